This is an optimization exercise on Yosys and OpenROAD, whose aim is small area, a short achievable clock period and few clock cycles, not a production implementation.
The RTL was checked by simulation tests, not by an equivalence proof against the original design.
Order is by start time. A run may have started before the one above it ended, and the first run may already hold edits.
Some runs may be left out. An edit can pass the tests and still lose a function that they never use.
Power and IR drop assume default switching activity.

<file path="flow/config.mk">
export PLATFORM = sky130hd
export DESIGN_NAME = feng_regress
export DESIGN_NICKNAME = feng_regress
export VERILOG_FILES = /design/flow/design.v
export SDC_FILE = /design/flow/constraint.sdc
export NUM_CORES = 8
export LEC_CHECK = 0
export CAP_MARGIN = 20
export CORE_MARGIN = 2
export CORE_UTILIZATION = 30
export PLACE_DENSITY = 0.45
export SLEW_MARGIN = 20
</file>
<file path="flow/constraint.sdc">
create_clock -name core_clock -period 25.0 [get_ports {clk}]
set_input_delay 5.0000 -clock core_clock [delete_from_list [all_inputs] [get_ports {clk}]]
set_output_delay 5.0000 -clock core_clock [all_outputs]
set_load 0.01 [all_outputs]
</file>
<file path="flow/design.v">
module feng_mul (
    input  wire         clk,
    input  wire         rst,
    input  wire         start,
    input  wire [255:0] a,
    input  wire [127:0] b,
    output reg          done,
    output reg  [255:0] prod
);
    reg [255:0] ma;
    reg [127:0] mb;
    reg [7:0]   cnt;
    reg         busy;
    always @(posedge clk) begin
        done <= 1'b0;
        if (rst) begin
            busy <= 1'b0;
            cnt  <= 8'd0;
        end else if (start) begin
            ma   <= a;
            mb   <= b;
            prod <= 256'd0;
            cnt  <= 8'd0;
            busy <= 1'b1;
        end else if (busy) begin
            if (mb[0])
                prod <= prod + ma;
            ma  <= ma << 1;
            mb  <= mb >> 1;
            cnt <= cnt + 8'd1;
            if (cnt == 8'd127) begin
                busy <= 1'b0;
                done <= 1'b1;
            end
        end
    end
endmodule
module feng_div (
    input  wire         clk,
    input  wire         rst,
    input  wire         start,
    input  wire [255:0] dvd,
    input  wire [255:0] dvs,
    output reg          done,
    output reg  [255:0] quo,
    output reg  [255:0] rem
);
    reg [255:0] d;
    reg [8:0]   cnt;
    reg         busy;
    wire [256:0] trial = {rem, quo[255]};
    wire [256:0] diff  = trial - {1'b0, d};
    always @(posedge clk) begin
        done <= 1'b0;
        if (rst) begin
            busy <= 1'b0;
            cnt  <= 9'd0;
        end else if (start) begin
            quo  <= dvd;
            rem  <= 256'd0;
            d    <= dvs;
            cnt  <= 9'd0;
            busy <= 1'b1;
        end else if (busy) begin
            if (!diff[256]) begin
                rem <= diff[255:0];
                quo <= {quo[254:0], 1'b1};
            end else begin
                rem <= trial[255:0];
                quo <= {quo[254:0], 1'b0};
            end
            cnt <= cnt + 9'd1;
            if (cnt == 9'd255) begin
                busy <= 1'b0;
                done <= 1'b1;
            end
        end
    end
endmodule
module feng_isqrt (
    input  wire         clk,
    input  wire         rst,
    input  wire         start,
    input  wire [127:0] x,
    output reg          done,
    output reg  [63:0]  root
);
    reg [127:0] xs;
    reg [67:0]  r;
    reg [6:0]   cnt;
    reg         busy;
    wire [67:0] cur   = {r[65:0], xs[127:126]};
    wire [67:0] test  = {2'b00, root, 2'b01};
    wire [68:0] diff  = {1'b0, cur} - {1'b0, test};
    always @(posedge clk) begin
        done <= 1'b0;
        if (rst) begin
            busy <= 1'b0;
            cnt  <= 7'd0;
        end else if (start) begin
            xs   <= x;
            r    <= 68'd0;
            root <= 64'd0;
            cnt  <= 7'd0;
            busy <= 1'b1;
        end else if (busy) begin
            xs <= xs << 2;
            if (!diff[68]) begin
                r    <= diff[67:0];
                root <= {root[62:0], 1'b1};
            end else begin
                r    <= cur;
                root <= {root[62:0], 1'b0};
            end
            cnt <= cnt + 7'd1;
            if (cnt == 7'd63) begin
                busy <= 1'b0;
                done <= 1'b1;
            end
        end
    end
endmodule
module feng_regress (
    input  wire        clk,
    input  wire        rst,           
    input  wire [1:0]  cfg_method,    
    input  wire [3:0]  cfg_prescale,  
    input  wire        in_valid,
    output wire        in_ready,
    input  wire        in_close,      
    input  wire [47:0] in_stamp,      
    input  wire        in_missed,     
    output reg         out_valid,
    output reg  [24:0] out_n,
    output reg  [63:0] out_period,    
    output reg  [87:0] out_freq,      
    output reg  [51:0] out_spread,    
    output reg  [63:0] out_min,       
    output reg  [63:0] out_max,       
    output reg         out_fallback,
    output reg         out_nosignal,
    output reg         out_lost
);
    reg  [24:0]  n;
    reg  [47:0]  t0;
    reg  [42:0]  u_prev;
    reg  [67:0]  s_u;
    reg  [91:0]  s_ku;
    reg  [109:0] s_uu;
    reg  [67:0]  s_d;
    reg  [109:0] s_dd;
    reg  [42:0]  d_min;
    reg  [42:0]  d_max;
    reg          missed;
    wire [47:0]  u_full = (n == 25'd0) ? 48'd0 : in_stamp - t0;
    wire [42:0]  u      = u_full[42:0];
    wire [42:0]  d      = u - u_prev;
    wire [85:0]  uu = u * u;
    wire [67:0]  ku = n * u;
    wire [85:0]  dd = d * d;
    localparam [4:0]
        S_IDLE  = 5'd0,
        S_DEC   = 5'd1,
        S_CHK1  = 5'd2,
        S_CHK2  = 5'd3,
        S_R_NN  = 5'd4,
        S_R_T   = 5'd5,
        S_R_D   = 5'd6,
        S_R_SK  = 5'd7,
        S_R_A1  = 5'd8,
        S_R_B1  = 5'd9,
        S_R_A2  = 5'd10,
        S_R_B2  = 5'd11,
        S_R_A3  = 5'd12,
        S_R_B3  = 5'd13,
        S_R_PER = 5'd14,
        S_R_ND  = 5'd15,
        S_R_DEN = 5'd16,
        S_R_Q   = 5'd17,
        S_SQRT  = 5'd18,
        S_F_PER = 5'd19,
        S_F_A   = 5'd20,
        S_F_B   = 5'd21,
        S_F_DEN = 5'd22,
        S_F_Q   = 5'd23,
        S_FREQ  = 5'd24,
        S_DONE  = 5'd25;
    reg [4:0] state;
    reg       issued;      
    assign in_ready = (state == S_IDLE);
    wire edge_fire  = in_valid && in_ready && !in_close;
    wire close_fire = in_valid && in_ready &&  in_close;
    reg [3:0]   ps;        
    reg [1:0]   method;
    reg [24:0]  nn_n;      
    reg [255:0] ra;        
    reg [255:0] rb;        
    reg [127:0] r_num;
    reg [95:0]  r_d;
    reg [255:0] r_q;       
    reg [255:0] r_den;
    reg         is_fb;
    wire [24:0] m_n = nn_n - 25'd1;    
    reg          mul_start;
    reg  [255:0] mul_a;
    reg  [127:0] mul_b;
    wire         mul_done;
    wire [255:0] mul_p;
    reg          div_start;
    reg  [255:0] div_n;
    reg  [255:0] div_d;
    wire         div_done;
    wire [255:0] div_q;
    wire [255:0] div_r;
    reg          sqrt_start;
    reg  [127:0] sqrt_x;
    wire         sqrt_done;
    wire [63:0]  sqrt_r;
    feng_mul   u_mul  (.clk(clk), .rst(rst), .start(mul_start), .a(mul_a), .b(mul_b),
                       .done(mul_done), .prod(mul_p));
    feng_div   u_div  (.clk(clk), .rst(rst), .start(div_start), .dvd(div_n), .dvs(div_d),
                       .done(div_done), .quo(div_q), .rem(div_r));
    feng_isqrt u_sqrt (.clk(clk), .rst(rst), .start(sqrt_start), .x(sqrt_x),
                       .done(sqrt_done), .root(sqrt_r));
    localparam [255:0] FREQ_NUM = 256'd1953125 << 70;
    wire         div_up  = ({div_r, 1'b0} >= {1'b0, div_d});
    wire [255:0] div_rnd = div_q + {255'd0, div_up};
    wire [4:0]   shift20 = 5'd20 - {1'b0, ps};
    always @(*) begin
        mul_a  = 256'd0;
        mul_b  = 128'd0;
        div_n  = 256'd0;
        div_d  = 256'd1;
        sqrt_x = r_q[127:0];
        case (state)
            S_CHK1:  begin mul_a = {213'd0, d_max}; mul_b = {103'd0, m_n}; end
            S_CHK2:  begin mul_a = {213'd0, d_min}; mul_b = {103'd0, m_n}; end
            S_R_NN:  begin mul_a = {231'd0, nn_n};  mul_b = {103'd0, nn_n}; end
            S_R_T:   begin mul_a = ra;              mul_b = ra[127:0] - 128'd1; end
            S_R_D:   begin div_n = ra;              div_d = 256'd12; end
            S_R_SK:  begin mul_a = {231'd0, nn_n};  mul_b = {103'd0, m_n}; end
            S_R_A1:  begin mul_a = {164'd0, s_ku};  mul_b = {103'd0, nn_n}; end
            S_R_B1:  begin mul_a = {188'd0, s_u};   mul_b = rb[127:0]; end
            S_R_A2:  begin mul_a = {146'd0, s_uu};  mul_b = {103'd0, nn_n}; end
            S_R_B2:  begin mul_a = {188'd0, s_u};   mul_b = {60'd0, s_u}; end
            S_R_A3:  begin mul_a = r_q;             mul_b = {32'd0, r_d}; end
            S_R_B3:  begin mul_a = {128'd0, r_num}; mul_b = r_num; end
            S_R_PER: begin div_n = {128'd0, r_num} << shift20; div_d = {160'd0, r_d}; end
            S_R_ND:  begin mul_a = {160'd0, r_d};   mul_b = {103'd0, nn_n}; end
            S_R_DEN: begin mul_a = ra;              mul_b = {103'd0, nn_n - 25'd2}; end
            S_R_Q:   begin div_n = r_q << 18;       div_d = r_den; end
            S_F_PER: begin div_n = {213'd0, u_prev} << shift20; div_d = {231'd0, m_n}; end
            S_F_A:   begin mul_a = {146'd0, s_dd};  mul_b = {103'd0, m_n}; end
            S_F_B:   begin mul_a = {188'd0, s_d};   mul_b = {60'd0, s_d}; end
            S_F_DEN: begin mul_a = {231'd0, m_n};   mul_b = {103'd0, m_n - 25'd1}; end
            S_F_Q:   begin div_n = r_q << 18;       div_d = r_den; end
            S_FREQ:  begin div_n = FREQ_NUM;        div_d = {192'd0, out_period}; end
            default: ;
        endcase
    end
    wire st_mul  = (state == S_CHK1) || (state == S_CHK2) || (state == S_R_NN) ||
                   (state == S_R_T)  || (state == S_R_SK) || (state == S_R_A1) ||
                   (state == S_R_B1) || (state == S_R_A2) || (state == S_R_B2) ||
                   (state == S_R_A3) || (state == S_R_B3) || (state == S_R_ND) ||
                   (state == S_R_DEN) || (state == S_F_A) || (state == S_F_B) ||
                   (state == S_F_DEN);
    wire st_div  = (state == S_R_D) || (state == S_R_PER) || (state == S_R_Q) ||
                   (state == S_F_PER) || (state == S_F_Q) || (state == S_FREQ);
    wire st_sqrt = (state == S_SQRT);
    always @(*) begin
        mul_start  = st_mul  && !issued;
        div_start  = st_div  && !issued;
        sqrt_start = st_sqrt && !issued;
    end
    wire op_done = issued && ((st_mul && mul_done) || (st_div && div_done) ||
                              (st_sqrt && sqrt_done));
    always @(posedge clk) begin
        out_valid <= 1'b0;
        if (rst) begin
            state     <= S_IDLE;
            issued    <= 1'b0;
            n         <= 25'd0;
            s_u       <= 68'd0;
            s_ku      <= 92'd0;
            s_uu      <= 110'd0;
            s_d       <= 68'd0;
            s_dd      <= 110'd0;
            u_prev    <= 43'd0;
            d_min     <= 43'd0;
            d_max     <= 43'd0;
            missed    <= 1'b0;
        end else begin
            if (state != S_IDLE && !issued)
                issued <= (st_mul || st_div || st_sqrt);
            if (op_done)
                issued <= 1'b0;
            case (state)
            S_IDLE: begin
                if (edge_fire) begin
                    if (n == 25'd0)
                        t0 <= in_stamp;
                    s_u  <= s_u + {25'd0, u};
                    s_ku <= s_ku + {24'd0, ku};
                    s_uu <= s_uu + {24'd0, uu};
                    if (n != 25'd0) begin
                        s_d  <= s_d + {25'd0, d};
                        s_dd <= s_dd + {24'd0, dd};
                        if (n == 25'd1 || d < d_min) d_min <= d;
                        if (n == 25'd1 || d > d_max) d_max <= d;
                    end
                    u_prev <= u;
                    n      <= n + 25'd1;
                    missed <= missed | in_missed;
                end else if (close_fire) begin
                    ps     <= cfg_prescale;
                    method <= cfg_method;
                    nn_n   <= n;
                    state  <= S_DEC;
                end
            end
            S_DEC: begin
                out_n        <= nn_n;
                out_lost     <= missed;
                out_period   <= 64'd0;
                out_freq     <= 88'd0;
                out_spread   <= 52'd0;
                out_min      <= 64'd0;
                out_max      <= 64'd0;
                out_fallback <= 1'b0;
                out_nosignal <= 1'b0;
                if (method == 2'd1) begin
                    if (nn_n < 25'd3) begin
                        out_nosignal <= 1'b1;
                        state <= S_DONE;
                    end else begin
                        state <= S_R_NN;
                    end
                end else if (nn_n < 25'd2) begin
                    out_nosignal <= 1'b1;
                    state <= S_DONE;
                end else if (method == 2'd2 || nn_n < 25'd16 || missed) begin
                    state <= S_F_PER;
                end else begin
                    state <= S_CHK1;
                end
            end
            S_CHK1: if (op_done) begin
                if ({mul_p[254:0], 1'b0} > ({213'd0, u_prev} + {212'd0, u_prev, 1'b0}))
                    state <= S_F_PER;
                else
                    state <= S_CHK2;
            end
            S_CHK2: if (op_done) begin
                if ({mul_p[254:0], 1'b0} < {213'd0, u_prev})
                    state <= S_F_PER;
                else
                    state <= S_R_NN;
            end
            S_R_NN:  if (op_done) begin ra <= mul_p;                state <= S_R_T;   end
            S_R_T:   if (op_done) begin ra <= mul_p;                state <= S_R_D;   end
            S_R_D:   if (op_done) begin r_d <= div_q[95:0];         state <= S_R_SK;  end
            S_R_SK:  if (op_done) begin rb <= mul_p >> 1;           state <= S_R_A1;  end
            S_R_A1:  if (op_done) begin ra <= mul_p;                state <= S_R_B1;  end
            S_R_B1:  if (op_done) begin r_num <= ra[127:0] - mul_p[127:0]; state <= S_R_A2; end
            S_R_A2:  if (op_done) begin ra <= mul_p;                state <= S_R_B2;  end
            S_R_B2:  if (op_done) begin r_q <= ra - mul_p;          state <= S_R_A3;  end
            S_R_A3:  if (op_done) begin ra <= mul_p;                state <= S_R_B3;  end
            S_R_B3:  if (op_done) begin r_q <= ra - mul_p;          state <= S_R_PER; end
            S_R_PER: if (op_done) begin out_period <= div_rnd[63:0]; state <= S_R_ND; end
            S_R_ND:  if (op_done) begin ra <= mul_p;                state <= S_R_DEN; end
            S_R_DEN: if (op_done) begin r_den <= mul_p;             state <= S_R_Q;   end
            S_R_Q:   if (op_done) begin
                is_fb <= 1'b0;
                r_q   <= div_q;
                state <= S_SQRT;
            end
            S_F_PER: if (op_done) begin
                out_period   <= div_rnd[63:0];
                out_fallback <= 1'b1;
                out_min      <= {21'd0, d_min} << shift20;
                out_max      <= {21'd0, d_max} << shift20;
                if (nn_n == 25'd2)
                    state <= S_FREQ;       
                else
                    state <= S_F_A;
            end
            S_F_A:   if (op_done) begin ra <= mul_p;                state <= S_F_B;   end
            S_F_B:   if (op_done) begin r_q <= ra - mul_p;          state <= S_F_DEN; end
            S_F_DEN: if (op_done) begin r_den <= mul_p;             state <= S_F_Q;   end
            S_F_Q:   if (op_done) begin
                is_fb <= 1'b1;
                r_q   <= div_q >> {ps, 1'b0};
                state <= S_SQRT;
            end
            S_SQRT: if (op_done) begin
                out_spread <= sqrt_r[52:1] + {51'd0, sqrt_r[0]};
                state      <= S_FREQ;
            end
            S_FREQ: if (op_done) begin
                out_freq <= div_rnd[87:0];
                state    <= S_DONE;
            end
            S_DONE: begin
                out_valid <= 1'b1;
                n         <= 25'd0;
                s_u       <= 68'd0;
                s_ku      <= 92'd0;
                s_uu      <= 110'd0;
                s_d       <= 68'd0;
                s_dd      <= 110'd0;
                u_prev    <= 43'd0;
                d_min     <= 43'd0;
                d_max     <= 43'd0;
                missed    <= 1'b0;
                state     <= S_IDLE;
            end
            default: state <= S_IDLE;
            endcase
        end
    end
endmodule
</file>
<file path="flow/run.sh">
#!/bin/bash
# synth_recipe.tcl (not shown) runs the flow's synth.tcl, then flattens the netlist and writes it again
# the make line also repeats each setting of config.mk as NAME=value (left out here)
make -C /OpenROAD-flow-scripts/flow DESIGN_CONFIG=/design/flow/config.mk WORK_HOME=/design/flow/orfs CLKGATE_MAP_FILE= SYNTH_SCRIPT=/design/flow/synth_recipe.tcl finish
</file>
==> flow_summary_export.csv, run 1 <==
group,metric,value,unit
floorplan,die_y,1160,µm
synthesis,synth_edf_count,3220,
drt,wl,2140000,µm
synthesis,ys_seq_area_share,27.5,%
final_layout,multiInputGateArea,0.260,mm²
timing,finalMaxSlewViolations,0,
worst_setup_path,start_kind,"input pin",
worst_setup_path,critPathMaxStageDelay,0.80,ns
floorplan,core_area,1.33,mm²
clock_network,cts_setup_buffers,0,
grt,grt-busiest-layer,"met2",
floorplan,die-area,1.34,mm²
final_layout,final_layout_size_suffix_gt1_share,6.64,%
floorplan,start_util,30.1,%
worst_setup_path,crit_slowest_cell,"xor2_1",
synthesis,ys.flop_type,"edfxtp_1",
worst_setup_path,crit_fanout,20,
grt,use_met1,38.9,%
clock_network,cts_max_level,6,
synthesis,async_flop_share,0,%
placement,hpwl,1740000,µm
worst_setup_path,crit_top_cell,"fa_1",
timing,holdWs,0.457,ns
synthesis,ys_ff_latch,3860,
final_layout,seq_area,0.110,mm²
synthesis,netlist_instances,43031,
worst_hold_path,hp-class,"reg2reg",
grt,grtUsageTotal,31.1,%
drt,detail_route.wl_per_cell,35.1,µm
worst_setup_path,worst-r2r-setup-slack,6.48,ns
worst_setup_path,r2r_start,"t0[2]",
worst_hold_path,whs_path_depth,0,
grt,grt_max_degree,138,
floorplan,rows,423,
drt,via_per_inst,5.68,
grt,use_met2,47.5,%
grt,grt_pass1_vias,345764,
synthesis,synth_warnings,4,
drt,drt_iter0_markers,39611,
grt,grt_antenna_before_repair,264,
synthesis,syn_avg_cell_area,9.27,µm²
worst_setup_path,cp.required,26.00,ns
timing,tightestPinTransition,1.37,ns
placement,port_buffers,415,
clock_network,clkTransAtPathRegs,0.05,ns
worst_setup_path,criticalPathCategory,"in2reg",
worst_hold_path,whs_endpoint,"out_n[20]",
grt,gr-total-overflow,0,
clock_network,hold_buffers,0,
worst_hold_path,hold_start,"nn_n[20]",
final_layout,fin_util,33.6,%
timing,rsz0062_at_grt,"false",
clock_network,clockBufferDepth,5,
drt,vias,346194,
timing,slew_headroom,7.78,%
clock_network,cts_sinks,3860,
clock_network,numCtsBuffers,538,
floorplan,die_w,1160,µm
timing,fmax,44.3,MHz
worst_setup_path,rr_worst_depth,61,
grt,use_met3,7.21,%
timing,setup-tns-final,0,ns
timing,setup_viol,0,
synthesis,netlist_area,0.399,mm²
drt,antenna_left,0,
timing,finalHoldViolations,0,
drt,remaining_drc_errors,0,
grt,grt_pass1_wl,2910000,µm
worst_setup_path,crit_path_end_kind,"register",
clock_network,clock_latency,1.19,ns
run,maxCapViolations,0,
placement,gp_congestion,1.02,
outcome,status,"complete, no violations",
final_layout,syn_to_final_growth,11.6,%
timing,post-route-period-util,90.2,%
floorplan,ios,421,
worst_setup_path,crit_arrival,23.56,ns
timing,period_needed,22.56,ns
drt,drt_pass1_iterations,12,
worst_setup_path,timing.rr.end,"s_dd[95]",
final_layout,fill_cells,137134,
clock_network,cts_resized,0,
synthesis,yosysUniqueCellTypes,105,
clock_network,cts_root_buf,"clkbuf_16",
timing,fin_skew,0.106,ns
clock_network,cts_tree,"done",
final_layout,final_nets,49551,
## layout make-up
| class | count | share of cell area, % |
|---|---|---|
| well taps | 17637 | 4.96 |
| clock inverters | 289 | 0.704 |
| clock buffers | 674 | 3.26 |
| repair buffers | 1551 | 2.97 |
| multi-input cells | 30913 | 58.4 |
| inverters | 5863 | 4.95 |
| flip-flops and latches | 3860 | 24.6 |
| diodes | 208 | 0.117 |
## worst max-delay path, delay by kind of cell
family,cells,cell delay (ns)
compound gates,23,5.80
xor+xnor,2,1.55
fa+ha+maj,13,5.68
buf+inv,12,2.68
simple gates,13,2.61
## synth_stat cells (750+ instances only)
library cell	instances	area (µm²)
xor2_1	750	6570
a21o_1	823	6180
clkbuf_1	2108	7910
edfxtp_1	3220	96700
fa_1	4267	85400
nor2_1	3773	14200
o21ai_0	1858	9300
ha_1	2498	31300
xnor2_1	915	8010
nand2_1	5461	20500
a21oi_1	2937	14700
inv_1	5819	21800
## routing by layer
layer / vias up / wire length (µm)
li1: 146573 / -
met1: 178776 / 843000
met2: 16877 / 931000
met3: 3882 / 181000
met4: 86 / 183000
met5: - / 566
## sequential cells by signal, indices dropped and copies added (netlist names), 256 cells and up
signal      flops
u_div.rem     256
r_den         256
ra            256
u_div.quo     256
u_mul.prod    256
r_q           256
u_mul.ma      256
u_div.d       256
## worst max-delay path by stage
stage,from,endpoint,slack [ns]
after floorplan,rst,u_mul.ma[0],2.34
after detailed placement,in_stamp[0],s_dd[95],1.69
after global routing,in_stamp[0],s_dd[95],1.72
final,in_stamp[0],s_dd[95],2.44
after CTS,in_stamp[0],s_dd[95],2.72
after global placement,in_stamp[0],s_dd[95],1.55
## logic make-up (layout without fill, tap and decap cells)
group | after synthesis | count (layout) | synth area share (%)
AND/OR/NAND/NOR | 12414 | 12414 | 13.5
adder cells (fa/ha/maj) | 6765 | 6765 | 29.3
multiplexers | 1080 | 1080 | 3.87
other | 0 | 208 | 0
buffers and inverters | 8258 | 8377 | 7.79
AO/OA/AOI/OAI | 8988 | 8988 | 14.5
flip-flops | 3860 | 3860 | 27.5
XOR/XNOR | 1666 | 1666 | 3.66
## through the flow
| step | setup WS, ns | std cells | cell area (µm²) |
|---|---|---|---|
| finish | 2.44 | 60995 | 445000 |
| global route | 1.72 | 60822 | 444000 |
| CTS | 2.72 | 60783 | 444000 |
| detailed placement | 1.69 | 59820 | 427000 |
| global placement | 1.55 | 59809 | 426000 |
| floorplan | 2.34 | 43031 | 399000 |
## cells in the final DEF (no fill, tap or decap), types with 286 or more instances in the layout
master and count:
o21bai_1 374, fa_1 4266, nand2_1 5448, buf_4 1088
a21o_1 821, dfxtp_1 585, a31oi_1 286, clkbuf_16 553
clkdlybuf4s50_1 414, ha_1 2497, a21oi_1 2931, xor2_1 726
a222oi_1 311, a221oi_1 453, nand3_1 557, xnor2_1 878
mux4_2 368, and3_1 373, edfxtp_1 3220, mux2i_1 694
nor2_1 3728, nand4_1 691, o21ai_0 1848, inv_1 5798
nor3_1 361
Testbench counts, summed over its fixed seeds: cycles 821,610.
Power of run 1 is left out: the tool's default activity adds up to more than one toggle a clock period on the data nets, which glitch-free logic cannot reach.
==> run 2: too many edits to list; what changed since run 1 <==
flow/design.v: 421 -> 2508 lines; modules unchanged: 0
  feng_fa: new, 4 lines
  feng_xnor: new, 3 lines
  feng_or: new, 3 lines
  feng_sqacc: new, 1927 lines, shown in part
  feng_cexp: new, 3 lines
  feng_regress: edited, 299 -> 568 lines
  removed: feng_mul, feng_div, feng_isqrt
==> module feng_fa as of run 2 <==
module feng_fa (input wire a, input wire b, input wire c, output wire s, output wire co);
    assign s  = a ^ b ^ c;
    assign co = (a & b) | (a & c) | (b & c);
endmodule
==> module feng_xnor as of run 2 <==
module feng_xnor (input wire a, input wire b, output wire y);
    assign y = ~(a ^ b);
endmodule
==> module feng_or as of run 2 <==
module feng_or (input wire a, input wire b, output wire y);
    assign y = a | b;
endmodule
==> module feng_sqacc as of run 2, first 56 of 1927 lines <==
module feng_sqacc (
    input  wire [42:0] x,
    input  wire [109:0] accn,
    input  wire [24:0] cinn,
    output wire [109:0] accn_n,
    output wire [24:0] coutn
);
    wire [42:0] xn = ~x;
    wire p0_1 = ~(x[0] & x[1]);
    wire p0_2 = ~(x[0] & x[2]);
    wire p0_3 = ~(x[0] & x[3]);
    wire p0_4 = ~(x[0] & x[4]);
    wire p0_5 = ~(x[0] & x[5]);
    wire p0_6 = ~(x[0] & x[6]);
    wire p0_7 = ~(x[0] & x[7]);
    wire p0_8 = ~(x[0] & x[8]);
    wire p0_9 = ~(x[0] & x[9]);
    wire p0_10 = ~(x[0] & x[10]);
    wire p0_11 = ~(x[0] & x[11]);
    wire p0_12 = ~(x[0] & x[12]);
    wire p0_13 = ~(x[0] & x[13]);
    wire p0_14 = ~(x[0] & x[14]);
    wire p0_15 = ~(x[0] & x[15]);
    wire p0_16 = ~(x[0] & x[16]);
    wire p0_17 = ~(x[0] & x[17]);
    wire p0_18 = ~(x[0] & x[18]);
    wire p0_19 = ~(x[0] & x[19]);
    wire p0_20 = ~(x[0] & x[20]);
    wire p0_21 = ~(x[0] & x[21]);
    wire p0_22 = ~(x[0] & x[22]);
    wire p0_23 = ~(x[0] & x[23]);
    wire p0_24 = ~(x[0] & x[24]);
    wire p0_25 = ~(x[0] & x[25]);
    wire p0_26 = ~(x[0] & x[26]);
    wire p0_27 = ~(x[0] & x[27]);
    wire p0_28 = ~(x[0] & x[28]);
    wire p0_29 = ~(x[0] & x[29]);
    wire p0_30 = ~(x[0] & x[30]);
    wire p0_31 = ~(x[0] & x[31]);
    wire p0_32 = ~(x[0] & x[32]);
    wire p0_33 = ~(x[0] & x[33]);
    wire p0_34 = ~(x[0] & x[34]);
    wire p0_35 = ~(x[0] & x[35]);
    wire p0_36 = ~(x[0] & x[36]);
    wire p0_37 = ~(x[0] & x[37]);
    wire p0_38 = ~(x[0] & x[38]);
    wire p0_39 = ~(x[0] & x[39]);
    wire p0_40 = ~(x[0] & x[40]);
    wire p0_41 = ~(x[0] & x[41]);
    wire p0_42 = ~(x[0] & x[42]);
    wire p1_2 = ~(x[1] & x[2]);
    wire p1_3 = ~(x[1] & x[3]);
    wire p1_4 = ~(x[1] & x[4]);
    wire p1_5 = ~(x[1] & x[5]);
    wire p1_6 = ~(x[1] & x[6]);
    wire p1_7 = ~(x[1] & x[7]);
==> module feng_cexp as of run 2 <==
module feng_cexp (input wire [24:0] cinn, output wire [109:0] c);
    assign c = {1'b0, 1'b0, 1'b0, ~cinn[24], 1'b0, 1'b0, 1'b0, 1'b0, 1'b0, 1'b0, 1'b0, 1'b0, 1'b0, 1'b0, 1'b0, 1'b0, 1'b0, 1'b0, 1'b0, 1'b0, 1'b0, 1'b0, ~cinn[23], 1'b0, 1'b0, 1'b0, 1'b0, 1'b0, 1'b0, ~cinn[22], 1'b0, 1'b0, 1'b0, 1'b0, ~cinn[21], 1'b0, 1'b0, 1'b0, ~cinn[20], 1'b0, 1'b0, 1'b0, ~cinn[19], 1'b0, 1'b0, ~cinn[18], 1'b0, 1'b0, ~cinn[17], 1'b0, 1'b0, ~cinn[16], 1'b0, 1'b0, ~cinn[15], 1'b0, ~cinn[14], 1'b0, ~cinn[13], 1'b0, ~cinn[12], 1'b0, ~cinn[11], 1'b0, ~cinn[10], 1'b0, ~cinn[9], 1'b0, ~cinn[8], 1'b0, 1'b0, ~cinn[7], 1'b0, 1'b0, ~cinn[6], 1'b0, 1'b0, ~cinn[5], 1'b0, 1'b0, ~cinn[4], 1'b0, 1'b0, 1'b0, ~cinn[3], 1'b0, 1'b0, 1'b0, ~cinn[2], 1'b0, 1'b0, 1'b0, ~cinn[1], 1'b0, 1'b0, 1'b0, 1'b0, 1'b0, ~cinn[0], 1'b0, 1'b0, 1'b0, 1'b0, 1'b0, 1'b0, 1'b0, 1'b0, 1'b0, 1'b0, 1'b0};
endmodule
==> module feng_regress as of run 2 <==
module feng_regress (
    input  wire        clk,
    input  wire        rst,           
    input  wire [1:0]  cfg_method,    
    input  wire [3:0]  cfg_prescale,  
    input  wire        in_valid,
    output wire        in_ready,
    input  wire        in_close,      
    input  wire [47:0] in_stamp,      
    input  wire        in_missed,     
    output reg         out_valid,
    output wire [24:0] out_n,
    output wire [63:0] out_period,    
    output wire [87:0] out_freq,      
    output wire [51:0] out_spread,    
    output wire [63:0] out_min,       
    output wire [63:0] out_max,       
    output reg         out_fallback,
    output reg         out_nosignal,
    output reg         out_lost
);
    reg         rdy;
    reg         e0, c0;
    reg  [42:0] st0;
    reg         m0;
    reg  [1:0]  meth0;
    reg  [3:0]  ps0;
    assign in_ready = rdy;
    wire acc_in    = in_valid & rdy;
    wire close_acc = acc_in & in_close;
    always @(posedge clk) begin
        st0 <= in_stamp[42:0];
        m0  <= in_missed;
        if (close_acc) begin
            meth0 <= cfg_method;
            ps0   <= cfg_prescale;
        end
        if (rst) begin
            e0 <= 1'b0;
            c0 <= 1'b0;
        end else begin
            e0 <= acc_in & ~in_close;
            c0 <= close_acc;
        end
    end
    reg         empty;        
    reg  [42:0] t0, tp;       
    reg  [42:0] u1, d1;
    reg         e1, f1, c1, m1;
    reg         c2p;          
    wire        cu_idle, cu_idle_next, snap;
    wire        up_now = (c0 | ((c1 | c2p) & ~snap)) & cu_idle_next;
    wire [42:0] u_new  = (e0 ? st0 : tp) - t0;
    wire [42:0] d_new  = st0 - tp;
    always @(posedge clk) begin
        f1 <= e0 & empty;
        m1 <= m0;
        u1 <= ((e0 & ~empty) | (~e0 & up_now)) ? u_new : 43'd0;
        d1 <= (e0 & ~empty) ? d_new : 43'd0;
        if (e0) begin
            tp <= st0;
            if (empty) t0 <= st0;
        end
        if (rst) begin
            empty <= 1'b1;
            e1    <= 1'b0;
            c1    <= 1'b0;
        end else begin
            e1 <= e0;
            c1 <= c0;
            if (e0)      empty <= 1'b0;
            else if (c0) empty <= 1'b1;
        end
    end
    reg  [24:0]  n_acc;
    reg  [66:0]  su;          
    reg  [90:0]  sw;          
    localparam integer NC = 25;    
    reg  [109:0] suu;         
    reg  [NC-1:0] suu_c;
    reg  [109:0] sdd;         
    reg  [NC-1:0] sdd_c;
    reg  [10:0]  sw_c;        
    reg  [42:0]  dmin, dmax;
    reg          missed;
    reg    rst_q;             
    assign snap = (c1 | c2p) & cu_idle;
    wire   clr  = rst_q | snap;
    wire [109:0] suu_n, sdd_n;
    wire [NC-1:0] suu_cn, sdd_cn;
    wire [90:0]  sw_n;
    wire [90:0]  sw_co_r;
    genvar gi;
    generate
        for (gi = 0; gi < 91; gi = gi + 1) begin : g_sw
            wire ci = (gi % 8 != 0) ? sw_co_r[gi - 1] : ((gi == 0) ? 1'b0 : sw_c[gi / 8 - 1]);
            wire co;
            feng_fa u_fa (.a(sw[gi]), .b((gi < 67) ? su[gi] : 1'b0), .c(ci), .s(sw_n[gi]), .co(co));
            assign sw_co_r[gi] = co;
        end
    endgenerate
    feng_sqacc u_squ (.x(u1), .accn(suu), .cinn(suu_c), .accn_n(suu_n), .coutn(suu_cn));
    feng_sqacc u_sqd (.x(d1), .accn(sdd), .cinn(sdd_c), .accn_n(sdd_n), .coutn(sdd_cn));
    always @(posedge clk) begin
        if (clr) begin
            n_acc  <= 25'd0;
            su     <= 67'd0;
            sw     <= 91'd0;
            suu    <= {110{1'b1}};
            suu_c  <= {NC{1'b1}};
            sdd    <= {110{1'b1}};
            sdd_c  <= {NC{1'b1}};
            sw_c   <= 11'd0;
            dmin   <= {43{1'b1}};
            dmax   <= 43'd0;
            missed <= 1'b0;
        end else begin
            n_acc  <= n_acc + {24'd0, e1};
            su     <= su + {24'd0, u1};
            if (e1) begin
                sw   <= sw_n;
                sw_c <= {sw_co_r[87], sw_co_r[79], sw_co_r[71], sw_co_r[63], sw_co_r[55],
                         sw_co_r[47], sw_co_r[39], sw_co_r[31], sw_co_r[23], sw_co_r[15],
                         sw_co_r[7]};
            end
            suu    <= suu_n;
            suu_c  <= suu_cn;
            sdd    <= sdd_n;
            sdd_c  <= sdd_cn;
            missed <= missed | (e1 & m1);
            if (e1 & ~f1) begin
                if (d1 < dmin) dmin <= d1;
                if (d1 > dmax) dmax <= d1;
            end
        end
        rst_q <= rst;
        if (rst) c2p <= 1'b0;
        else     c2p <= (c1 | c2p) & ~cu_idle;
    end
    always @(posedge clk) begin
        if (rst) rdy <= 1'b0;
        else     rdy <= ~(close_acc | ((c0 | c1 | c2p) & ~cu_idle));
    end
    localparam [6:0]
        P_IDLE = 7'd0,  P_DEC  = 7'd1,  P_NORM = 7'd62,
        P_CK1  = 7'd2,  P_CK1A = 7'd3,  P_CK1B = 7'd4,  P_CK1D = 7'd5,  P_CK1C = 7'd6,
        P_CK2  = 7'd7,  P_CK2A = 7'd8,  P_CK2B = 7'd9,  P_CK1M = 7'd63, P_CK2M = 7'd64,
        P_RV   = 7'd10, P_RV1  = 7'd11, P_RV2  = 7'd12, P_RV3  = 7'd13, P_RV5 = 7'd14, P_RV4 = 7'd15,
        P_RVM  = 7'd65,
        P_RE   = 7'd16, P_RE1  = 7'd17, P_RE2  = 7'd18,
        P_RNE  = 7'd19, P_RNE1 = 7'd20, P_RC   = 7'd21, P_RC2  = 7'd22, P_RC1  = 7'd23,
        P_R3A  = 7'd24, P_R3A1 = 7'd25, P_R3B  = 7'd26, P_R3B1 = 7'd27,
        P_R3M  = 7'd66, P_R3M2 = 7'd67,
        P_RA   = 7'd28, P_RQ   = 7'd29, P_RX0  = 7'd30, P_RX   = 7'd31,
        P_SQ   = 7'd32, P_RSP  = 7'd33, P_RSP1 = 7'd34,
        P_RP0  = 7'd35, P_RP   = 7'd36, P_SH   = 7'd37, P_RND  = 7'd38, P_RND1 = 7'd39,
        P_RF0  = 7'd40, P_RF   = 7'd41, P_DONE = 7'd42,
        P_FB   = 7'd43, P_FMM  = 7'd44, P_FMM1 = 7'd45, P_FBB  = 7'd46,
        P_FMMM = 7'd68, P_FMM2 = 7'd69, P_RV1C = 7'd70,
        P_FY0  = 7'd47, P_FY   = 7'd48, P_FDV  = 7'd49, P_FDV1 = 7'd50, P_FDV2 = 7'd51, P_FDV3 = 7'd52,
        P_FMN  = 7'd53, P_FMN1 = 7'd54, P_FMN2 = 7'd55,
        P_FMX  = 7'd56, P_FMX1 = 7'd57, P_FMX2 = 7'd58,
        P_FP   = 7'd59, P_FP1  = 7'd60, P_NS   = 7'd61;
    reg  [6:0]   ph, ph_n;
    reg  [7:0]   cnt, cnt_n;
    reg          sb, sb_n;    
    reg          ub, ub_n;    
    reg          sc;          
    reg          sbr;         
    reg  [24:0]  mq;          
    reg  [24:0]  nn;          
    reg  [4:0]   lz;          
    reg          fb;          
    reg  [24:0]  rn;          
    reg  [66:0]  ru;          
    reg  [93:0]  rw;          
    reg  [49:0]  re;          
    reg  [109:0] rd;          
    reg  [71:0]  rmax;        
    reg  [63:0]  rmin;        
    reg  [42:0]  rup;         
    reg  [NC-1:0] cu, cd;     
    reg  [10:0]  cw;          
    reg  [1:0]   meth;
    reg  [3:0]   ps;
    reg  [99:0]  H;
    reg  [133:0] L;
    assign cu_idle      = (ph == P_IDLE);
    assign cu_idle_next = (ph == P_IDLE) | (ph == P_DONE);
    assign out_n      = rn;
    assign out_period = ru[64:1];
    assign out_freq   = L[87:0];
    assign out_spread = rd[51:0];
    assign out_min    = rmin;
    assign out_max    = rmax[63:0];
    reg  [24:0] rm;                     
    wire [109:0] cu_x, cd_x;
    feng_cexp u_cxu (.cinn(cu), .c(cu_x));
    feng_cexp u_cxd (.cinn(cd), .c(cd_x));
    wire [109:0] cx    = (ph == P_FBB) ? cd_x : cu_x;
    wire [7:0]   cn1   = cnt + 8'd1;
    wire         la    = ~L[0];
    wire         cb    = (cnt < 8'd110) & cx[cnt[6:0]];
    wire         scn   = (la & cb) | (la & sc) | (cb & sc);
    wire         sbr_n = ~L[1] ^ ((cn1 < 8'd110) & cx[cn1[6:0]]) ^ scn;
    wire        ub_ra = (cn1 < 8'd67) & ru[cn1[6:0]];
    wire        ub_rq = (cn1 < 8'd94) & rw[cn1[6:0]];
    wire        ub_fb = (cn1 < 8'd43) & rup[cn1[5:0]];
    wire last24 = (cnt == 8'd24);
    wire [7:0] clz = {3'd0, lz};
    always @(*) begin
        ph_n  = ph;
        cnt_n = cnt;
        sb_n  = sb;
        ub_n  = ub;
        case (ph)
        P_IDLE: if (snap) ph_n = P_NORM;
        P_NORM: if (nn[24] || lz == 5'd24) ph_n = P_DEC;
        P_DEC: begin
            cnt_n = clz;
            if (meth == 2'd1 ? (rn < 25'd3) : (rn < 25'd2))
                ph_n = P_NS;
            else if (meth == 2'd2 || (meth != 2'd1 && (rn < 25'd16 || out_lost)))
                ph_n = P_FB;
            else if (meth == 2'd1)
                ph_n = P_RV;
            else
                ph_n = P_CK1;
        end
        P_CK1:  begin cnt_n = cnt + 8'd1; if (last24) ph_n = P_CK1M; end
        P_CK1M: ph_n = P_CK1A;
        P_CK1A: ph_n = P_CK1B;
        P_CK1B: ph_n = P_CK1D;
        P_CK1D: ph_n = P_CK1C;
        P_CK1C: begin cnt_n = clz; ph_n = hneg ? P_CK2 : P_FB; end
        P_CK2:  begin cnt_n = cnt + 8'd1; if (last24) ph_n = P_CK2M; end
        P_CK2M: ph_n = P_CK2A;
        P_CK2A: ph_n = P_CK2B;
        P_CK2B: begin cnt_n = clz; ph_n = hneg ? P_FB : P_RV; end
        P_RV:   begin cnt_n = cnt + 8'd1; if (last24) ph_n = P_RVM; end
        P_RVM:  ph_n = P_RV1;
        P_RV1:  ph_n = P_RV1C;
        P_RV1C: ph_n = P_RV2;
        P_RV2:  ph_n = P_RV3;
        P_RV3:  ph_n = P_RV5;
        P_RV5:  ph_n = P_RV4;
        P_RV4:  begin cnt_n = clz; ph_n = P_RE; end
        P_RE:   begin cnt_n = cnt + 8'd1; if (last24) ph_n = P_RE1; end
        P_RE1:  ph_n = P_RE2;
        P_RE2:  begin cnt_n = clz; ph_n = P_RNE; end
        P_RNE:  begin cnt_n = cnt + 8'd1; if (last24) ph_n = P_RNE1; end
        P_RNE1: ph_n = P_RC;
        P_RC:   ph_n = P_RC2;
        P_RC2:  ph_n = P_RC1;
        P_RC1:  begin cnt_n = clz; ph_n = P_R3A; end
        P_R3A:  begin cnt_n = cnt + 8'd1; if (last24) ph_n = P_R3M; end
        P_R3M:  ph_n = P_R3M2;
        P_R3M2: ph_n = P_R3A1;
        P_R3A1: begin cnt_n = clz; ph_n = P_R3B; end
        P_R3B:  begin cnt_n = cnt + 8'd1; if (last24) ph_n = P_R3B1; end
        P_R3B1: begin cnt_n = 8'd0; sb_n = 1'b1; ub_n = ru[0]; ph_n = P_RA; end
        P_RA: begin
            if (sb & ub) sb_n = 1'b0;
            else begin
                sb_n = 1'b1; ub_n = ub_ra; cnt_n = cnt + 8'd1;
                if (cnt == 8'd133) begin cnt_n = 8'd0; ub_n = rw[0]; ph_n = P_RQ; end
            end
        end
        P_RQ: begin
            if (sb & ub) sb_n = 1'b0;
            else begin
                sb_n = 1'b1; ub_n = ub_rq; cnt_n = cnt + 8'd1;
                if (cnt == 8'd133) begin cnt_n = 8'd0; ub_n = 1'b0; ph_n = P_RX0; end
            end
        end
        P_RX0:  begin cnt_n = cnt + 8'd1; if (cnt == 8'd23)  begin cnt_n = 8'd0; ph_n = P_RX; end end
        P_RX:   begin cnt_n = cnt + 8'd1; if (cnt == 8'd103) begin cnt_n = 8'd0; ph_n = P_SQ; end end
        P_SQ:   begin cnt_n = cnt + 8'd1; if (cnt == 8'd51)  begin cnt_n = 8'd0; ph_n = fb ? P_FDV : P_RSP; end end
        P_RSP:  ph_n = P_RSP1;
        P_RSP1: begin cnt_n = 8'd0; ph_n = P_RP0; end
        P_RP0:  begin cnt_n = cnt + 8'd1; if (cnt == 8'd17)  begin cnt_n = 8'd0; ph_n = P_RP; end end
        P_RP:   begin cnt_n = cnt + 8'd1; if (cnt == 8'd79)  begin cnt_n = 8'd0; ph_n = P_SH; end end
        P_SH:   if (cnt[3:0] == ps) ph_n = P_RND; else cnt_n = cnt + 8'd1;
        P_RND:  ph_n = P_RND1;
        P_RND1: begin cnt_n = 8'd0; ph_n = P_RF0; end
        P_RF0:  begin cnt_n = cnt + 8'd1; if (cnt == 8'd1)   begin cnt_n = 8'd0; ph_n = P_RF; end end
        P_RF:   begin cnt_n = cnt + 8'd1; if (cnt == 8'd87)  ph_n = P_DONE; end
        P_DONE: ph_n = P_IDLE;
        P_FB:   begin cnt_n = clz; ph_n = (rn == 25'd2) ? P_FMN : P_FMM; end
        P_FMM:  begin cnt_n = cnt + 8'd1; if (last24) ph_n = P_FMMM; end
        P_FMMM: ph_n = P_FMM2;
        P_FMM2: ph_n = P_FMM1;
        P_FMM1: begin cnt_n = 8'd0; sb_n = 1'b1; ub_n = rup[0]; ph_n = P_FBB; end
        P_FBB: begin
            if (sb & ub) sb_n = 1'b0;
            else begin
                sb_n = 1'b1; ub_n = ub_fb; cnt_n = cnt + 8'd1;
                if (cnt == 8'd109) begin cnt_n = 8'd0; ub_n = 1'b0; ph_n = P_FY0; end
            end
        end
        P_FY0:  begin cnt_n = cnt + 8'd1; if (cnt == 8'd11)  begin cnt_n = 8'd0; ph_n = P_FY; end end
        P_FY:   begin cnt_n = cnt + 8'd1; if (cnt == 8'd103) begin cnt_n = 8'd0; ph_n = P_SQ; end end
        P_FDV:  begin cnt_n = 8'd0; ph_n = P_FDV1; end
        P_FDV1: if (cnt[3:0] == ps) ph_n = P_FDV2; else cnt_n = cnt + 8'd1;
        P_FDV2: ph_n = P_FDV3;
        P_FDV3: ph_n = P_FMN;
        P_FMN:  begin cnt_n = {4'd0, ps}; ph_n = P_FMN1; end
        P_FMN1: if (cnt == 8'd20) ph_n = P_FMN2; else cnt_n = cnt + 8'd1;
        P_FMN2: ph_n = P_FMX;
        P_FMX:  begin cnt_n = {4'd0, ps}; ph_n = P_FMX1; end
        P_FMX1: if (cnt == 8'd20) ph_n = P_FMX2; else cnt_n = cnt + 8'd1;
        P_FMX2: ph_n = P_FP;
        P_FP:   begin cnt_n = 8'd0; ph_n = P_FP1; end
        P_FP1:  begin cnt_n = cnt + 8'd1; if (cnt == 8'd63)  begin cnt_n = 8'd0; ph_n = P_SH; end end
        P_NS:   ph_n = P_DONE;
        default: ph_n = P_IDLE;
        endcase
    end
    localparam integer NB = 12;
    localparam integer B_U = 0, B_W = 1, B_E = 2, B_D = 3, B_MAX = 4, B_MIN = 5,
                       B_UP = 6, B_N = 7, B_M = 8, B_SQ = 9, B_LLO = 10, B_CW = 11;
    reg  [1:0]    ain_sel;    
    reg           divsh;      
    reg           sqtap;      
    reg  [NB-1:0] bsel;
    reg  [1:0]    bgm;        
    reg           divm;       
    reg           binv, cin;
    reg  [1:0]    hop;        
    reg  [1:0]    lop;        
    reg  [1:0]    d_ain;
    reg           d_divsh, d_sqtap, d_divm, d_binv, d_cin;
    reg  [NB-1:0] d_bsel;
    reg  [1:0]    d_bgm, d_hop, d_lop;
    always @(*) begin
        d_ain   = 2'd1;
        d_divsh = 1'b0;
        d_sqtap = 1'b0;
        d_bsel  = {NB{1'b0}};
        d_bgm   = 2'd0;
        d_divm  = 1'b0;
        d_binv  = 1'b0;
        d_cin   = 1'b0;
        d_hop   = 2'd0;
        d_lop   = 2'd0;
        case (ph_n)
            P_CK1: begin d_ain = 2'd2; d_bsel[B_MAX] = 1'b1; d_bgm = 2'd1; d_hop = 2'd1; end
            P_CK2: begin d_ain = 2'd2; d_bsel[B_MIN] = 1'b1; d_bgm = 2'd1; d_hop = 2'd1; end
            P_RV:  begin d_ain = 2'd2; d_bsel[B_U]   = 1'b1; d_bgm = 2'd1; d_hop = 2'd1; end
            P_RE:  begin d_ain = 2'd2; d_bsel[B_N]   = 1'b1; d_bgm = 2'd1; d_hop = 2'd1; end
            P_RNE, P_R3A:
                   begin d_ain = 2'd2; d_bsel[B_E]   = 1'b1; d_bgm = 2'd1; d_hop = 2'd1; end
            P_R3B: begin d_ain = 2'd2; d_bsel[B_D]   = 1'b1; d_bgm = 2'd1; d_hop = 2'd1; end
            P_FMM: begin d_ain = 2'd2; d_bsel[B_M]   = 1'b1; d_bgm = 2'd1; d_hop = 2'd1; end
            P_CK1M: begin d_bsel[B_MAX] = 1'b1; d_binv = 1'b1; d_cin = 1'b1; d_hop = 2'd1; end
            P_CK2M: begin d_bsel[B_MIN] = 1'b1; d_binv = 1'b1; d_cin = 1'b1; d_hop = 2'd1; end
            P_RVM:  begin d_bsel[B_U]   = 1'b1; d_binv = 1'b1; d_cin = 1'b1; d_hop = 2'd1; end
            P_R3M, P_R3M2:
                    begin d_bsel[B_E]   = 1'b1; d_binv = 1'b1; d_cin = 1'b1; d_hop = 2'd1; end
            P_FMMM, P_FMM2:
                    begin d_bsel[B_M]   = 1'b1; d_binv = 1'b1; d_cin = 1'b1; d_hop = 2'd1; end
            P_CK1A: begin d_ain = 2'd2; d_bsel[B_UP] = 1'b1; d_binv = 1'b1; d_hop = 2'd1; end
            P_CK1B, P_CK1D:
                    begin d_bsel[B_UP] = 1'b1; d_binv = 1'b1; d_cin = 1'b1; d_hop = 2'd1; end
            P_CK2A: begin d_ain = 2'd2; d_bsel[B_UP] = 1'b1; d_binv = 1'b1; d_cin = 1'b1; d_hop = 2'd1; end
            P_RV1:  begin d_bsel[B_W] = 1'b1; d_binv = 1'b1; d_cin = 1'b1; d_hop = 2'd1; end
            P_RV1C: begin d_bsel[B_CW] = 1'b1; d_binv = 1'b1; d_cin = 1'b1; d_hop = 2'd1; end
            P_RV3, P_RV5:
                    begin d_bsel[B_W] = 1'b1; d_hop = 2'd1; end
            P_RE1:  begin d_binv = 1'b1; d_hop = 2'd1; end
            P_RNE1: begin d_ain = 2'd0; d_bsel[B_E] = 1'b1; d_hop = 2'd1; end
            P_RC, P_RC2:
                    begin d_bsel[B_E] = 1'b1; d_hop = 2'd1; end
            P_RA: begin
                if (sb_n & ub_n) begin d_bsel[B_U] = 1'b1; d_binv = 1'b1; d_cin = 1'b1; d_hop = 2'd1; end
                else             begin d_bsel[B_N] = 1'b1; d_bgm = 2'd2; d_hop = 2'd2; d_lop = 2'd1; end
            end
            P_RQ: begin
                if (sb_n & ub_n) begin d_bsel[B_W] = 1'b1; d_binv = 1'b1; d_cin = 1'b1; d_hop = 2'd1; end
                else             begin d_bsel[B_E] = 1'b1; d_bgm = 2'd3; d_hop = 2'd2; d_lop = 2'd1; end
            end
            P_FBB: begin
                if (sb_n & ub_n) begin d_bsel[B_UP] = 1'b1; d_binv = 1'b1; d_cin = 1'b1; d_hop = 2'd1; end
                else             begin d_bsel[B_M]  = 1'b1; d_bgm = 2'd2; d_hop = 2'd2; d_lop = 2'd1; end
            end
            P_RX0, P_RP0, P_FY0, P_RF0: begin d_ain = 2'd3; d_hop = 2'd1; d_lop = 2'd3; end
            P_RX:  begin d_ain = 2'd2; d_divsh = 1'b1; d_bsel[B_D]   = 1'b1; d_divm = 1'b1; d_hop = 2'd1; d_lop = 2'd2; end
            P_RP:  begin d_ain = 2'd2; d_divsh = 1'b1; d_bsel[B_MAX] = 1'b1; d_divm = 1'b1; d_hop = 2'd1; d_lop = 2'd2; end
            P_RF:  begin d_ain = 2'd2; d_divsh = 1'b1; d_bsel[B_U]   = 1'b1; d_divm = 1'b1; d_hop = 2'd1; d_lop = 2'd2; end
            P_FY:  begin d_ain = 2'd2; d_divsh = 1'b1; d_bsel[B_E]   = 1'b1; d_divm = 1'b1; d_hop = 2'd1; d_lop = 2'd2; end
            P_FP1: begin d_ain = 2'd2; d_divsh = 1'b1; d_bsel[B_M]   = 1'b1; d_divm = 1'b1; d_hop = 2'd1; d_lop = 2'd2; end
            P_SQ:  begin d_ain = 2'd3; d_sqtap = 1'b1; d_bsel[B_SQ] = 1'b1; d_divm = 1'b1; d_hop = 2'd1; d_lop = 2'd3; end
            P_RSP: begin d_ain = 2'd0; d_bsel[B_U] = 1'b1; d_cin = 1'b1; d_hop = 2'd1; end
            P_SH:  if (cnt_n[3:0] != ps) begin d_hop = 2'd2; d_lop = 2'd1; end
            P_RND: begin d_ain = 2'd0; d_bsel[B_LLO] = 1'b1; d_cin = 1'b1; d_hop = 2'd1; end
            P_FDV:  begin d_ain = 2'd0; d_bsel[B_U] = 1'b1; d_hop = 2'd1; end
            P_FDV1: if (cnt_n[3:0] != ps) d_hop = 2'd2;
            P_FDV2: begin d_cin = 1'b1; d_hop = 2'd1; end
            P_FMN:  begin d_ain = 2'd0; d_bsel[B_MIN] = 1'b1; d_hop = 2'd1; end
            P_FMX:  begin d_ain = 2'd0; d_bsel[B_MAX] = 1'b1; d_hop = 2'd1; end
            P_FMN1, P_FMX1: if (cnt_n != 8'd20) begin d_ain = 2'd2; d_hop = 2'd1; end
            default: ;
        endcase
    end
    always @(posedge clk) begin
        ph      <= rst ? P_IDLE : ph_n;
        cnt     <= cnt_n;
        sb      <= sb_n;
        ub      <= ub_n;
        ain_sel <= d_ain;
        divsh   <= d_divsh;
        sqtap   <= d_sqtap;
        bsel    <= d_bsel;
        bgm     <= d_bgm;
        divm    <= d_divm;
        binv    <= d_binv;
        cin     <= d_cin;
        hop     <= d_hop;
        lop     <= d_lop;
    end
    wire        hneg = H[99];
    reg  [99:0] ain;
    always @(*) begin
        case (ain_sel)
            2'd0:    ain = 100'd0;
            2'd1:    ain = H;
            2'd2:    ain = {H[98:0], divsh & L[133]};
            default: ain = {H[97:0], sqtap ? L[103:102] : L[133:132]};
        endcase
    end
    wire [99:0] bsrc =
          ({100{bsel[B_U]}}   & {33'd0, ru})
        | ({100{bsel[B_W]}}   & {6'd0, rw})
        | ({100{bsel[B_E]}}   & {50'd0, re})
        | ({100{bsel[B_D]}}   & rd[99:0])
        | ({100{bsel[B_MAX]}} & {28'd0, rmax})
        | ({100{bsel[B_MIN]}} & {36'd0, rmin})
        | ({100{bsel[B_UP]}}  & {57'd0, rup})
        | ({100{bsel[B_N]}}   & {75'd0, rn})
        | ({100{bsel[B_M]}}   & {75'd0, rm})
        | ({100{bsel[B_SQ]}}  & {31'd0, ru, hneg, 1'b1})
        | ({100{bsel[B_LLO]}} & {35'd0, L[64:0]})
        | ({100{bsel[B_CW]}}  & cw2);
    wire [99:0] cw2 = {10'd0, cw[10], 7'd0, cw[9], 7'd0, cw[8], 7'd0, cw[7], 7'd0, cw[6], 7'd0,
                       cw[5], 7'd0, cw[4], 7'd0, cw[3], 7'd0, cw[2], 7'd0, cw[1], 7'd0, cw[0],
                       9'd0};
    reg         bgate;
    always @(*) begin
        case (bgm)
            2'd0:    bgate = 1'b1;
            2'd1:    bgate = mq[24];
            2'd2:    bgate = sbr;
            default: bgate = L[0];
        endcase
    end
    wire        inv = divm ? ~hneg : binv;
    wire        ci  = divm ? ~hneg : cin;
    wire [99:0] bop = bgate ? bsrc : 100'd0;
    wire [99:0] bx  = inv ? ~bop : bop;
    wire [99:0] sum = ain + bx + {99'd0, ci};
    wire        qb  = ~sum[99];
    always @(posedge clk) begin
        out_valid <= (ph == P_DONE) & ~rst;
        case (hop)
            2'd1:    H <= sum;
            2'd2:    H <= {sum[99], sum[99:1]};
            default: ;
        endcase
        case (lop)
            2'd1:    L <= {sum[0], L[133:1]};
            2'd2:    L <= {L[132:0], qb};
            2'd3:    L <= {L[131:0], 2'b00};
            default: ;
        endcase
        mq <= {mq[23:0], 1'b0};
        begin
            case (ph)
            P_IDLE: if (snap) begin
                rn    <= n_acc;
                rm    <= n_acc - 25'd1;
                nn    <= n_acc;
                lz    <= 5'd0;
                ru    <= su;
                rw    <= {2'd0, sw, 1'b0};
                cw    <= sw_c;
                L     <= {{24{1'b1}}, suu};
                cu    <= suu_c;
                rd    <= sdd;
                cd    <= sdd_c;
                rmin  <= {21'd0, dmin};
                rmax  <= {29'd0, dmax};
                rup   <= u1;
                meth  <= meth0;
                ps    <= ps0;
                out_lost <= missed;
            end
            P_NORM: if (!(nn[24] || lz == 5'd24)) begin
                nn <= {nn[23:0], 1'b0};
                lz <= lz + 5'd1;
            end
            P_DEC:  begin H <= 100'd0; mq <= nn; end
            P_CK1C: begin H <= 100'd0; mq <= nn; end
            P_CK2B: begin H <= 100'd0; mq <= nn; end
            P_RV2:  rw <= H[93:0];
            P_RV4:  begin rw <= H[93:0]; H <= 100'd0; mq <= nn; end
            P_RE2:  begin re <= H[49:0]; H <= 100'd0; mq <= nn; end
            P_RNE1: rmax <= H[71:0];
            P_RC1:  begin re <= H[49:0]; H <= 100'd0; mq <= nn; end
            P_R3A1: begin rd <= {10'd0, H}; H <= 100'd0; mq <= nn; end
            P_R3B1: begin rd <= {10'd0, H}; H <= 100'd0; sc <= 1'b0; sbr <= ~L[0]; end
            P_RA, P_FBB: if (!(sb & ub)) begin sc <= scn; sbr <= sbr_n; end
            P_RX:   if (cnt == 8'd103) begin H <= 100'd0; ru <= 67'd0; end
            P_FY:   if (cnt == 8'd103) begin H <= 100'd0; ru <= 67'd0; end
            P_SQ:   ru <= {ru[65:0], qb};
            P_RSP1: begin
                rd <= {58'd0, H[52:1]};
                L  <= {rw, 40'd0};
                H  <= 100'd0;
            end
            P_RND1: begin
                ru <= {2'd0, H[64:1], 1'b0};
                L  <= {21'd1953125, 7'd0, H[64:1], 42'd0};
                H  <= 100'd0;
            end
            P_RF: if (cnt == 8'd87 && !fb) begin
                rmin <= 64'd0;
                rmax <= 72'd0;
            end
            P_FB: begin
                H <= 100'd0; mq <= nn;
                if (rn == 25'd2) rd <= 110'd0;
            end
            P_FMM1: begin
                re <= H[49:0];
                L  <= {24'd0, rd};    
                H  <= 100'd0;
                sc <= 1'b0; sbr <= ~rd[0];
            end
            P_FDV3: rd <= {58'd0, H[52:1]};
            P_FMN2: rmin <= H[63:0];
            P_FMX2: rmax <= {8'd0, H[63:0]};
            P_FP: begin
                L <= {rup, 91'd0};
                H <= 100'd0;
            end
            P_NS: begin
                ru   <= 67'd0;
                L    <= 134'd0;
                rd   <= 110'd0;
                rmin <= 64'd0;
                rmax <= 72'd0;
            end
            default: ;
            endcase
        end
    end
    always @(posedge clk) begin
        if (ph == P_DEC) begin
            out_fallback <= 1'b0;
            out_nosignal <= (meth == 2'd1) ? (rn < 25'd3) : (rn < 25'd2);
            fb           <= 1'b0;
        end
        if (ph == P_FB) begin
            out_fallback <= 1'b1;
            fb           <= 1'b1;
        end
    end
endmodule
removed: flow/run.sh
==> flow/flow/run.sh (new file) <==
#!/bin/bash
set -euo pipefail
MARGIN=$(awk -v p="${FLOW_PERIOD_NS:-25}" 'BEGIN { printf "%.2f", p - 6.6 }')
bash standard.sh synth > synth.log 2>&1
bash standard.sh SETUP_SLACK_MARGIN="$MARGIN" MATCH_CELL_FOOTPRINT=0 finish > layout.log 2>&1
==> flow/standard.sh (new file) <==
#!/bin/bash
# synth_recipe.tcl (not shown) runs the flow's synth.tcl, then flattens the netlist and writes it again
# the make line also repeats each setting of config.mk as NAME=value (left out here)
make -C /OpenROAD-flow-scripts/flow DESIGN_CONFIG=/design/flow/config.mk WORK_HOME=/design/flow/orfs CLKGATE_MAP_FILE= SYNTH_SCRIPT=/design/flow/synth_recipe.tcl "${@:-finish}"
--- a/flow/config.mk
+++ b/flow/config.mk
@@ -8,5 +8,7 @@
 export CAP_MARGIN = 20
 export CORE_MARGIN = 2
-export CORE_UTILIZATION = 30
-export PLACE_DENSITY = 0.45
+export CORE_UTILIZATION = 55
+export PLACE_DENSITY = 0.65
 export SLEW_MARGIN = 20
+export SYNTH_HIERARCHICAL = 1
+export SYNTH_MINIMUM_KEEP_SIZE = 0
==> flow_summary_export.csv, run 2 <==
group,metric,value,unit
timing,period_needed,6.85,ns
drt,via_per_inst,7.02,
synthesis,synth_warnings,7,
final_layout,syn_to_final_growth,6.19,%
synthesis,synth_edf_count,700,
worst_setup_path,crit_fanout,46,
synthesis,syn_avg_cell_area,10.5,µm²
synthesis,netlist_instances,14657,
placement,hpwl,519000,µm
synthesis,synth_area_leaders,"fa_1 (26%), edfxtp_1 (14%), dfxtp_1 (14%)",
timing,slew_headroom,12.7,%
floorplan,core_area,0.277,mm²
placement,gp_congestion,1.06,
final_layout,seq_area,0.0422,mm²
final_layout,fin_util,58.8,%
clock_network,cts_max_level,4,
grt,grt_pass1_vias,123987,
final_layout,multiInputGateArea,0.0971,mm²
grt,grtUsageTotal,49.2,%
worst_setup_path,crit_arrival,7.61,ns
floorplan,die_y,532,µm
drt,detail_route.wl_per_cell,39.2,µm
clock_network,numCtsBuffers,208,
grt,grt_max_degree,102,
timing,fin_skew,0.107,ns
drt,vias,127091,
power,intPower,8060,µW
synthesis,yosys-top-cells-count,"nand2_1 (2556), fa_1 (1986), dfxtp_1 (1036), buf_4 (718), edfxtp_1 (700)",
timing,tightestPinTransition,1.31,ns
clock_network,clock_latency,0.95,ns
timing,post-route-period-util,27.4,%
timing,fmax,146,MHz
clock_network,cts_root_buf,"clkbuf_16",
worst_setup_path,cp.required,25.76,ns
timing,finalMaxSlewViolations,0,
floorplan,die-area,0.283,mm²
worst_setup_path,path_delay_family,"multiplexers",
timing,rsz0062_at_grt,"true",
power,seqPwrFrac,30.2,%
worst_setup_path,crit_chain,"inv_1 -> ha_4 -> buf_6 -> mux4_2 -> mux4_2 -> mux2i_1 -> a21oi_1 -> o211ai_1 -> a21oi_1 -> o41ai_1 -> nand3_1 -> nand2_1 -> o211ai_1 -> or4b_1",
synthesis,async_flop_share,0,%
synthesis,synth.most_common_cell,"nand2_1",
final_layout,largest_reg_flops,134,
timing,holdWs,0.332,ns
clock_network,clockBufferDepth,4,
synthesis,ys.flop_type,"dfxtp_1",
synthesis,synth_top_area_share,25.9,%
worst_setup_path,critPathMaxStageDelay,1.00,ns
drt,drt_pass1_iterations,17,
timing,setup-tns-final,0,ns
drt,wl,710000,µm
synthesis,ys_seq_area_share,27.2,%
drt,drt_iter0_markers,21492,
clock_network,clkTransAtPathRegs,0.06,ns
final_layout,final_layout_size_suffix_gt1_share,13.1,%
synthesis,yosysTopAreaCell,"fa_1",
drt,remaining_drc_errors,0,
synthesis,netlist_area,0.153,mm²
run,maxCapViolations,0,
synthesis,ys_ff_latch,1736,
worst_setup_path,criticalPathCategory,"reg2reg",
power,p_per_area,96.7,mW/mm²
synthesis,yosysUniqueCellTypes,105,
worst_setup_path,crit_path_end_kind,"register",
worst_setup_path,crit_slowest_cell,"o41ai_1",
grt,grt_antenna_before_repair,103,
power,leakage,0.0516,µW
power,clockPowerShare,20.0,%
placement,port_buffers,415,
worst_setup_path,start_kind,"register",
timing,finalHoldViolations,0,
power,p_comb_share,49.7,%
final_layout,final_nets,16543,
floorplan,ios,421,
clock_network,cts_tree,"done",
outcome,status,"complete, no violations",
final_layout,fill_cells,22989,
drt,antenna_left,0,
final_layout,final_common_cell,"nand2_1",
worst_hold_path,hp-class,"reg2reg",
grt,gr-total-overflow,0,
timing,setup_viol,0,
final_layout,final_cell_mix,"nand2_1 (2553), fa_1 (1986), dfxtp_1 (849)",
clock_network,cts_sinks,1736,
final_layout,top_register,"L",
floorplan,start_util,55.4,%
power,p_sw,7680,µW
floorplan,rows,193,
worst_setup_path,crit_buf_inv,2,
power,max-vdd-ir-drop,186,µV
grt,grt_pass1_wl,976000,µm
floorplan,die_w,532,µm
power,swShare,48.8,%
## run 2: logic make-up (layout without fill, tap and decap cells)
group                      count (synthesis)  count (layout)  synth area share [%]
other                                      3             259               0.00734
DFF                                     1736            1736                  27.2
muxes                                    606             606                  6.23
AOI/OAI and AO/OA                       2379            2379                  11.2
and+or+nand+nor                         4569            4569                  13.5
buffers and inverters                   2535            2031                  10.3
adders and majority gates               2308            2308                  28.6
xor gates and xnor gates                 521             521                  2.98
## run 2: timing repair
| action | CTS | global route |
|---|---|---|
| setup buffers | 308 | 23 |
| cloned | 0 | 0 |
| hold buffers | 0 | 0 |
| endpoints found under the setup margin | 414 | 138 |
| gates resized for setup | 1066 | 42 |
| pin swaps | 0 | 2 |
## run 2: final timing paths
| kind | from | end | slack (ns) | depth (start not counted) |
|---|---|---|---|---|
| min reg2reg | m0 | m1 | 0.33 | 0 |
| min | m0 | m1 | 0.33 | 0 |
| max | cnt[0] | binv | 18.15 | 14 |
| max reg2reg | cnt[0] | binv | 18.15 | 14 |
## run 2: stage by stage
stage	instances	cell area, µm²	power (µW)	setup WS (ns)
after floorplan	14849	154000	8710	18.70
after global placement	17340	152000	11800	16.96
after detailed placement	17340	152000	11800	17.33
after CTS	18026	162000	15200	18.22
after global routing	18059	163000	16000	18.30
final	18114	163000	15700	18.15
## run 2: modules after synthesis, one instance, submodules excluded
module        cells inside  area (µm²)  times used
feng_regress          9592       96000           1
feng_sqacc            1296        7110           2
feng_cexp              111         736           2
feng_fa                  1        20.0        1981
feng_xnor                1        8.76         136
feng_or                  1        6.26         134
## run 2: final cells by class
cell class | instances | area share, %
antenna | 64 | 0.0984
tap | 3705 | 2.85
timing repair buffer | 1031 | 5.87
sequential | 1736 | 25.9
clock inverter | 91 | 0.626
multi-input combinational | 10578 | 59.6
clock buffer | 287 | 3.56
inverter | 622 | 1.44
## run 2: power groups by stage
stage	clock (µW)	sequential (µW)	combinational, µW
final	3150	4760	7830
after global routing	3240	4690	8030
after detailed placement	0	4940	6860
after CTS	3140	4650	7420
after floorplan	0	4000	4700
after global placement	0	4930	6840
## run 2: layer usage
metal  share of wire, %  GRT usage (%)
met3                 15           20.3
met1                 34           59.4
met4                 10           38.2
met5               0.16           1.13
met2                 41           69.4
Testbench counts for the RTL of run 2, summed over its fixed seeds: cycles 372,675.
==> run 3, diff against run 2 <==
--- a/flow/design.v
+++ b/flow/design.v
@@ -1936,6 +1936,35 @@
     assign coutn = {w2018, w1980, w1966, w1956, w1948, w1940, w1934, w1928, w1922, w1916, w1912, w1908, w1904, w1900, w1896, w1892, w1888, w1882, w1876, w1870, w1864, w1856, w1848, w1840, w1828};
 endmodule
-module feng_cexp (input wire [24:0] cinn, output wire [109:0] c);
-    assign c = {1'b0, 1'b0, 1'b0, ~cinn[24], 1'b0, 1'b0, 1'b0, 1'b0, 1'b0, 1'b0, 1'b0, 1'b0, 1'b0, 1'b0, 1'b0, 1'b0, 1'b0, 1'b0, 1'b0, 1'b0, 1'b0, 1'b0, ~cinn[23], 1'b0, 1'b0, 1'b0, 1'b0, 1'b0, 1'b0, ~cinn[22], 1'b0, 1'b0, 1'b0, 1'b0, ~cinn[21], 1'b0, 1'b0, 1'b0, ~cinn[20], 1'b0, 1'b0, 1'b0, ~cinn[19], 1'b0, 1'b0, ~cinn[18], 1'b0, 1'b0, ~cinn[17], 1'b0, 1'b0, ~cinn[16], 1'b0, 1'b0, ~cinn[15], 1'b0, ~cinn[14], 1'b0, ~cinn[13], 1'b0, ~cinn[12], 1'b0, ~cinn[11], 1'b0, ~cinn[10], 1'b0, ~cinn[9], 1'b0, ~cinn[8], 1'b0, 1'b0, ~cinn[7], 1'b0, 1'b0, ~cinn[6], 1'b0, 1'b0, ~cinn[5], 1'b0, 1'b0, ~cinn[4], 1'b0, 1'b0, 1'b0, ~cinn[3], 1'b0, 1'b0, 1'b0, ~cinn[2], 1'b0, 1'b0, 1'b0, ~cinn[1], 1'b0, 1'b0, 1'b0, 1'b0, 1'b0, ~cinn[0], 1'b0, 1'b0, 1'b0, 1'b0, 1'b0, 1'b0, 1'b0, 1'b0, 1'b0, 1'b0, 1'b0};
+module feng_cbit (input wire [24:0] cinn, input wire [7:0] j, output reg c);
+    always @(*) begin
+        case (j)
+            8'd11: c = ~cinn[0];
+            8'd17: c = ~cinn[1];
+            8'd21: c = ~cinn[2];
+            8'd25: c = ~cinn[3];
+            8'd29: c = ~cinn[4];
+            8'd32: c = ~cinn[5];
+            8'd35: c = ~cinn[6];
+            8'd38: c = ~cinn[7];
+            8'd41: c = ~cinn[8];
+            8'd43: c = ~cinn[9];
+            8'd45: c = ~cinn[10];
+            8'd47: c = ~cinn[11];
+            8'd49: c = ~cinn[12];
+            8'd51: c = ~cinn[13];
+            8'd53: c = ~cinn[14];
+            8'd55: c = ~cinn[15];
+            8'd58: c = ~cinn[16];
+            8'd61: c = ~cinn[17];
+            8'd64: c = ~cinn[18];
+            8'd67: c = ~cinn[19];
+            8'd71: c = ~cinn[20];
+            8'd75: c = ~cinn[21];
+            8'd80: c = ~cinn[22];
+            8'd87: c = ~cinn[23];
+            8'd106: c = ~cinn[24];
+            default: c = 1'b0;
+        endcase
+    end
 endmodule
 module feng_regress (
@@ -2083,5 +2112,5 @@
     end
     localparam [6:0]
-        P_IDLE = 7'd0,  P_DEC  = 7'd1,  P_NORM = 7'd62,
+        P_IDLE = 7'd0,  P_DEC  = 7'd1,
         P_CK1  = 7'd2,  P_CK1A = 7'd3,  P_CK1B = 7'd4,  P_CK1D = 7'd5,  P_CK1C = 7'd6,
         P_CK2  = 7'd7,  P_CK2A = 7'd8,  P_CK2B = 7'd9,  P_CK1M = 7'd63, P_CK2M = 7'd64,
@@ -2108,7 +2137,5 @@
     reg          sc;          
     reg          sbr;         
-    reg  [24:0]  mq;          
-    reg  [24:0]  nn;          
-    reg  [4:0]   lz;          
+    reg          nb;          
     reg          fb;          
     reg  [24:0]  rn;          
@@ -2135,17 +2162,23 @@
     assign out_max    = rmax[63:0];
     reg  [24:0] rm;                     
-    wire [109:0] cu_x, cd_x;
-    feng_cexp u_cxu (.cinn(cu), .c(cu_x));
-    feng_cexp u_cxd (.cinn(cd), .c(cd_x));
-    wire [109:0] cx    = (ph == P_FBB) ? cd_x : cu_x;
+    wire [NC-1:0] cx   = (ph == P_FBB) ? cd : cu;
     wire [7:0]   cn1   = cnt + 8'd1;
+    wire         cb, cb1;
+    feng_cbit u_cb0 (.cinn(cx), .j(cnt), .c(cb));
+    feng_cbit u_cb1 (.cinn(cx), .j(cn1), .c(cb1));
     wire         la    = ~L[0];
-    wire         cb    = (cnt < 8'd110) & cx[cnt[6:0]];
     wire         scn   = (la & cb) | (la & sc) | (cb & sc);
-    wire         sbr_n = ~L[1] ^ ((cn1 < 8'd110) & cx[cn1[6:0]]) ^ scn;
+    wire         sbr_n = ~L[1] ^ cb1 ^ scn;
     wire        ub_ra = (cn1 < 8'd67) & ru[cn1[6:0]];
     wire        ub_rq = (cn1 < 8'd94) & rw[cn1[6:0]];
     wire        ub_fb = (cn1 < 8'd43) & rup[cn1[5:0]];
     wire last24 = (cnt == 8'd24);
+    reg  [4:0] lz;
+    integer    li;
+    always @(*) begin
+        lz = 5'd24;
+        for (li = 0; li < 25; li = li + 1)
+            if (rn[li]) lz = 5'd24 - li[4:0];
+    end
     wire [7:0] clz = {3'd0, lz};
     always @(*) begin
@@ -2155,6 +2188,5 @@
         ub_n  = ub;
         case (ph)
-        P_IDLE: if (snap) ph_n = P_NORM;
-        P_NORM: if (nn[24] || lz == 5'd24) ph_n = P_DEC;
+        P_IDLE: if (snap) ph_n = P_DEC;
         P_DEC: begin
             cnt_n = clz;
@@ -2389,5 +2421,5 @@
         case (bgm)
             2'd0:    bgate = 1'b1;
-            2'd1:    bgate = mq[24];
+            2'd1:    bgate = nb;
             2'd2:    bgate = sbr;
             default: bgate = L[0];
@@ -2413,5 +2445,5 @@
             default: ;
         endcase
-        mq <= {mq[23:0], 1'b0};
+        nb <= rn[5'd24 - cnt_n[4:0]];
         begin
             case (ph)
@@ -2419,6 +2451,4 @@
                 rn    <= n_acc;
                 rm    <= n_acc - 25'd1;
-                nn    <= n_acc;
-                lz    <= 5'd0;
                 ru    <= su;
                 rw    <= {2'd0, sw, 1'b0};
@@ -2435,21 +2465,18 @@
                 out_lost <= missed;
             end
-            P_NORM: if (!(nn[24] || lz == 5'd24)) begin
-                nn <= {nn[23:0], 1'b0};
-                lz <= lz + 5'd1;
-            end
-            P_DEC:  begin H <= 100'd0; mq <= nn; end
-            P_CK1C: begin H <= 100'd0; mq <= nn; end
-            P_CK2B: begin H <= 100'd0; mq <= nn; end
+            P_DEC:  begin H <= 100'd0; end
+            P_CK1C: begin H <= 100'd0; end
+            P_CK2B: begin H <= 100'd0; end
             P_RV2:  rw <= H[93:0];
-            P_RV4:  begin rw <= H[93:0]; H <= 100'd0; mq <= nn; end
-            P_RE2:  begin re <= H[49:0]; H <= 100'd0; mq <= nn; end
+            P_RV4:  begin rw <= H[93:0]; H <= 100'd0; end
+            P_RE2:  begin re <= H[49:0]; H <= 100'd0; end
             P_RNE1: rmax <= H[71:0];
-            P_RC1:  begin re <= H[49:0]; H <= 100'd0; mq <= nn; end
-            P_R3A1: begin rd <= {10'd0, H}; H <= 100'd0; mq <= nn; end
+            P_RC1:  begin re <= H[49:0]; H <= 100'd0; end
+            P_R3A1: begin rd <= {10'd0, H}; H <= 100'd0; end
             P_R3B1: begin rd <= {10'd0, H}; H <= 100'd0; sc <= 1'b0; sbr <= ~L[0]; end
             P_RA, P_FBB: if (!(sb & ub)) begin sc <= scn; sbr <= sbr_n; end
-            P_RX:   if (cnt == 8'd103) begin H <= 100'd0; ru <= 67'd0; end
-            P_FY:   if (cnt == 8'd103) begin H <= 100'd0; ru <= 67'd0; end
+            P_RQ:   if (cnt == 8'd0 && sb) ru <= {2'd0, H[64:1], 1'b0};
+            P_RX:   if (cnt == 8'd103) H <= 100'd0;
+            P_FY:   if (cnt == 8'd103) H <= 100'd0;
             P_SQ:   ru <= {ru[65:0], qb};
             P_RSP1: begin
@@ -2463,11 +2490,12 @@
                 H  <= 100'd0;
             end
-            P_RF: if (cnt == 8'd87 && !fb) begin
-                rmin <= 64'd0;
-                rmax <= 72'd0;
+            P_RF0: if (cnt == 8'd0 && !fb) begin
+                rmin <= H[63:0];
+                rmax <= {8'd0, H[63:0]};
             end
             P_FB: begin
-                H <= 100'd0; mq <= nn;
-                if (rn == 25'd2) rd <= 110'd0;
+                H  <= 100'd0;
+                ru <= {2'd0, H[64:1], 1'b0};
+                if (rn == 25'd2) rd <= {58'd0, H[52:1]};
             end
             P_FMM1: begin
@@ -2485,9 +2513,9 @@
             end
             P_NS: begin
-                ru   <= 67'd0;
-                L    <= 134'd0;
-                rd   <= 110'd0;
-                rmin <= 64'd0;
-                rmax <= 72'd0;
+                ru   <= {2'd0, H[64:1], 1'b0};
+                L    <= {21'd1953125, 7'd0, H[64:1], 42'd0};
+                rd   <= {58'd0, H[52:1]};
+                rmin <= H[63:0];
+                rmax <= {8'd0, H[63:0]};
             end
             default: ;
==> flow_summary_export.csv, run 3 <==
group,metric,value,unit
outcome,status,"complete, no violations",
worst_hold_path,hp-class,"reg2reg",
grt,grt_max_degree,150,
placement,hpwl,468000,µm
worst_setup_path,crit_slowest_cell,"edfxtp_1",
power,p_per_area,97.1,mW/mm²
final_layout,final_layout_size_suffix_gt1_share,12.5,%
worst_setup_path,crit_chain,"buf_2",
placement,port_buffers,415,
synthesis,synth_area_leaders,"fa_1 (27%), dfxtp_1 (14%), edfxtp_1 (14%)",
final_layout,final_cell_mix,"nand2_1 (3022), fa_1 (1986), dfxtp_1 (817)",
clock_network,numCtsBuffers,199,
synthesis,synth_warnings,8,
grt,grt_pass1_wl,913000,µm
final_layout,top_register,"L",
timing,post-route-period-util,26.9,%
synthesis,netlist_area,0.148,mm²
synthesis,ys_ff_latch,1682,
final_layout,fill_cells,22583,
grt,grtUsageTotal,47.3,%
clock_network,cts_tree,"done",
timing,rsz0062_at_grt,"true",
drt,remaining_drc_errors,0,
worst_setup_path,crit_fanout,3,
synthesis,syn_avg_cell_area,10.2,µm²
synthesis,netlist_instances,14459,
placement,gp_congestion,1.08,
final_layout,multiInputGateArea,0.0941,mm²
worst_setup_path,criticalPathCategory,"reg2out",
worst_setup_path,path_delay_family,"flip-flops",
power,leakage,0.0487,µW
floorplan,die_w,522,µm
drt,drt_pass1_iterations,11,
timing,tightestPinTransition,1.38,ns
drt,wl_met3,101000,µm
clock_network,cts_max_level,4,
synthesis,yosysTopAreaCell,"fa_1",
worst_setup_path,crit_buf_inv,1,
final_layout,final_nets,16372,
clock_network,hold_buffers,0,
synthesis,synth.most_common_cell,"nand2_1",
timing,period_needed,6.72,ns
worst_setup_path,cp.required,20.00,ns
timing,fmax,149,MHz
clock_network,clockBufferDepth,4,
floorplan,rows,190,
clock_network,cts_sinks,1682,
run,maxCapViolations,0,
drt,wl_met2,266000,µm
timing,setup_viol,0,
worst_setup_path,start_kind,"register",
worst_setup_path,crit_path_end_kind,"primary output",
clock_network,clkTransAtPathRegs,0.06,ns
floorplan,die-area,0.273,mm²
drt,vias,122506,
worst_setup_path,crit_arrival,1.72,ns
timing,fin_skew,0.0884,ns
clock_network,clock_latency,0.91,ns
grt,grt_antenna_before_repair,99,
floorplan,core_area,0.268,mm²
drt,wl,651000,µm
final_layout,final_common_cell,"nand2_1",
final_layout,syn_to_final_growth,6.64,%
drt,dr.max_layer_used,"met5",
drt,detail_route.wl_per_cell,36.5,µm
timing,finalMaxSlewViolations,0,
clock_network,cts_root_buf,"clkbuf_16",
timing,slew_headroom,7.77,%
floorplan,ios,421,
worst_setup_path,critPathMaxStageDelay,0.60,ns
floorplan,die_y,522,µm
drt,antenna_left,0,
drt,drt_iter0_markers,18947,
synthesis,synth_edf_count,670,
final_layout,largest_reg_flops,134,
power,max-vdd-ir-drop,102,µV
grt,grt_pass1_vias,120828,
drt,m1WireLength,224000,µm
synthesis,ys_seq_area_share,27.3,%
synthesis,async_flop_share,0,%
timing,finalHoldViolations,0,
synthesis,yosysUniqueCellTypes,112,
power,p_total,15300,µW
synthesis,synth_top_area_share,26.9,%
final_layout,seq_area,0.0408,mm²
drt,via_per_inst,6.87,
floorplan,start_util,55.2,%
grt,gr-total-overflow,0,
synthesis,ys.flop_type,"dfxtp_1",
synthesis,yosys-top-cells-count,"nand2_1 (3024), fa_1 (1986), dfxtp_1 (1012), edfxtp_1 (670), clkbuf_1 (614)",
timing,setup-tns-final,0,ns
run 3: cell types whose count changed after synthesis, moves of 35 or more:
| cell | previous run | this run |
|---|---|---|
| nand2_1 | 2556 | 3024 |
| a22o_1 | 214 | 76 |
| a21oi_1 | 390 | 323 |
| inv_1 | 618 | 509 |
| a222oi_1 | 277 | 165 |
| mux4_2 | 265 | 186 |
| o21ai_0 | 353 | 552 |
| o211ai_1 | 26 | 79 |
| nor3_1 | 175 | 106 |
| and3_1 | 83 | 48 |
| mux2i_1 | 207 | 132 |
| a31oi_1 | 160 | 115 |
| a22oi_1 | 157 | 273 |
| buf_4 | 718 | 546 |
run 3: report_power, final:
| part | internal (µW) | switching (µW) |
|---|---|---|
| combinational | 2560 | 4740 |
| sequential | 3510 | 1320 |
| clock | 1860 | 1310 |
| total | 7930 | 7370 |
run 3: metal layers:
layer | track usage, % | vias to the layer above
li1 | - | 48179
met1 | 57.7 | 61791
met2 | 65.8 | 10080
met3 | 21.3 | 2400
met4 | 34.6 | 56
met5 | 0 | -
run 3: path summary, 6_finish.rpt:
| kind | startpoint | to | slack [ns] | depth (start not counted) |
|---|---|---|---|---|
| max | rd[8] | out_spread[8] | 18.28 | 1 |
| min reg2reg | m0 | m1 | 0.34 | 0 |
| max reg2reg | bsel[5] | H[85] | 18.29 | 19 |
| min | m0 | m1 | 0.34 | 0 |
run 3: cell families after synthesis:
group	after synthesis	synth area share, %
adder cells (fa/ha/maj)	2306	29.6
multiplexers	420	4.50
other	1	0.00254
AND/OR/NAND/NOR	4899	14.7
AO/OA/AOI/OAI	2410	11.3
buffers and inverters	2214	9.42
XOR/XNOR	527	3.13
flip-flops	1682	27.3
run 3: modules after synthesis, one instance, submodules excluded:
| module | flops+latches | cells | copies in the design | area (µm²) |
|---|---|---|---|---|
| feng_fa | 0 | 1 | 1981 | 20.0 |
| feng_sqacc | 0 | 1296 | 2 | 7110 |
| feng_regress | 1682 | 9504 | 1 | 91100 |
| feng_xnor | 0 | 1 | 136 | 8.76 |
| feng_cbit | 0 | 56 | 2 | 414 |
| feng_or | 0 | 1 | 134 | 6.26 |
run 3: repair_timing:
item / CTS / global route
gates cloned: 0 / 0
setup endpoints to repair: 405 / 161
gates resized for setup: 928 / 59
pin swaps: 0 / 2
hold endpoints to repair: 0 / 0
setup buffers: 317 / 37
run 3: final cells by class:
cell class / instances / area share [%]
antenna: 100 / 0.159
clock inverter: 96 / 0.770
sequential: 1682 / 25.9
timing repair buffer: 1023 / 5.83
tap: 3552 / 2.82
clock buffer: 267 / 3.61
inverter: 514 / 1.23
multi-input combinational: 10587 / 59.7
run 3: metrics by stage:
step           setup slack (ns)  area (µm²)  instances  utilization (%)  hold slack (ns)
2_1_floorplan             18.50      148000      14483                -            0.310
3_3_place_gp              17.26      147000      16999             54.9            0.315
3_5_place_dp              17.21      147000      17000             54.9            0.327
4_1_cts                   18.32      157000      17680             58.6            0.340
5_1_grt                   18.30      157000      17732             58.8            0.350
6_report                  18.28      158000      17821             58.9            0.339
Testbench counts for the RTL of run 3, summed over its fixed seeds: cycles 372,387.
==> run 4, diff against run 3 <==
==> flow/flow/run.sh (replaced) <==
#!/bin/bash
set -euo pipefail
MARGIN=$(awk -v p="${FLOW_PERIOD_NS:-25}" 'BEGIN { printf "%.2f", p - 6.5 }')
bash standard.sh synth > synth.log 2>&1
bash standard.sh SETUP_SLACK_MARGIN="$MARGIN" MATCH_CELL_FOOTPRINT=0 \
    "BUFFER_PORTS_ARGS=-buffer_cell sky130_fd_sc_hd__buf_4" finish > layout.log 2>&1
--- a/flow/config.mk
+++ b/flow/config.mk
@@ -8,6 +8,9 @@
 export CAP_MARGIN = 20
 export CORE_MARGIN = 2
-export CORE_UTILIZATION = 55
-export PLACE_DENSITY = 0.65
+export CORE_UTILIZATION = 60
+export CTS_BUF_LIST = sky130_fd_sc_hd__clkbuf_16
+export CTS_CLUSTER_DIAMETER = 200
+export CTS_CLUSTER_SIZE = 22
+export PLACE_DENSITY = 0.68
 export SLEW_MARGIN = 20
 export SYNTH_HIERARCHICAL = 1
==> flow_summary_export.csv, run 4 <==
group,metric,value,unit
outcome,status,"complete, no violations",
floorplan,core_area,0.245,mm²
power,p_sw,7320,µW
grt,grt_pass1_wl,922000,µm
synthesis,ys_seq_area_share,27.3,%
final_layout,multiInputGateArea,0.0942,mm²
synthesis,async_flop_share,0,%
synthesis,synth_top_area_share,26.9,%
placement,dp_cells,16657,
drt,antenna_left,0,
power,intPower,6800,µW
timing,period_needed,6.78,ns
final_layout,instances_no_fill,17242,
power,swShare,51.8,%
synthesis,yosysUniqueCellTypes,112,
drt,via_per_inst,7.25,
power,clockPowerShare,12.2,%
timing,finalHoldViolations,0,
synthesis,yosys-top-cells-count,"nand2_1 (3024), fa_1 (1986), dfxtp_1 (1012), edfxtp_1 (670), clkbuf_1 (614)",
clock_network,numCtsBuffers,87,
clock_network,cts_max_level,3,
final_layout,largest_reg_flops,134,
floorplan,ios,421,
placement,hpwl,473000,µm
drt,wl,666000,µm
synthesis,synth_warnings,8,
worst_setup_path,crit_fanout,4,
clock_network,cts_sinks,1682,
final_layout,final_cell_mix,"nand2_1 (3022), fa_1 (1986), dfxtp_1 (829)",
final_layout,seq_area,0.0408,mm²
drt,drt_iter0_markers,22858,
synthesis,netlist_area,0.148,mm²
timing,setup_viol,0,
timing,fin_skew,0.0532,ns
synthesis,syn_avg_cell_area,10.2,µm²
grt,grtUsageTotal,52.4,%
worst_setup_path,crit_path_end_kind,"register",
clock_network,cts_tree,"done",
worst_setup_path,worst-r2r-setup-slack,18.22,ns
drt,detail_route.wl_per_cell,38.6,µm
timing,finalMaxSlewViolations,0,
grt,grt_pass1_vias,120364,
clock_network,cts_root_buf,"clkbuf_16",
grt,grt_antenna_before_repair,92,
final_layout,final_layout_size_suffix_gt1_share,12.4,%
clock_network,clkTransAtPathRegs,0.11,ns
drt,drt_pass1_iterations,13,
power,seqPwrFrac,34.6,%
final_layout,top_register,"L",
drt,remaining_drc_errors,0,
power,leakage,0.0454,µW
worst_setup_path,criticalPathCategory,"reg2reg",
run,maxCapViolations,0,
timing,fmax,148,MHz
power,max-vdd-ir-drop,127,µV
worst_setup_path,crit_arrival,7.49,ns
final_layout,fin_util,62.3,%
timing,rsz0062_at_grt,"true",
synthesis,yosysTopAreaCell,"fa_1",
final_layout,syn_to_final_growth,3.41,%
synthesis,synth.most_common_cell,"nand2_1",
floorplan,start_util,60.2,%
floorplan,die_y,500,µm
synthesis,ys.flop_type,"dfxtp_1",
worst_setup_path,start_kind,"register",
power,p_total,14100,µW
worst_hold_path,hp-class,"reg2reg",
grt,gr-total-overflow,0,
synthesis,ys_ff_latch,1682,
final_layout,final_nets,16249,
floorplan,die_w,500,µm
floorplan,die-area,0.250,mm²
power,p_comb_share,53.2,%
placement,gp_congestion,1.09,
timing,setup-tns-final,0,ns
timing,slew_headroom,1.78,%
clock_network,clockBufferDepth,3,
worst_setup_path,cp.required,25.71,ns
final_layout,final_common_cell,"nand2_1",
clock_network,clock_latency,0.86,ns
timing,tightestPinTransition,1.47,ns
final_layout,fill_cells,19924,
grt,grt_max_degree,121,
power,p_per_area,92.3,mW/mm²
timing,post-route-period-util,27.1,%
floorplan,rows,182,
synthesis,synth_edf_count,670,
drt,vias,125022,
synthesis,synth_area_leaders,"fa_1 (27%), dfxtp_1 (14%), edfxtp_1 (14%)",
synthesis,netlist_instances,14459,
placement,port_buffers,415,
==> run 4: cell count changes in the layout (fill, tap and decap cells not counted), sizes merged, moves of 47 or more <==
cell	previous run	this run
buf	678	1012
clkbuf	410	88
dlymetal6s2s	149	0
inv	524	583
clkdlybuf4s50	53	0
clkinv	53	6
==> run 4: path summary, 6_finish.rpt <==
| kind | from | to | cells past startpoint |
|---|---|---|---|
| setup / recovery | rup[8] | H[74] | 16 |
| hold / removal | m0 | m1 | 0 |
| hold reg to reg | m0 | m1 | 0 |
| setup reg to reg | rup[8] | H[74] | 16 |
==> run 4: kinds of logic after synthesis <==
kind of cell	Yosys count	synth area share (%)
fa+ha+maj	2306	29.6
buf+inv	2214	9.42
xor+xnor	527	3.13
other cells	1	0.00254
simple gates	4899	14.7
flops	1682	27.3
mux	420	4.50
compound gates	2410	11.3
==> run 4: area by class of cell <==
type	count	share of cell area (%)
antenna	64	0.105
timing repair buffer	1012	6.01
sequential	1682	26.7
clock buffer	88	1.44
tap	3220	2.63
multi-input combinational	10587	61.6
inverter	514	1.27
clock inverter	75	0.280
==> run 4: what timing repair did <==
item | in CTS | in global routing
setup endpoints to repair | 392 | 253
pin swaps | 1 | 1
resized for setup | 403 | 38
setup buffers | 310 | 47
hold endpoints to repair | 0 | 0
hold buffers | 0 | 0
==> run 4: per-module statistics from Yosys (local to each module, per instance) <==
module	area, µm²	cells	copies in the design	flip-flops and latches
feng_cbit	414	56	2	0
feng_regress	91100	9504	1	1682
feng_sqacc	7110	1296	2	0
feng_xnor	8.76	1	136	0
feng_or	6.26	1	134	0
feng_fa	20.0	1	1981	0
==> run 4: power by group through the flow <==
| stage | clock network, µW | logic (µW) | registers (µW) |
|---|---|---|---|
| 2_1_floorplan | 0 | 4740 | 3850 |
| 3_3_place_gp | 0 | 6420 | 4930 |
| 3_5_place_dp | 0 | 6450 | 4940 |
| 4_1_cts | 1700 | 7030 | 4720 |
| 5_1_grt | 1780 | 7730 | 4780 |
| 6_report | 1720 | 7510 | 4880 |
==> run 4: per-layer routing <==
| layer | vias to the layer above | share of wire [%] | track usage [%] | wire length [µm] |
|---|---|---|---|---|
| met1 | 62182 | 34 | 64.5 | 224000 |
| met3 | 2815 | 17 | 25.7 | 116000 |
| li1 | 47744 | - | - | - |
| met2 | 12210 | 39 | 70.8 | 262000 |
| met4 | 71 | 9.5 | 38.2 | 63400 |
| met5 | - | 0.16 | 0.926 | 1040 |
==> run 4: critical path, cell delays in order (launching register included) <==
cell	delay, ns
edfxtp_1	0.81
a221oi_1	0.99
a31oi_1	0.32
xor2_1	0.24
ha_1	0.31
a21oi_1	0.23
o21bai_1	0.12
nor3_1	0.78
nand2_1	0.21
a211oi_4	0.49
o31a_1	0.49
o31ai_2	0.14
a21boi_0	0.46
o21ai_1	0.23
mux2i_1	0.28
o21ai_0	0.17
a221oi_1	0.37
==> run 4: stage by stage <==
step,hold slack (ns),worst slack [ns],instance area [µm²]
6_report,0.349,18.22,153000
5_1_grt,0.354,18.36,153000
4_1_cts,0.350,18.37,152000
3_5_place_dp,0.319,17.34,146000
3_3_place_gp,0.313,17.39,145000
2_1_floorplan,0.310,18.60,148000
## Run 5: large edit since run 4, in outline
flow/design.v: 2536 -> 4475 lines; modules unchanged: 5
  feng_sqaccd: new, 1903 lines, shown in part
  feng_cbitd: new, 30 lines
  feng_regress: edited, 567 -> 573 lines
==> module feng_sqaccd as of run 5, first 56 of 1903 lines <==
module feng_sqaccd (
    input  wire [42:0] x,
    input  wire [85:0] accn,
    input  wire [22:0] cinn,
    output wire [85:0] accn_n,
    output wire [22:0] coutn
);
    wire [42:0] xn = ~x;
    wire p0_1 = ~(x[0] & x[1]);
    wire p0_2 = ~(x[0] & x[2]);
    wire p0_3 = ~(x[0] & x[3]);
    wire p0_4 = ~(x[0] & x[4]);
    wire p0_5 = ~(x[0] & x[5]);
    wire p0_6 = ~(x[0] & x[6]);
    wire p0_7 = ~(x[0] & x[7]);
    wire p0_8 = ~(x[0] & x[8]);
    wire p0_9 = ~(x[0] & x[9]);
    wire p0_10 = ~(x[0] & x[10]);
    wire p0_11 = ~(x[0] & x[11]);
    wire p0_12 = ~(x[0] & x[12]);
    wire p0_13 = ~(x[0] & x[13]);
    wire p0_14 = ~(x[0] & x[14]);
    wire p0_15 = ~(x[0] & x[15]);
    wire p0_16 = ~(x[0] & x[16]);
    wire p0_17 = ~(x[0] & x[17]);
    wire p0_18 = ~(x[0] & x[18]);
    wire p0_19 = ~(x[0] & x[19]);
    wire p0_20 = ~(x[0] & x[20]);
    wire p0_21 = ~(x[0] & x[21]);
    wire p0_22 = ~(x[0] & x[22]);
    wire p0_23 = ~(x[0] & x[23]);
    wire p0_24 = ~(x[0] & x[24]);
    wire p0_25 = ~(x[0] & x[25]);
    wire p0_26 = ~(x[0] & x[26]);
    wire p0_27 = ~(x[0] & x[27]);
    wire p0_28 = ~(x[0] & x[28]);
    wire p0_29 = ~(x[0] & x[29]);
    wire p0_30 = ~(x[0] & x[30]);
    wire p0_31 = ~(x[0] & x[31]);
    wire p0_32 = ~(x[0] & x[32]);
    wire p0_33 = ~(x[0] & x[33]);
    wire p0_34 = ~(x[0] & x[34]);
    wire p0_35 = ~(x[0] & x[35]);
    wire p0_36 = ~(x[0] & x[36]);
    wire p0_37 = ~(x[0] & x[37]);
    wire p0_38 = ~(x[0] & x[38]);
    wire p0_39 = ~(x[0] & x[39]);
    wire p0_40 = ~(x[0] & x[40]);
    wire p0_41 = ~(x[0] & x[41]);
    wire p0_42 = ~(x[0] & x[42]);
    wire p1_2 = ~(x[1] & x[2]);
    wire p1_3 = ~(x[1] & x[3]);
    wire p1_4 = ~(x[1] & x[4]);
    wire p1_5 = ~(x[1] & x[5]);
    wire p1_6 = ~(x[1] & x[6]);
    wire p1_7 = ~(x[1] & x[7]);
==> module feng_cbitd as of run 5 <==
module feng_cbitd (input wire [22:0] cinn, input wire [7:0] j, output reg c);
    always @(*) begin
        case (j)
            8'd11: c = ~cinn[0];
            8'd17: c = ~cinn[1];
            8'd21: c = ~cinn[2];
            8'd25: c = ~cinn[3];
            8'd29: c = ~cinn[4];
            8'd32: c = ~cinn[5];
            8'd35: c = ~cinn[6];
            8'd38: c = ~cinn[7];
            8'd41: c = ~cinn[8];
            8'd43: c = ~cinn[9];
            8'd45: c = ~cinn[10];
            8'd47: c = ~cinn[11];
            8'd49: c = ~cinn[12];
            8'd51: c = ~cinn[13];
            8'd53: c = ~cinn[14];
            8'd55: c = ~cinn[15];
            8'd58: c = ~cinn[16];
            8'd61: c = ~cinn[17];
            8'd64: c = ~cinn[18];
            8'd67: c = ~cinn[19];
            8'd71: c = ~cinn[20];
            8'd75: c = ~cinn[21];
            8'd80: c = ~cinn[22];
            default: c = 1'b0;
        endcase
    end
endmodule
==> module feng_regress, changes in run 5 <==
@@ -76,9 +76,10 @@
     reg  [66:0]  su;          
     reg  [90:0]  sw;          
-    localparam integer NC = 25;    
+    localparam integer NC  = 25;   
+    localparam integer NCD = 23;   
     reg  [109:0] suu;         
     reg  [NC-1:0] suu_c;
-    reg  [109:0] sdd;         
-    reg  [NC-1:0] sdd_c;
+    reg  [85:0]  sdd;         
+    reg  [NCD-1:0] sdd_c;
     reg  [10:0]  sw_c;        
     reg  [42:0]  dmin, dmax;
@@ -87,6 +88,8 @@
     assign snap = (c1 | c2p) & cu_idle;
     wire   clr  = rst_q | snap;
-    wire [109:0] suu_n, sdd_n;
-    wire [NC-1:0] suu_cn, sdd_cn;
+    wire [109:0] suu_n;
+    wire [85:0]  sdd_n;
+    wire [NC-1:0] suu_cn;
+    wire [NCD-1:0] sdd_cn;
     wire [90:0]  sw_n;
     wire [90:0]  sw_co_r;
@@ -101,5 +104,5 @@
     endgenerate
     feng_sqacc u_squ (.x(u1), .accn(suu), .cinn(suu_c), .accn_n(suu_n), .coutn(suu_cn));
-    feng_sqacc u_sqd (.x(d1), .accn(sdd), .cinn(sdd_c), .accn_n(sdd_n), .coutn(sdd_cn));
+    feng_sqaccd u_sqd (.x(d1), .accn(sdd), .cinn(sdd_c), .accn_n(sdd_n), .coutn(sdd_cn));
     always @(posedge clk) begin
         if (clr) begin
@@ -109,6 +112,6 @@
             suu    <= {110{1'b1}};
             suu_c  <= {NC{1'b1}};
-            sdd    <= {110{1'b1}};
-            sdd_c  <= {NC{1'b1}};
+            sdd    <= {86{1'b1}};
+            sdd_c  <= {NCD{1'b1}};
             sw_c   <= 11'd0;
             dmin   <= {43{1'b1}};
@@ -158,5 +161,5 @@
         P_FB   = 7'd43, P_FMM  = 7'd44, P_FMM1 = 7'd45, P_FBB  = 7'd46,
         P_FMMM = 7'd68, P_FMM2 = 7'd69, P_RV1C = 7'd70,
-        P_FY0  = 7'd47, P_FY   = 7'd48, P_FDV  = 7'd49, P_FDV1 = 7'd50, P_FDV2 = 7'd51, P_FDV3 = 7'd52,
+        P_FY   = 7'd48, P_FDV  = 7'd49, P_FDV1 = 7'd50, P_FDV2 = 7'd51, P_FDV3 = 7'd52,
         P_FMN  = 7'd53, P_FMN1 = 7'd54, P_FMN2 = 7'd55,
         P_FMX  = 7'd56, P_FMX1 = 7'd57, P_FMX2 = 7'd58,
@@ -174,9 +177,10 @@
     reg  [93:0]  rw;          
     reg  [49:0]  re;          
-    reg  [109:0] rd;          
+    reg  [99:0]  rd;          
     reg  [71:0]  rmax;        
     reg  [63:0]  rmin;        
     reg  [42:0]  rup;         
-    reg  [NC-1:0] cu, cd;     
+    reg  [NC-1:0] cu;         
+    reg  [NCD-1:0] cd;        
     reg  [10:0]  cw;          
     reg  [1:0]   meth;
@@ -193,9 +197,12 @@
     assign out_max    = rmax[63:0];
     reg  [24:0] rm;                     
-    wire [NC-1:0] cx   = (ph == P_FBB) ? cd : cu;
     wire [7:0]   cn1   = cnt + 8'd1;
-    wire         cb, cb1;
-    feng_cbit u_cb0 (.cinn(cx), .j(cnt), .c(cb));
-    feng_cbit u_cb1 (.cinn(cx), .j(cn1), .c(cb1));
+    wire         cbu0, cbu1, cbd0, cbd1;
+    feng_cbit  u_cbu0 (.cinn(cu), .j(cnt), .c(cbu0));
+    feng_cbit  u_cbu1 (.cinn(cu), .j(cn1), .c(cbu1));
+    feng_cbitd u_cbd0 (.cinn(cd), .j(cnt), .c(cbd0));
+    feng_cbitd u_cbd1 (.cinn(cd), .j(cn1), .c(cbd1));
+    wire         cb    = (ph == P_FBB) ? cbd0 : cbu0;
+    wire         cb1   = (ph == P_FBB) ? cbd1 : cbu1;
     wire         la    = ~L[0];
     wire         scn   = (la & cb) | (la & sc) | (cb & sc);
@@ -299,8 +306,7 @@
             else begin
                 sb_n = 1'b1; ub_n = ub_fb; cnt_n = cnt + 8'd1;
-                if (cnt == 8'd109) begin cnt_n = 8'd0; ub_n = 1'b0; ph_n = P_FY0; end
+                if (cnt == 8'd85) begin cnt_n = 8'd0; ub_n = 1'b0; ph_n = P_FY; end
             end
         end
-        P_FY0:  begin cnt_n = cnt + 8'd1; if (cnt == 8'd11)  begin cnt_n = 8'd0; ph_n = P_FY; end end
         P_FY:   begin cnt_n = cnt + 8'd1; if (cnt == 8'd103) begin cnt_n = 8'd0; ph_n = P_SQ; end end
         P_FDV:  begin cnt_n = 8'd0; ph_n = P_FDV1; end
@@ -387,5 +393,5 @@
                 else             begin d_bsel[B_M]  = 1'b1; d_bgm = 2'd2; d_hop = 2'd2; d_lop = 2'd1; end
             end
-            P_RX0, P_RP0, P_FY0, P_RF0: begin d_ain = 2'd3; d_hop = 2'd1; d_lop = 2'd3; end
+            P_RX0, P_RP0, P_RF0: begin d_ain = 2'd3; d_hop = 2'd1; d_lop = 2'd3; end
             P_RX:  begin d_ain = 2'd2; d_divsh = 1'b1; d_bsel[B_D]   = 1'b1; d_divm = 1'b1; d_hop = 2'd1; d_lop = 2'd2; end
             P_RP:  begin d_ain = 2'd2; d_divsh = 1'b1; d_bsel[B_MAX] = 1'b1; d_divm = 1'b1; d_hop = 2'd1; d_lop = 2'd2; end
@@ -436,5 +442,5 @@
         | ({100{bsel[B_W]}}   & {6'd0, rw})
         | ({100{bsel[B_E]}}   & {50'd0, re})
-        | ({100{bsel[B_D]}}   & rd[99:0])
+        | ({100{bsel[B_D]}}   & rd)
         | ({100{bsel[B_MAX]}} & {28'd0, rmax})
         | ({100{bsel[B_MIN]}} & {36'd0, rmin})
@@ -487,5 +493,5 @@
                 L     <= {{24{1'b1}}, suu};
                 cu    <= suu_c;
-                rd    <= sdd;
+                rd    <= {14'd0, sdd};
                 cd    <= sdd_c;
                 rmin  <= {21'd0, dmin};
@@ -504,6 +510,6 @@
             P_RNE1: rmax <= H[71:0];
             P_RC1:  begin re <= H[49:0]; H <= 100'd0; end
-            P_R3A1: begin rd <= {10'd0, H}; H <= 100'd0; end
-            P_R3B1: begin rd <= {10'd0, H}; H <= 100'd0; sc <= 1'b0; sbr <= ~L[0]; end
+            P_R3A1: begin rd <= H; H <= 100'd0; end
+            P_R3B1: begin rd <= H; H <= 100'd0; sc <= 1'b0; sbr <= ~L[0]; end
             P_RA, P_FBB: if (!(sb & ub)) begin sc <= scn; sbr <= sbr_n; end
             P_RQ:   if (cnt == 8'd0 && sb) ru <= {2'd0, H[64:1], 1'b0};
@@ -512,5 +518,5 @@
             P_SQ:   ru <= {ru[65:0], qb};
             P_RSP1: begin
-                rd <= {58'd0, H[52:1]};
+                rd <= {48'd0, H[52:1]};
                 L  <= {rw, 40'd0};
                 H  <= 100'd0;
@@ -528,13 +534,13 @@
                 H  <= 100'd0;
                 ru <= {2'd0, H[64:1], 1'b0};
-                if (rn == 25'd2) rd <= {58'd0, H[52:1]};
+                if (rn == 25'd2) rd <= {48'd0, H[52:1]};
             end
             P_FMM1: begin
                 re <= H[49:0];
-                L  <= {24'd0, rd};    
+                L  <= {48'd0, rd[85:0]};    
                 H  <= 100'd0;
                 sc <= 1'b0; sbr <= ~rd[0];
             end
-            P_FDV3: rd <= {58'd0, H[52:1]};
+            P_FDV3: rd <= {48'd0, H[52:1]};
             P_FMN2: rmin <= H[63:0];
             P_FMX2: rmax <= {8'd0, H[63:0]};
@@ -546,5 +552,5 @@
                 ru   <= {2'd0, H[64:1], 1'b0};
                 L    <= {21'd1953125, 7'd0, H[64:1], 42'd0};
-                rd   <= {58'd0, H[52:1]};
+                rd   <= {48'd0, H[52:1]};
                 rmin <= H[63:0];
                 rmax <= {8'd0, H[63:0]};
--- a/flow/config.mk
+++ b/flow/config.mk
@@ -8,9 +8,9 @@
 export CAP_MARGIN = 20
 export CORE_MARGIN = 2
-export CORE_UTILIZATION = 60
+export CORE_UTILIZATION = 58
 export CTS_BUF_LIST = sky130_fd_sc_hd__clkbuf_16
-export CTS_CLUSTER_DIAMETER = 200
-export CTS_CLUSTER_SIZE = 22
-export PLACE_DENSITY = 0.68
+export CTS_CLUSTER_DIAMETER = 150
+export CTS_CLUSTER_SIZE = 18
+export PLACE_DENSITY = 0.66
 export SLEW_MARGIN = 20
 export SYNTH_HIERARCHICAL = 1
==> flow_summary_export.csv, run 5 <==
group,metric,value,unit
placement,hpwl,457000,µm
final_layout,syn_to_final_growth,4.57,%
final_layout,top_register,"L",
synthesis,netlist_instances,14209,
drt,drt_iter0_markers,21047,
timing,slew_headroom,9.27,%
drt,remaining_drc_errors,0,
final_layout,fin_util,60.9,%
synthesis,synth_area_leaders,"fa_1 (27%), edfxtp_1 (14%), dfxtp_1 (14%)",
synthesis,yosysUniqueCellTypes,117,
floorplan,die_y,506,µm
clock_network,cts_sinks,1644,
worst_setup_path,crit_fanout,2,
outcome,status,"complete, no violations",
clock_network,cts_root_buf,"clkbuf_16",
synthesis,synth_edf_count,658,
worst_setup_path,crit_arrival,1.68,ns
timing,period_needed,6.68,ns
worst_setup_path,start_kind,"register",
final_layout,final_common_cell,"nand2_1",
worst_setup_path,path_delay_family,"flip-flops",
worst_setup_path,crit_slowest_cell,"edfxtp_1",
synthesis,yosys-top-cells-count,"nand2_1 (2861), fa_1 (1986), dfxtp_1 (986), nor2_1 (671), edfxtp_1 (658)",
synthesis,synth_warnings,9,
final_layout,final_nets,16163,
clock_network,cts_tree,"done",
synthesis,netlist_area,0.146,mm²
timing,post-route-period-util,26.7,%
grt,grt_max_degree,170,
synthesis,ys_ff_latch,1644,
final_layout,reg.largest.list,"L: 134 flops, suu: 110 flops",
drt,via_per_inst,6.98,
synthesis,async_flop_share,0,%
power,max-vdd-ir-drop,111,µV
floorplan,core_area,0.251,mm²
timing,finalHoldViolations,0,
floorplan,die-area,0.256,mm²
grt,grt_pass1_wl,887000,µm
timing,fin_skew,0.107,ns
timing,rsz0062_at_grt,"true",
placement,port_buffers,415,
final_layout,largest_reg_flops,134,
synthesis,syn_avg_cell_area,10.3,µm²
synthesis,yosysTopAreaCell,"fa_1",
floorplan,rows,184,
clock_network,clockBufferDepth,3,
final_layout,final_area,0.153,mm²
worst_setup_path,cp.required,20.00,ns
timing,holdWs,0.336,ns
synthesis,ys.flop_type,"dfxtp_1",
grt,grt_antenna_before_repair,50,
worst_setup_path,crit_chain,"buf_6",
clock_network,hold_buffers,0,
timing,setup-tns-final,0,ns
clock_network,numCtsBuffers,101,
clock_network,cts_max_level,3,
drt,vias,120557,
placement,gp_congestion,1.08,
worst_setup_path,crit_path_end_kind,"primary output",
timing,fmax,150,MHz
power,p_per_area,89.1,mW/mm²
power,leakage,0.0455,µW
floorplan,ios,421,
synthesis,synth_top_area_share,27.2,%
floorplan,die_w,506,µm
drt,wl,633000,µm
drt,drt_pass1_iterations,13,
timing,finalMaxSlewViolations,0,
placement,post_dp_cell_area,0.144,mm²
grt,gr-total-overflow,0,
grt,grtUsageTotal,48.9,%
synthesis,synth.most_common_cell,"nand2_1",
synthesis,ys_seq_area_share,27.1,%
worst_setup_path,critPathMaxStageDelay,0.56,ns
timing,tightestPinTransition,1.36,ns
floorplan,start_util,58.2,%
clock_network,clock_latency,0.92,ns
run,maxCapViolations,0,
worst_setup_path,crit_buf_inv,1,
clock_network,clkTransAtPathRegs,0.12,ns
final_layout,final_cell_mix,"nand2_1 (2860), fa_1 (1986), dfxtp_1 (795)",
worst_setup_path,criticalPathCategory,"reg2out",
grt,grt_pass1_vias,118704,
worst_hold_path,hp-class,"reg2reg",
timing,setup_viol,0,
drt,detail_route.wl_per_cell,36.6,µm
final_layout,final_layout_size_suffix_gt1_share,13.3,%
drt,antenna_left,0,
-- run 5: worst paths after layout --
check / startpoint / to / slack [ns] / cells past startpoint
worst min register to register: m0 / m1 / 0.34 / 0
worst max register to register: cnt[1] / lop[0] / 18.46 / 15
worst min-delay path: m0 / m1 / 0.34 / 0
worst max-delay path: rmin[36] / out_min[36] / 18.32 / 1
-- run 5: cell type report --
cell class	count	area [µm²]
timing repair buffer	1091	9920
multi-input combinational	10497	93700
fill	20706	98100
tap	3348	4190
antenna	49	123
sequential	1644	39900
clock buffer	101	2530
inverter	463	1740
clock inverter	89	499
-- run 5: logic make-up after synthesis --
group	synth area share, %
AOI/OAI and AO/OA	11.1
DFF	27.1
buffers and inverters	9.08
adders and majority gates	30.0
muxes	5.07
other	0.00257
xor gates and xnor gates	2.93
and+or+nand+nor	14.7
-- run 5: power breakdown --
group / leakage (µW) / switching [µW] / total, µW / internal [µW]
sequential: 0.0137 / 786 / 4200 / 3410
combinational: 0.0300 / 4970 / 7590 / 2620
clock: 0.00175 / 1070 / 1810 / 746
-- run 5: timing repair --
action / CTS / global route
setup buffers: 378 / 45
hold endpoints to repair: 0 / 0
gates resized for setup: 453 / 36
setup endpoints to repair: 390 / 245
cloned: 0 / 0
-- run 5: through the flow --
stage	std cells	total power, µW	setup slack [ns]
global route	17239	14000	18.34
floorplan	14233	8430	18.65
CTS	17185	13100	18.31
detailed placement	16617	10900	17.68
finish	17282	13600	18.32
global placement	16617	10900	17.47
-- run 5: per-layer routing --
metal	part of all wire, %	wire (µm)	global-route usage (%)	vias to the layer above
li1	-	-	-	47388
met1	35	220000	61.9	60659
met2	41	257000	67.5	10361
met3	15	96100	18.8	2133
met4	9.4	59500	36.6	16
met5	0.046	293	0.526	-
-- run 5: Yosys stat by module (local to each module, per instance) --
module        copies in the design  area (µm²)
feng_fa                       1981        20.0
feng_or                        111        6.26
feng_sqaccd                      1        6810
feng_sqacc                       1        7110
feng_regress                     1       89200
feng_cbitd                       2         318
feng_xnor                      112        8.76
feng_cbit                        2         414
Testbench counts for the RTL of run 5, summed over its fixed seeds: cycles 372,207.
==> run 6, diff against run 5 <==
--- a/flow/design.v
+++ b/flow/design.v
@@ -4073,5 +4073,4 @@
     reg          sc;          
     reg          sbr;         
-    reg          nb;          
     reg          fb;          
     reg  [24:0]  rn;          
@@ -4234,10 +4233,8 @@
     reg           divsh;      
     reg           sqtap;      
-    reg  [NB-1:0] bsel;
-    reg  [1:0]    bgm;        
-    reg           divm;       
-    reg           binv, cin;
     reg  [1:0]    hop;        
     reg  [1:0]    lop;        
+    reg  [99:0]   Bq;         
+    reg           ciq;        
     reg  [1:0]    d_ain;
     reg           d_divsh, d_sqtap, d_divm, d_binv, d_cin;
@@ -4322,9 +4319,4 @@
         divsh   <= d_divsh;
         sqtap   <= d_sqtap;
-        bsel    <= d_bsel;
-        bgm     <= d_bgm;
-        divm    <= d_divm;
-        binv    <= d_binv;
-        cin     <= d_cin;
         hop     <= d_hop;
         lop     <= d_lop;
@@ -4340,35 +4332,51 @@
         endcase
     end
-    wire [99:0] bsrc =
-          ({100{bsel[B_U]}}   & {33'd0, ru})
-        | ({100{bsel[B_W]}}   & {6'd0, rw})
-        | ({100{bsel[B_E]}}   & {50'd0, re})
-        | ({100{bsel[B_D]}}   & rd)
-        | ({100{bsel[B_MAX]}} & {28'd0, rmax})
-        | ({100{bsel[B_MIN]}} & {36'd0, rmin})
-        | ({100{bsel[B_UP]}}  & {57'd0, rup})
-        | ({100{bsel[B_N]}}   & {75'd0, rn})
-        | ({100{bsel[B_M]}}   & {75'd0, rm})
-        | ({100{bsel[B_SQ]}}  & {31'd0, ru, hneg, 1'b1})
-        | ({100{bsel[B_LLO]}} & {35'd0, L[64:0]})
-        | ({100{bsel[B_CW]}}  & cw2);
+    wire [99:0] sum = ain + Bq + {99'd0, ciq};
+    wire        qb  = ~sum[99];
+    wire        hclr = (ph == P_DEC) | (ph == P_CK1C) | (ph == P_CK2B) | (ph == P_RV4) |
+                       (ph == P_RE2) | (ph == P_RC1) | (ph == P_R3A1) | (ph == P_R3B1) |
+                       (((ph == P_RX) | (ph == P_FY)) & (cnt == 8'd103)) |
+                       (ph == P_RSP1) | (ph == P_RND1) | (ph == P_FB) | (ph == P_FMM1) |
+                       (ph == P_FP);
+    wire        hneg_n = ~hclr & ((hop != 2'd0) ? sum[99] : H[99]);    
+    wire        fwd    = (ph == P_RV2) | (ph == P_RE2) | (ph == P_RC1) | (ph == P_R3A1);
+    wire [66:0] ru_n   = (ph == P_SQ) ? {ru[65:0], qb} : ru;
     wire [99:0] cw2 = {10'd0, cw[10], 7'd0, cw[9], 7'd0, cw[8], 7'd0, cw[7], 7'd0, cw[6], 7'd0,
                        cw[5], 7'd0, cw[4], 7'd0, cw[3], 7'd0, cw[2], 7'd0, cw[1], 7'd0, cw[0],
                        9'd0};
-    reg         bgate;
+    wire [99:0] bsrc_n = fwd ? H :
+          ( ({100{d_bsel[B_U]}}   & {33'd0, ru_n})
+          | ({100{d_bsel[B_W]}}   & {6'd0, rw})
+          | ({100{d_bsel[B_E]}}   & {50'd0, re})
+          | ({100{d_bsel[B_D]}}   & rd)
+          | ({100{d_bsel[B_MAX]}} & {28'd0, rmax})
+          | ({100{d_bsel[B_MIN]}} & {36'd0, rmin})
+          | ({100{d_bsel[B_UP]}}  & {57'd0, rup})
+          | ({100{d_bsel[B_N]}}   & {75'd0, rn})
+          | ({100{d_bsel[B_M]}}   & {75'd0, rm})
+          | ({100{d_bsel[B_SQ]}}  & {31'd0, ru_n, hneg_n, 1'b1})
+          | ({100{d_bsel[B_LLO]}} & {35'd0, L[64:0]})
+          | ({100{d_bsel[B_CW]}}  & cw2) );
+    wire        shift_half = ((ph == P_RA) | (ph == P_FBB)) & ~(sb & ub);
+    wire        sbr_nx = (ph == P_R3B1) ? ~L[0] : (ph == P_FMM1) ? ~rd[0] :
+                         shift_half ? sbr_n : sbr;
+    wire        l0_nx  = (lop == 2'd1) ? L[1] : L[0];
+    reg         bgate_n;
     always @(*) begin
-        case (bgm)
-            2'd0:    bgate = 1'b1;
-            2'd1:    bgate = nb;
-            2'd2:    bgate = sbr;
-            default: bgate = L[0];
+        case (d_bgm)
+            2'd0:    bgate_n = 1'b1;
+            2'd1:    bgate_n = rn[5'd24 - cnt_n[4:0]];
+            2'd2:    bgate_n = sbr_nx;
+            default: bgate_n = l0_nx;
         endcase
     end
-    wire        inv = divm ? ~hneg : binv;
-    wire        ci  = divm ? ~hneg : cin;
-    wire [99:0] bop = bgate ? bsrc : 100'd0;
-    wire [99:0] bx  = inv ? ~bop : bop;
-    wire [99:0] sum = ain + bx + {99'd0, ci};
-    wire        qb  = ~sum[99];
+    wire        inv_n = d_divm ? ~hneg_n : d_binv;
+    wire        ci_n  = d_divm ? ~hneg_n : d_cin;
+    wire [99:0] bop_n = bgate_n ? bsrc_n : 100'd0;
+    wire [99:0] bx_n  = inv_n ? ~bop_n : bop_n;
+    always @(posedge clk) begin
+        Bq  <= bx_n;
+        ciq <= ci_n;
+    end
     always @(posedge clk) begin
         out_valid <= (ph == P_DONE) & ~rst;
@@ -4384,5 +4392,4 @@
             default: ;
         endcase
-        nb <= rn[5'd24 - cnt_n[4:0]];
         begin
             case (ph)
==> flow_summary_export.csv, run 6 <==
group,metric,value,unit
timing,post-route-period-util,27.4,%
floorplan,core_area,0.257,mm²
clock_network,cts_tree,"done",
synthesis,synth_edf_count,658,
grt,grt_pass1_wl,921000,µm
grt,grt_pass1_vias,122933,
synthesis,netlist_instances,14568,
floorplan,ios,421,
worst_setup_path,critPathMaxStageDelay,0.74,ns
synthesis,yosys-top-cells-count,"nand2_1 (2806), fa_1 (1986), dfxtp_1 (1070), nor2_1 (667), edfxtp_1 (658)",
synthesis,synth.most_common_cell,"nand2_1",
drt,dr.max_layer_used,"met5",
final_layout,fill_cells,20970,
final_layout,final_nets,16406,
clock_network,clockBufferDepth,3,
synthesis,synth_warnings,9,
final_layout,instances_no_fill,17556,
final_layout,final_cell_mix,"nand2_1 (2803), fa_1 (1986), dfxtp_1 (897)",
drt,drt_pass1_iterations,15,
grt,grt_max_degree,162,
synthesis,yosysTopAreaCell,"fa_1",
worst_setup_path,criticalPathCategory,"reg2reg",
clock_network,numCtsBuffers,106,
clock_network,cts_sinks,1728,
final_layout,final_layout_size_suffix_gt1_share,13.4,%
timing,setup-tns-final,0,ns
worst_setup_path,timing.rr.end,"Bq[1]",
drt,vias,123986,
timing,slew_headroom,19.3,%
placement,gp_congestion,1.10,
worst_setup_path,rr_worst_depth,21,
final_layout,top_register,"L",
timing,rsz0062_at_grt,"true",
worst_setup_path,crit_buf_inv,6,
power,max-vdd-ir-drop,105,µV
synthesis,syn_avg_cell_area,10.3,µm²
final_layout,reg.largest.list,"L: 134 flops, suu: 110 flops",
grt,gr-total-overflow,0,
synthesis,async_flop_share,0,%
timing,finalMaxSlewViolations,0,
timing,fmax,146,MHz
clock_network,cts_max_level,3,
synthesis,yosysUniqueCellTypes,119,
worst_setup_path,start_kind,"register",
worst_setup_path,critPathLaunch,"cnt[3]",
drt,wl_met3,104000,µm
drt,remaining_drc_errors,0,
synthesis,ys.flop_type,"dfxtp_1",
outcome,status,"complete, no violations",
timing,tightestPinTransition,1.21,ns
drt,m1WireLength,225000,µm
placement,hpwl,476000,µm
power,p_per_area,88.9,mW/mm²
clock_network,clkTransAtPathRegs,0.10,ns
drt,drt_iter0_markers,20231,
timing,setup_viol,0,
floorplan,die_w,513,µm
drt,wl_met2,270000,µm
worst_setup_path,worst-r2r-setup-slack,18.16,ns
final_layout,syn_to_final_growth,4.51,%
floorplan,start_util,58.4,%
run,maxCapViolations,0,
final_layout,largest_reg_flops,134,
placement,port_buffers,415,
placement,dp_cells,16969,
floorplan,die_y,513,µm
worst_setup_path,crit_top_cell,"buf_4",
synthesis,netlist_area,0.150,mm²
synthesis,ys_ff_latch,1728,
worst_hold_path,hp-class,"reg2reg",
grt,grt_antenna_before_repair,64,
timing,period_needed,6.84,ns
drt,antenna_left,0,
floorplan,die-area,0.263,mm²
worst_setup_path,endpoint,"Bq[1]",
drt,via_per_inst,7.06,
worst_setup_path,r2r_start,"cnt[3]",
worst_setup_path,cp.required,25.73,ns
timing,finalHoldViolations,0,
worst_setup_path,crit_slowest_cell,"nand4_1",
clock_network,hold_buffers,0,
final_layout,final_common_cell,"nand2_1",
clock_network,clock_latency,0.88,ns
worst_setup_path,crit_cells,21,
power,leakage,0.0465,µW
worst_setup_path,path_delay_family,"buffers and inverters",
worst_setup_path,crit_path_end_kind,"register",
synthesis,synth_area_leaders,"fa_1 (26%), dfxtp_1 (14%), edfxtp_1 (13%)",
drt,wl,662000,µm
worst_setup_path,crit_arrival,7.57,ns
worst_setup_path,crit_chain,"buf_4 -> xor2_2 -> buf_4 -> inv_2 -> buf_4 -> mux4_1 -> nor4b_1 -> a311oi_1 -> nand4_1 -> mux2i_1 -> xnor2_1 -> xnor2_1 -> o21ai_0 -> o21ai_2 -> nor2_1 -> a211oi_1 -> a31oi_4 -> buf_12 -> buf_4 -> o221ai_1 -> xor2_1",
synthesis,synth_top_area_share,26.5,%
timing,fin_skew,0.112,ns
grt,grtUsageTotal,49.6,%
floorplan,rows,186,
drt,detail_route.wl_per_cell,37.7,µm
worst_setup_path,crit_fanout,36,
clock_network,cts_root_buf,"clkbuf_16",
synthesis,ys_seq_area_share,27.4,%
run 6: cell type report:
type,count,area (µm²),share of cell area [%]
sequential,1728,41500,26.4
clock buffer,107,2680,1.71
timing repair buffer,1054,10100,6.47
multi-input combinational,10701,96000,61.2
antenna,47,118,0.0750
tap,3384,4230,2.70
inverter,449,1700,1.09
clock inverter,86,480,0.306
run 6: metal layers:
layer,global-route usage (%),vias to the layer above
li1,-,48513
met1,60.0,62407
met3,21.6,2444
met5,1.97,-
met4,37.3,22
met2,69.5,10600
run 6: where the power goes:
part	internal, µW	total (µW)	switching, µW
clock	785	1900	1110
combinational	2640	7290	4650
sequential	3670	4750	1080
run 6: modules after synthesis, one instance, submodules excluded:
module	cells	times used
feng_cbitd	36	2
feng_or	1	111
feng_xnor	1	112
feng_sqaccd	1270	1
feng_fa	1	1981
feng_regress	9614	1
feng_cbit	56	2
feng_sqacc	1296	1
run 6: worst min path at each step:
stage,endpoint,depth (start not counted),startpoint,slack (ns)
finish,m1,0,m0,0.33
global route,m1,0,m0,0.35
CTS,m1,0,m0,0.34
global placement,m1,0,m0,0.32
floorplan,m1,0,m0,0.31
detailed placement,m1,0,m0,0.32
run 6: worst reg2reg max path: cells and delay by family (launching register included):
kind / cells / cell delay [ns]
buffers and inverters: 6 / 1.97
flip-flops: 1 / 0.38
XOR/XNOR: 4 / 1.01
AO/OA/AOI/OAI: 6 / 1.40
multiplexers: 2 / 1.06
AND/OR/NAND/NOR: 3 / 0.92
run 6: cell families (layout without fill, tap and decap cells):
family,count (synthesis),in the layout,synth area share (%)
AOI/OAI and AO/OA,2458,2458,11.5
xor gates and xnor gates,498,498,2.91
adders and majority gates,2307,2307,29.2
buffers and inverters,2163,1696,9.10
DFF,1728,1728,27.4
muxes,518,518,5.16
other,1,72,0.00250
and+or+nand+nor,4895,4895,14.7
run 6: timing repair:
item,in CTS,in global routing
endpoints found under the setup margin,467,341
pin swaps,10,6
cloned,4,4
resized for setup,484,68
setup buffers,302,36
run 6: stage by stage:
step                area (µm²)  power (µW)  hold slack, ns  setup WS, ns  util [%]
floorplan               150000        8490           0.310         18.60         -
global placement        148000       10900           0.315         15.90      57.7
detailed placement      148000       11000           0.319         15.80      57.7
CTS                     156000       13400           0.337         18.35      60.7
global route            157000       14200           0.352         18.25      61.0
finish                  157000       13900           0.334         18.16      61.0
Testbench counts for the RTL of run 6, summed over its fixed seeds: cycles 372,207.
==> run 7, diff against run 6 <==
==> flow/design.v: back to that of run 5 <==
==> flow/flow/run.sh (replaced) <==
#!/bin/bash
set -euo pipefail
MARGIN=$(awk -v p="${FLOW_PERIOD_NS:-25}" 'BEGIN { printf "%.2f", p - 6.7 }')
bash standard.sh synth > synth.log 2>&1
bash standard.sh SETUP_SLACK_MARGIN="$MARGIN" MATCH_CELL_FOOTPRINT=0 \
    "BUFFER_PORTS_ARGS=-buffer_cell sky130_fd_sc_hd__buf_4" finish > layout.log 2>&1
==> flow_summary_export.csv, run 7 <==
group,metric,value,unit
outcome,status,"complete, no violations",
synthesis,syn_avg_cell_area,10.3,µm²
synthesis,yosys-top-cells-count,"nand2_1 (2861), fa_1 (1986), dfxtp_1 (986), nor2_1 (671), edfxtp_1 (658)",
floorplan,die_w,506,µm
clock_network,clock_latency,0.86,ns
grt,grt_antenna_before_repair,71,
clock_network,cts_tree,"done",
worst_setup_path,crit_slowest_cell,"buf_4",
synthesis,ys_seq_area_share,27.1,%
final_layout,fin_util,59.5,%
floorplan,die_y,506,µm
final_layout,final_layout_size_suffix_gt1_share,11.1,%
final_layout,seq_area,0.0397,mm²
timing,setup_viol,0,
synthesis,synth_top_area_share,27.2,%
worst_setup_path,crit_top_cell,"mux4_2",
clock_network,cts_root_buf,"clkbuf_16",
worst_setup_path,rr_worst_depth,15,
synthesis,synth_area_leaders,"fa_1 (27%), edfxtp_1 (14%), dfxtp_1 (14%)",
timing,tightestPinTransition,1.26,ns
synthesis,synth_comb_area_leader,"adder cells",
worst_setup_path,endpoint,"hop[1]",
timing,post-route-period-util,27.2,%
synthesis,synth_warnings,9,
placement,place_ws,17.07,ns
synthesis,synth_compound_area_share,11.1,%
timing,fmax,147,MHz
drt,via_per_inst,7.02,
floorplan,start_util,58.2,%
placement,gp_congestion,1.11,
timing,setup-tns-final,0,ns
floorplan,ios,421,
grt,grt_max_degree,151,
clock_network,hold_buffers,0,
synthesis,netlist_area,0.146,mm²
final_layout,multiInputGateArea,0.0937,mm²
synthesis,yosys.area_share.simple,14.7,%
synthesis,yosysUniqueCellTypes,117,
placement,port_buffers,415,
synthesis,yosysTopAreaCell,"fa_1",
clock_network,clkTransAtPathRegs,0.09,ns
final_layout,fill_cells,20962,
worst_setup_path,crit_path_end_kind,"register",
timing,layout_setup_ws,18.21,ns
grt,grtUsageTotal,48.5,%
timing,slew_headroom,15.7,%
worst_hold_path,whs_path_depth,0,
grt,grt_pass1_vias,118391,
floorplan,core_area,0.251,mm²
worst_setup_path,start_kind,"register",
power,max-vdd-ir-drop,123,µV
timing,rsz0062_at_grt,"true",
final_layout,largest_reg_flops,134,
grt,gr-total-overflow,0,
clock_network,clockBufferDepth,3,
timing,holdWs,0.361,ns
final_layout,final_nets,15897,
synthesis,synth_xor_area_share,2.93,%
worst_setup_path,critPathMaxStageDelay,0.73,ns
synthesis,synthAdderAreaFrac,30.0,%
drt,vias,119536,
drt,antenna_left,0,
timing,finalHoldViolations,0,
worst_setup_path,crit_chain,"buf_4 -> inv_1 -> ha_4 -> buf_4 -> mux4_2 -> mux4_2 -> mux4_2 -> nand2_1 -> nand3_1 -> mux2i_2 -> o21ai_0 -> and2_1 -> a21oi_1 -> nand2_1 -> o31ai_1",
clock_network,cts_sinks,1644,
clock_network,cts_max_level,3,
worst_hold_path,hp-class,"reg2reg",
synthesis,async_flop_share,0,%
run,maxCapViolations,0,
worst_setup_path,worst-r2r-setup-slack,18.21,ns
final_layout,final_common_cell,"nand2_1",
synthesis,netlist_instances,14209,
synthesis,muxShareOfSynthArea,5.07,%
drt,drt_pass1_iterations,14,
power,p_per_area,88.7,mW/mm²
timing,finalMaxSlewViolations,0,
drt,wl,626000,µm
worst_setup_path,crit_arrival,7.45,ns
synthesis,ys.flop_type,"dfxtp_1",
synthesis,synth.most_common_cell,"nand2_1",
synthesis,ys_ff_latch,1644,
grt,grt_pass1_wl,881000,µm
worst_setup_path,cp.required,25.66,ns
worst_setup_path,r2r_start,"cnt[1]",
placement,hpwl,453000,µm
final_layout,top_register,"L",
drt,remaining_drc_errors,0,
worst_setup_path,timing.rr.end,"hop[1]",
power,leakage,0.0437,µW
floorplan,rows,184,
worst_setup_path,crit_fanout,44,
drt,drt_iter0_markers,20051,
synthesis,synth_edf_count,658,
timing,fin_skew,0.0827,ns
final_layout,syn_to_final_growth,2.16,%
worst_setup_path,criticalPathCategory,"reg2reg",
floorplan,die-area,0.256,mm²
timing,period_needed,6.79,ns
clock_network,numCtsBuffers,101,
final_layout,reg.largest.list,"L: 134 flops, suu: 110 flops",
drt,detail_route.wl_per_cell,36.8,µm
final_layout,final_cell_mix,"nand2_1 (2860), fa_1 (1986), dfxtp_1 (846)",
worst_setup_path,critPathLaunch,"cnt[1]",
==> run 7: power by group <==
part | leakage, µW | internal [µW] | total [µW] | switching [µW]
Combinational | 0.0283 | 2370 | 7060 | 4690
Clock | 0.00174 | 745 | 1810 | 1070
Sequential | 0.0137 | 3410 | 4360 | 952
==> run 7: kinds of logic (layout without fill, tap and decap cells) <==
family                     Yosys count  after routing
xor gates and xnor gates           488            488
and+or+nand+nor                   4860           4860
muxes                              469            469
DFF                               1644           1644
other                                1             79
adders and majority gates         2308           2308
AOI/OAI and AO/OA                 2347           2347
buffers and inverters             2092           1477
==> run 7: metal layers <==
metal / share of wire (%) / track usage, % / vias to the layer above
met1: 35 / 61.0 / 60233
met4: 9.2 / 35.8 / 44
li1: - / - / 46894
met2: 40 / 66.7 / 10252
met3: 16 / 19.8 / 2113
met5: 0.069 / 0.338 / -
==> run 7: area by class of cell <==
cell class	count	area share, %
multi-input combinational	10497	62.8
sequential	1644	26.6
timing repair buffer	825	4.47
tap	3348	2.81
clock buffer	101	1.70
inverter	463	1.17
clock inverter	88	0.301
antenna	54	0.0906
==> run 7: repair_timing <==
action,in CTS,in global routing
hold endpoints to repair,0,0
resized for setup,44,21
setup buffers,167,4
pin swaps,1,0
setup endpoints to repair,198,25
==> run 7: how the worst min path moves through the flow <==
stage          slack (ns)  start  to
4_1_cts              0.35     m0  m1
5_1_grt              0.36     m0  m1
3_5_place_dp         0.33     m0  m1
2_1_floorplan        0.31     m0  m1
3_3_place_gp         0.32     m0  m1
6_report             0.36     m0  m1
==> run 7: metrics by stage <==
step	instances	instance area, µm²	total power [µW]
2_1_floorplan	14233	146000	8440
3_3_place_gp	16605	144000	10900
3_5_place_dp	16605	144000	10900
4_1_cts	16961	149000	12800
6_report	17020	149000	13200
5_1_grt	16969	149000	13600
==> run 7: worst max-delay path, delay by kind of cell (launching register included) <==
| kind | cells | cell delay (ns) |
|---|---|---|
| buf+inv | 3 | 1.41 |
| compound gates | 3 | 1.03 |
| mux | 4 | 2.24 |
| flops | 1 | 0.32 |
| simple gates | 4 | 0.70 |
| fa+ha+maj | 1 | 0.72 |
==> run 7: modules after synthesis, one instance, submodules excluded <==
module / area [µm²] / copies in the design / cells / flops+latches
feng_fa: 20.0 / 1981 / 1 / 0
feng_sqacc: 7110 / 1 / 1296 / 0
feng_cbitd: 318 / 2 / 36 / 0
feng_regress: 89200 / 1 / 9255 / 1644
feng_sqaccd: 6810 / 1 / 1270 / 0
feng_cbit: 414 / 2 / 56 / 0
feng_xnor: 8.76 / 112 / 1 / 0
feng_or: 6.26 / 111 / 1 / 0
Testbench counts for the RTL of run 7, summed over its fixed seeds: cycles 372,207.

-- port drivers added, routing unchanged --
How much do the figures lean on ideal ports? The routed layouts below were timed once more, with nothing changed but the port constraints.
Step 1 (the two cells are an assumption about what drives the block):
set clk [get_ports {clk}]
set_driving_cell -lib_cell sky130_fd_sc_hd__clkbuf_16 $clk
set_driving_cell -lib_cell sky130_fd_sc_hd__buf_2 [delete_from_list [all_inputs] $clk]
Step 2, shift: input delay + t, output delay - t, t = (earliest + latest rising clock arrival at the registers) / 2. This alone moves slack from input paths to output paths.
Slacks: ideal ports / drivers / drivers and shift; pairs: ideal ports / drivers.
run	t, ns	setup slack, ns	clock arrival spread, ns	pins driven straight from the clock port
run 1	1.306	2.445 / 2.599 / 1.293	0.113 / 0.113	1
run 2	1.018	18.149 / 18.131 / 18.149	0.109 / 0.110	1
run 3	0.980	18.281 / 18.167 / 18.289	0.089 / 0.089	1
run 4	0.932	18.222 / 18.213 / 18.222	0.056 / 0.055	1
run 5	0.987	18.323 / 18.202 / 18.463	0.110 / 0.110	1
run 6	0.925	18.162 / 18.162 / 18.162	0.115 / 0.115	1
run 7	0.938	18.209 / 18.132 / 18.209	0.083 / 0.082	1
After both steps every run listed still meets setup and hold. For run 1, which loses most, drivers alone change the setup slack by +0.154 ns; drivers and shift together by -1.152 ns.
